This is an optimization exercise on Yosys and OpenROAD, whose aim is small area, a short achievable clock period and few clock cycles per item, not a production implementation.
At most, simulation tests tie the RTL to the original design; equivalence was not proved.
Runs are listed by start time; runs that overlapped did not see each other's results, and the first one shown may already differ from the original design.
The series may have gaps, and a smaller design here may also do less where the tests do not look.
No functional check of the RTL was part of runs 2 and 3.
Power is estimated from default activity; no workload was simulated.

==> flow/design.v <==
module adm_arb (
  input  wire          clk,
  input  wire          rst,
  input  wire          cfg_we,
  input  wire [5:0]    cfg_sess,
  input  wire [1:0]    cfg_class,
  input  wire [9:0]    cfg_quota,
  input  wire          st_we,
  input  wire [5:0]    st_sess,
  input  wire [39:0]   st_stamp,
  input  wire          start,
  input  wire          frame_first,
  input  wire [7:0]    die_slot,
  input  wire [511:0]  cand,
  output wire          ready,
  output reg           done,
  output reg  [7:0]    gnt_valid,
  output reg  [47:0]   gnt_sess
);
  localparam CLS_NORMAL = 2'd2;
  localparam CLS_BULK   = 2'd3;
  reg [127:0]  sess_class;     
  reg [639:0]  sess_quota;     
  reg [2559:0] sess_stamp;     
  reg [639:0]  used;           
  reg [63:0]   becalmed;
  reg [47:0]   rr_normal;
  reg [47:0]   rr_bulk;
  reg        busy;
  reg [2:0]  ch;
  assign ready = ~busy;
  wire [63:0] ch_cand = cand[ch*64 +: 64];
  wire        ch_slot = die_slot[ch];
  reg [63:0] elig;
  reg [63:0] is_normal;
  reg [63:0] is_bulk;
  integer i;
  always @* begin
    for (i = 0; i < 64; i = i + 1) begin
      elig[i]      = ch_slot & ch_cand[i] & ~becalmed[i];
      is_normal[i] = elig[i] & (sess_class[2*i +: 2] == CLS_NORMAL);
      is_bulk[i]   = elig[i] & (sess_class[2*i +: 2] == CLS_BULK);
    end
  end
  function older;
    input [39:0] x;
    input [39:0] y;
    reg   [39:0] d;
    begin
      d = x - y;
      older = d[39];
    end
  endfunction
  wire        t_v   [0:126];
  wire        t_cls [0:126];    
  wire [39:0] t_st  [0:126];
  wire [5:0]  t_id  [0:126];
  genvar g;
  generate
    for (g = 0; g < 64; g = g + 1) begin : leaf
      assign t_v[g]   = elig[g] & ~sess_class[2*g+1];
      assign t_cls[g] = sess_class[2*g];
      assign t_st[g]  = sess_stamp[40*g +: 40];
      assign t_id[g]  = g;
    end
    for (g = 64; g < 127; g = g + 1) begin : node
      localparam integer A = 2 * (g - 64);
      localparam integer B = A + 1;
      wire a_wins = t_v[A] & (~t_v[B] |
                              (t_cls[A] < t_cls[B]) |
                              ((t_cls[A] == t_cls[B]) & ~older(t_st[B], t_st[A])));
      assign t_v[g]   = t_v[A] | t_v[B];
      assign t_cls[g] = a_wins ? t_cls[A] : t_cls[B];
      assign t_st[g]  = a_wins ? t_st[A]  : t_st[B];
      assign t_id[g]  = a_wins ? t_id[A]  : t_id[B];
    end
  endgenerate
  wire       pri_v  = t_v[126];
  wire [5:0] pri_id = t_id[126];
  function [6:0] lowest;
    input [63:0] req;
    integer k;
    begin
      lowest = 7'd0;
      for (k = 63; k >= 0; k = k - 1)
        if (req[k]) lowest = {1'b1, k[5:0]};
    end
  endfunction
  function [6:0] rr_pick;    
    input [63:0] req;
    input [5:0]  ptr;
    reg   [6:0]  hi;
    begin
      hi = lowest(req & ({64{1'b1}} << ptr));
      rr_pick = hi[6] ? hi : lowest(req);
    end
  endfunction
  wire [6:0] nrm = rr_pick(is_normal, rr_normal[6*ch +: 6]);
  wire [6:0] blk = rr_pick(is_bulk,   rr_bulk[6*ch +: 6]);
  reg        dec_v;
  reg [5:0]  dec_s;
  always @* begin
    if (pri_v) begin
      dec_v = 1'b1;
      dec_s = pri_id;
    end else if (nrm[6]) begin
      dec_v = 1'b1;
      dec_s = nrm[5:0];
    end else if (blk[6]) begin
      dec_v = 1'b1;
      dec_s = blk[5:0];
    end else begin
      dec_v = 1'b0;
      dec_s = 6'd0;
    end
  end
  wire [9:0] dec_used  = used[10*dec_s +: 10];
  wire [9:0] dec_q     = sess_quota[10*dec_s +: 10];
  wire [9:0] dec_quota = (dec_q == 10'd0) ? 10'd1 : dec_q;
  wire [9:0] dec_next  = (dec_used == 10'h3FF) ? dec_used : dec_used + 10'd1;
  wire       dec_calm  = ~sess_class[2*dec_s+1] & (dec_next >= dec_quota);
  wire       frame_clear = ~busy & start & frame_first;
  wire       dec_grant   = busy & dec_v;
  generate
    for (g = 0; g < 64; g = g + 1) begin : sess
      always @(posedge clk) begin
        if (rst) begin
          sess_class[2*g +: 2]   <= CLS_NORMAL;
          sess_quota[10*g +: 10] <= 10'd0;
          sess_stamp[40*g +: 40] <= 40'd0;
          used[10*g +: 10]       <= 10'd0;
          becalmed[g]            <= 1'b0;
        end else begin
          if (cfg_we && cfg_sess == g) begin
            sess_class[2*g +: 2]   <= cfg_class;
            sess_quota[10*g +: 10] <= cfg_quota;
          end
          if (st_we && st_sess == g)
            sess_stamp[40*g +: 40] <= st_stamp;
          if (frame_clear) begin
            used[10*g +: 10] <= 10'd0;
            becalmed[g]      <= 1'b0;
          end else if (dec_grant && dec_s == g) begin
            used[10*g +: 10] <= dec_next;
            if (dec_calm)
              becalmed[g] <= 1'b1;
          end
        end
      end
    end
  endgenerate
  always @(posedge clk) begin
    if (rst) begin
      busy      <= 1'b0;
      ch        <= 3'd0;
      done      <= 1'b0;
      gnt_valid <= 8'd0;
      gnt_sess  <= 48'd0;
      rr_normal <= 48'd0;
      rr_bulk   <= 48'd0;
    end else begin
      done <= 1'b0;
      if (!busy) begin
        if (start) begin
          busy <= 1'b1;
          ch   <= 3'd0;
        end
      end else begin
        gnt_valid[ch]       <= dec_v;
        gnt_sess[ch*6 +: 6] <= dec_s;
        if (dec_v) begin
          if (!pri_v && nrm[6])
            rr_normal[6*ch +: 6] <= nrm[5:0] + 6'd1;
          else if (!pri_v && !nrm[6])
            rr_bulk[6*ch +: 6] <= blk[5:0] + 6'd1;
        end
        ch <= ch + 3'd1;
        if (ch == 3'd7) begin
          busy <= 1'b0;
          done <= 1'b1;
        end
      end
    end
  end
endmodule
==> flow/run.sh <==
#!/bin/bash
# synth_recipe.tcl (not shown) runs the flow's synth.tcl, then flattens the netlist and writes it again
# the make line also repeats each setting of config.mk as NAME=value (left out here)
make -C /OpenROAD-flow-scripts/flow DESIGN_CONFIG=/design/flow/config.mk WORK_HOME=/design/flow/orfs CLKGATE_MAP_FILE= SYNTH_SCRIPT=/design/flow/synth_recipe.tcl finish
==> flow/config.mk <==
export PLATFORM = sky130hd
export DESIGN_NAME = adm_arb
export DESIGN_NICKNAME = adm_arb
export VERILOG_FILES = /design/flow/design.v
export SDC_FILE = /design/flow/constraint.sdc
export NUM_CORES = 8
export LEC_CHECK = 0
export CAP_MARGIN = 20
export CORE_MARGIN = 2
export CORE_UTILIZATION = 30
export PLACE_DENSITY = 0.4
export SLEW_MARGIN = 20
==> flow/constraint.sdc <==
create_clock -name core_clock -period 36.0 [get_ports {clk}]
set_input_delay 7.2000 -clock core_clock [delete_from_list [all_inputs] [get_ports {clk}]]
set_output_delay 7.2000 -clock core_clock [all_outputs]
set_load 0.01 [all_outputs]
==> flow_summary.yaml, run 1 <==
run_status:
  outcome: "complete, no violations"
layout:
  stdcell_area_mm2: 0.311
  final_cell_count_no_fill: 49100
  fin_nets: 39900
  syn_to_final_growth_pct: 17.3
  drive_gt1_share_pct: 9.68
  seqCellArea_mm2: 0.0839
  mostFrequentLayoutCell: "nand2_1"
  fillCellCount: 93000
  utilization_pct: 35.3
  multi_input_area_mm2: 0.166
  mostFrequentLayoutCells: "nand2_1, a21oi_1, dfxtp_1, ha_1, inv_1"
timing:
  timing.hold.ws_ns: 0.451
  worst_pin_slew_ns: 1.38
  drv_slew: 0
  setup_tns_ns: 0
  fmax_ghz: 0.0286
  fin_skew_ns: 0.0699
  min_period_over_period_pct: 97.1
  min_period_ns: 34.94
  setup_violations: 0
  slew_headroom_pct: 8.24
  finalHoldViolCount: 0
setup_path:
  rr_endpoint: "becalmed[9]"
  r2r_setup_slack_ns: 5.99
  worstPathRequired_ns: 36.98
  worstSetupPathType: "in -> reg"
  critPathLaunchType: "primary input"
  cp.arrival_ns: 35.92
  cp_slowest_cell: "o31ai_2"
  cpPeakStageDelay_ns: 0.72
  rr_startpoint: "ch[0]"
  cp_common_cell: "buf_4"
  r2r_cells: 133
  worstSetupEndpointType: "register"
  path_max_fanout: 64
synthesis:
  syn_area_per_cell_um2: 7.25
  synth_top_cell_area_share_pct: 31.7
  ys_types: 131
  ys.flop_type: "dfxtp_1"
  synth_nets: 39600
  synth-seq-cells: 4189
  syn-cell-area_mm2: 0.265
  synth_edf_count: 0
  yosys.area.top_type: "dfxtp_1"
  ys_top_cells_by_area: "dfxtp_1, nand2_1, ha_1, a21oi_1, mux2i_1"
  syn-instance-count: 36500
  async_flop_share_pct: 0
  ys_seq_area_share_pct: 31.7
  synth_warnings: 1
route:
  drc_errors: 0
  num_vias: 270000
  drtIter0Drc: 27400
  ant_nets: 0
  wl_per_cell_um: 32.1
  finalWirelength_um: 1580000
  dr.pass1.iters: 6
  vias_per_cell: 5.49
grt:
  grt_max_degree: 203
  grt_usage_pct: 33.6
  grt_pass1_wl_um: 2120000
  grt_pass1_vias: 250000
  grt_antenna_before_repair: 212
  overflow: 0
place:
  gp_congestion: 0.991
  io_buffers: 647
  hpwl_um: 1190000
  dpl_cell_area_mm2: 0.290
  dp.cells: 48000
min_path:
  hold_depth: 2
  hp-start: "sess_quota[505]"
  worstHoldEndpoint: "sess_quota[505]"
  min_path_type: "reg -> reg"
pwr:
  ir_drop_mv: 0.102
  p_per_area_mw_per_mm2: 45.3
  p_sw_share_pct: 35.7
  pwr-share-seq_pct: 33.3
  p_clk_share_pct: 41.5
  power_frac_comb_pct: 25.2
  p_sw_mw: 5.02
  internal_power_mw: 9.06
  p_leak_nw: 117
cts:
  clock_latency_ns: 1.17
  cts.sinks: 4189
  cts-root-buf: "clkbuf_16"
  cts_tree: "built"
  cts_buffers: 555
  h-tree-depth: 6
  clockBufferDepth: 4
  path_clk_slew_ns: 0.06
  cts_hold_buf: 0
floorplanning:
  rows: 345
  die_area_mm2: 0.890
  die_x_um: 943
  core_area_mm2: 0.881
  pin_count: 648
  die_h_um: 943
  initial_core_util_pct: 30.1
flow_run:
  max-cap-violations: 0
## cells by family after synthesis
kind of cell	after synthesis	share of synthesized area (%)
mux	1517	6.63
buf+inv	4484	6.60
simple gates	14400	22.8
xor+xnor	114	0.391
compound gates	9316	20.2
fa+ha+maj	2472	11.7
flops	4189	31.7
## flip-flops by register name, indices dropped and copies added, names as in the netlist, 8 cells and up
name,flops
becalmed,64
gnt_sess,48
gnt_valid,8
rr_bulk,48
rr_normal,48
sess_class,128
sess_quota,640
sess_stamp,2560
used,640
## cell type report
cell class	count	area share [%]
inverters	2001	2.42
diodes	116	0.0934
clock buffers	798	5.23
flip-flops and latches	4189	27.0
repair buffers	2218	6.27
well taps	11800	4.75
multi-input cells	27800	53.4
clock inverters	182	0.796
## per-layer routing
layer | GRT usage, % | vias to the layer above | wire, um
li1 | - | 126000 | -
met1 | 45.6 | 133000 | 701000
met2 | 52.9 | 9223 | 693000
met3 | 5.53 | 1894 | 103000
met4 | 13.9 | 64 | 77500
met5 | 0 | - | 423
## worst max-delay path by stage
| stage | start | end | slack, ns | cells after the start |
|---|---|---|---|---|
| after floorplan | die_slot[7] | becalmed[0] | 4.81 | 143 |
| after global placement | die_slot[1] | becalmed[22] | -2.85 | 135 |
| after detailed placement | die_slot[1] | becalmed[23] | -1.52 | 130 |
| after CTS | die_slot[5] | becalmed[57] | 0.02 | 128 |
| after global routing | die_slot[0] | becalmed[11] | -0.03 | 127 |
| final | die_slot[0] | becalmed[9] | 1.06 | 133 |
## cells in the mapped netlist, drive strengths merged, types with 61 or more instances
master	n
inv	1998
nand3b	66
dfxtp	4189
a211o	61
xnor2	67
o22ai	79
a21oi	5598
nor2b	265
clkbuf	2000
and3	125
o21ai	1522
nand4	443
mux2	329
or2	74
o31ai	138
o211ai	194
a22oi	156
a31oi	97
nor2	2037
nand3	1136
mux2i	1033
a21o	399
nor3	259
buf	479
a2111oi	115
ha	2471
a221oi	67
mux4	155
nor4	87
o21a	207
a211oi	165
nand2	9398
nand2b	207
and2	97
## metrics by stage
step	total power [mW]	setup WS, ns
6_report	14.1	1.06
5_1_grt	14.5	-0.0259
4_1_cts	14.1	0.0213
3_5_place_dp	8.24	-1.52
3_3_place_gp	8.25	-2.85
2_1_floorplan	6.37	4.81
## critical path: cells and delay by family
kind,cells,cell delay [ns]
adder cells (fa/ha/maj),6,1.67
AO/OA/AOI/OAI,57,13.36
multiplexers,2,0.73
XOR/XNOR,3,0.77
AND/OR/NAND/NOR,41,6.03
buffers and inverters,24,5.71
## timing repair
item,CTS,global route
gates cloned,0,11
resized for setup,6,144
pin swaps,2,17
setup buffers,2,44
setup endpoints to repair,64,501
## power by group through the flow
stage               Clock (mW)  Sequential [mW]  Combinational, mW
floorplan                    0             4.78               1.59
global route              6.13             4.69               3.63
detailed placement           0             4.79               3.45
global placement             0             4.79               3.46
finish                    5.85             4.69               3.54
CTS                       5.95             4.69               3.46
Testbench counts, summed over its fixed seeds: cycles 162,178, slots 16,000.
==> run 2: changes to the inputs <==
==> flow/design.v (replaced) <==
module adm_arb (
  input  wire          clk,
  input  wire          rst,
  input  wire          cfg_we,
  input  wire [5:0]    cfg_sess,
  input  wire [1:0]    cfg_class,
  input  wire [9:0]    cfg_quota,
  input  wire          st_we,
  input  wire [5:0]    st_sess,
  input  wire [39:0]   st_stamp,
  input  wire          start,
  input  wire          frame_first,
  input  wire [7:0]    die_slot,
  input  wire [511:0]  cand,
  output reg           ready,
  output reg           done,
  output reg  [7:0]    gnt_valid,
  output reg  [47:0]   gnt_sess
);
  localparam K = 3;    
  integer i, k, j;
  genvar g, u;
  function [2:0] pe8;
    input [7:0] x;
    reg [3:0] y;
    reg [1:0] z;
    begin
      pe8[2] = ~|x[3:0];
      y      = pe8[2] ? x[7:4] : x[3:0];
      pe8[1] = ~|y[1:0];
      z      = pe8[1] ? y[3:2] : y[1:0];
      pe8[0] = ~z[0];
    end
  endfunction
  function [5:0] pe64;
    input [63:0] x;
    reg [7:0] grp;
    reg [2:0] gi;
    reg [7:0] xs;
    integer n;
    begin
      for (n = 0; n < 8; n = n + 1)
        grp[n] = |x[8*n +: 8];
      gi = pe8(grp);
      xs = 8'd0;
      for (n = 0; n < 8; n = n + 1)
        if (gi == n) xs = x[8*n +: 8];
      pe64 = {gi, pe8(xs)};
    end
  endfunction
  function [6:0] rr_pick;
    input [63:0] req;
    input [5:0]  ptr;
    reg   [63:0] hi;
    begin
      hi = req & ({64{1'b1}} << ptr);
      rr_pick = {|req, pe64((|hi) ? hi : req)};
    end
  endfunction
  function [7:0] ffs8;
    input [7:0] x;
    integer n;
    reg below;
    begin
      below = 1'b0;
      for (n = 0; n < 8; n = n + 1) begin
        ffs8[n] = x[n] & ~below;
        below = below | x[n];
      end
    end
  endfunction
  function [5:0] enc64;
    input [63:0] x;
    integer n;
    begin
      enc64 = 6'd0;
      for (n = 0; n < 64; n = n + 1)
        if (x[n]) enc64 = enc64 | n[5:0];
    end
  endfunction
  reg [127:0]  sess_class;     
  reg [639:0]  sess_quota;     
  reg [2559:0] sess_stamp;     
  reg [639:0]  left;           
  reg [63:0]   alive;          
  reg [383:0]  rank;           
  reg [63:0]   written;        
  reg [47:0]   rr_normal;
  reg [47:0]   rr_bulk;
  wire [63:0] is_uh, is_n, is_b;
  wire [6:0]  key [0:63];      
  generate
    for (g = 0; g < 64; g = g + 1) begin : cls
      assign is_uh[g] = ~sess_class[2*g+1];
      assign is_n[g]  = sess_class[2*g +: 2] == 2'd2;
      assign is_b[g]  = sess_class[2*g +: 2] == 2'd3;
      assign key[g]   = {sess_class[2*g], rank[6*g +: 6]};
    end
  endgenerate
  reg        pv;         
  reg [5:0]  ps;
  reg [39:0] pst;
  always @(posedge clk) begin
    if (rst) pv <= 1'b0;
    else     pv <= st_we;
    if (st_we) begin
      ps  <= st_sess;
      pst <= st_stamp;
    end
  end
  wire [63:0] beats;
  generate
    for (g = 0; g < 64; g = g + 1) begin : cmp
      wire lo  = (g < ps);
      wire gt  = {sess_stamp[40*g +: 39], ~lo} > {pst[38:0], 1'b0};
      wire d39 = sess_stamp[40*g+39] ^ ~pst[39] ^ gt;
      assign beats[g] = written[g] & (ps != g) & d39;
    end
  endgenerate
  reg [6:0] pcnt;
  reg [1:0] c2 [0:31];
  reg [2:0] c3 [0:15];
  reg [3:0] c4 [0:7];
  reg [4:0] c5 [0:3];
  reg [5:0] c6 [0:1];
  always @* begin
    for (k = 0; k < 32; k = k + 1) c2[k] = {1'b0, beats[2*k]} + {1'b0, beats[2*k+1]};
    for (k = 0; k < 16; k = k + 1) c3[k] = {1'b0, c2[2*k]} + {1'b0, c2[2*k+1]};
    for (k = 0; k < 8;  k = k + 1) c4[k] = {1'b0, c3[2*k]} + {1'b0, c3[2*k+1]};
    for (k = 0; k < 4;  k = k + 1) c5[k] = {1'b0, c4[2*k]} + {1'b0, c4[2*k+1]};
    for (k = 0; k < 2;  k = k + 1) c6[k] = {1'b0, c5[2*k]} + {1'b0, c5[2*k+1]};
    pcnt = {1'b0, c6[0]} + {1'b0, c6[1]};
  end
  wire [5:0] rank_ps = rank[6*ps +: 6];
  reg          busy;
  reg [8*K-1:0] ch;           
  reg [K-1:0]  act;           
  reg [7:0]    todo;          
  reg [64*K-1:0] cr;          
  wire go   = ~busy & start;
  wire proc = busy & ~pv;       
  wire [7:0]   src = go ? die_slot : todo;
  reg  [8*K-1:0] sel;
  reg  [7:0]   rest;
  always @* begin
    rest = src;
    for (j = 0; j < K; j = j + 1) begin
      sel[8*j +: 8] = ffs8(rest);
      rest = rest & ~sel[8*j +: 8];
    end
  end
  wire [63:0] nb1, nb2, nb3;
  generate
    for (g = 0; g < 64; g = g + 1) begin : nbf
      wire [9:0] l = left[10*g +: 10];
      assign nb1[g] = ~|l[9:1];
      assign nb2[g] = ~|l[9:2] & ~(l[1] & l[0]);
      assign nb3[g] = ~|l[9:2];
    end
  endgenerate
  function [63:0] elim;
    input [63:0] e;
    input [447:0] kf;    
    reg [63:0] c;
    reg any;
    integer b, n;
    begin
      c = e;
      for (b = 6; b >= 0; b = b - 1) begin
        any = 1'b0;
        for (n = 0; n < 64; n = n + 1)
          any = any | (c[n] & ~kf[7*n + b]);
        for (n = 0; n < 64; n = n + 1)
          c[n] = c[n] & ~(any & kf[7*n + b]);
      end
      elim = c;
    end
  endfunction
  reg [447:0] keyf;
  always @*
    for (k = 0; k < 64; k = k + 1)
      keyf[7*k +: 7] = key[k];
  wire [63:0]  base = alive & is_uh;
  wire [63:0]  w   [0:K-1];     
  wire [K-1:0] uh;              
  wire [K-1:0] vld;
  wire [5:0]   sid [0:K-1];
  wire [6:0]   rn  [0:K-1];
  wire [6:0]   rb  [0:K-1];
  generate
    for (u = 0; u < K; u = u + 1) begin : unit
      wire [63:0] c = cr[64*u +: 64];
      wire [63:0] e = c & base;
      reg  [5:0]  pn, pb;
      integer m;
      always @* begin
        pn = 6'd0; pb = 6'd0;
        for (m = 0; m < 8; m = m + 1) begin
          pn = pn | ({6{ch[8*u+m]}} & rr_normal[6*m +: 6]);
          pb = pb | ({6{ch[8*u+m]}} & rr_bulk[6*m +: 6]);
        end
      end
      wire [63:0] cn = c & is_n;
      wire [63:0] cb = c & is_b;
      wire        hn = |cn;
      wire [6:0]  rp = rr_pick(hn ? cn : cb, hn ? pn : pb);
      assign w[u]   = elim(e, keyf);
      assign uh[u]  = |e;
      assign rn[u]  = {hn, rp[5:0]};
      assign rb[u]  = {~hn & rp[6], rp[5:0]};
      assign vld[u] = uh[u] | rp[6];
      assign sid[u] = uh[u] ? enc64(w[u]) : rp[5:0];
    end
  endgenerate
  reg [K-1:0] conf, commit;
  reg [63:0]  n1, n2, n3;       
  reg [63:0]  bec;
  reg         kill;
  always @* begin
    n1 = 64'd0; n2 = 64'd0; n3 = 64'd0;
    kill = 1'b0;
    for (j = 0; j < K; j = j + 1) begin
      bec     = (n1 & nb1) | (n2 & nb2) | (n3 & nb3);
      conf[j] = act[j] & |(w[j] & bec);
      kill    = kill | conf[j];
      commit[j] = act[j] & ~kill;
      n3 = n3 | (n2 & {64{act[j]}} & w[j]);
      n2 = n2 | (n1 & {64{act[j]}} & w[j]);
      n1 = n1 | ({64{act[j]}} & w[j]);
    end
  end
  wire batch_done = ~kill;
  wire load       = go | (proc & batch_done);
  reg [63:0] t1, t2, t3;
  reg [1:0]  tc [0:63];
  always @* begin
    t1 = 64'd0; t2 = 64'd0; t3 = 64'd0;
    for (j = 0; j < K; j = j + 1) begin
      t3 = t3 | (t2 & {64{commit[j]}} & w[j]);
      t2 = t2 | (t1 & {64{commit[j]}} & w[j]);
      t1 = t1 | ({64{commit[j]}} & w[j]);
    end
    for (k = 0; k < 64; k = k + 1)
      tc[k] = {1'b0, t1[k]} + {1'b0, t2[k]} + {1'b0, t3[k]};
  end
  wire [63:0] bec_now = (t1 & nb1) | (t2 & nb2) | (t3 & nb3);
  reg [8*K-1:0] nsel;
  reg [64*K-1:0] ncr;
  always @* begin
    nsel = load ? sel : ch;
    ncr  = {64*K{1'b0}};
    for (j = 0; j < K; j = j + 1)
      for (k = 0; k < 8; k = k + 1)
        ncr[64*j +: 64] = ncr[64*j +: 64] | ({64{nsel[8*j+k]}} & cand[64*k +: 64]);
  end
  always @(posedge clk)
    cr <= ncr;
  wire frame_clear = go & frame_first;
  generate
    for (g = 0; g < 64; g = g + 1) begin : sess
      wire [9:0] q    = sess_quota[10*g +: 10];
      wire [9:0] qe   = (q == 10'd0) ? 10'd1 : q;
      wire [9:0] cqe  = (cfg_quota == 10'd0) ? 10'd1 : cfg_quota;
      wire [5:0] r    = rank[6*g +: 6];
      wire       gt_r = r > rank_ps;
      always @(posedge clk) begin
        if (cfg_we && cfg_sess == g) begin
          sess_class[2*g +: 2]   <= cfg_class;
          sess_quota[10*g +: 10] <= cfg_quota;
        end
        if (st_we && st_sess == g)
          sess_stamp[40*g +: 40] <= st_stamp;
        if (cfg_we && cfg_sess == g)
          left[10*g +: 10] <= cqe;
        else if (frame_clear)
          left[10*g +: 10] <= qe;
        else if (proc && t1[g])
          left[10*g +: 10] <= left[10*g +: 10] - {8'd0, tc[g]};
        if (rst || frame_clear)
          alive[g] <= 1'b1;
        else if (proc && bec_now[g])
          alive[g] <= 1'b0;
        if (rst)
          rank[6*g +: 6] <= g;
        else if (pv) begin
          if (ps == g)
            rank[6*g +: 6] <= pcnt[5:0];
          else if (!beats[g] && !gt_r)
            rank[6*g +: 6] <= r + 6'd1;
          else if (beats[g] && gt_r)
            rank[6*g +: 6] <= r - 6'd1;
        end
        if (rst)
          written[g] <= 1'b0;
        else if (pv && ps == g)
          written[g] <= 1'b1;
      end
    end
  endgenerate
  always @(posedge clk) begin
    if (rst) begin
      busy      <= 1'b0;
      ready     <= 1'b1;
      done      <= 1'b0;
      ch        <= {8*K{1'b0}};
      act       <= {K{1'b0}};
      todo      <= 8'd0;
      gnt_valid <= 8'd0;
      rr_normal <= 48'd0;
      rr_bulk   <= 48'd0;
    end else begin
      done <= 1'b0;
      if (load) begin
        ch   <= sel;
        todo <= rest;
        for (j = 0; j < K; j = j + 1)
          act[j] <= |sel[8*j +: 8];
      end else if (proc)
        act <= act & ~commit;
      if (go) begin
        gnt_valid <= 8'd0;
        if (die_slot == 8'd0)
          done <= 1'b1;
        else begin
          busy  <= 1'b1;
          ready <= 1'b0;
        end
      end else if (proc) begin
        for (j = 0; j < K; j = j + 1)
          for (k = 0; k < 8; k = k + 1)
            if (commit[j] && ch[8*j+k]) begin
              gnt_valid[k] <= vld[j];
              if (!uh[j] && rn[j][6])
                rr_normal[6*k +: 6] <= rn[j][5:0] + 6'd1;
              else if (!uh[j] && rb[j][6])
                rr_bulk[6*k +: 6] <= rb[j][5:0] + 6'd1;
            end
        if (batch_done && todo == 8'd0) begin
          busy  <= 1'b0;
          ready <= 1'b1;
          done  <= 1'b1;
        end
      end
    end
  end
  always @(posedge clk) begin
    if (proc)
      for (j = 0; j < K; j = j + 1)
        for (k = 0; k < 8; k = k + 1)
          if (commit[j] && ch[8*j+k])
            gnt_sess[6*k +: 6] <= sid[j];
  end
endmodule
--- a/flow/config.mk
+++ b/flow/config.mk
@@ -7,6 +7,7 @@
 export LEC_CHECK = 0
 export CAP_MARGIN = 20
 export CORE_MARGIN = 2
-export CORE_UTILIZATION = 30
-export PLACE_DENSITY = 0.4
+export CORE_UTILIZATION = 60
+export GPL_TIMING_DRIVEN = 1
+export PLACE_DENSITY = 0.7
 export SLEW_MARGIN = 20
==> run 2 against run 1 <==
The run now fails in global routing. Synthesized cell count decreased by 6.0%. Synthesized area grew 28%.
==> flow_summary.yaml, run 2 <==
place:
  gp_congestion: 1.53
  io_buffers: 647
  hpwl_um: 1620000
  dp.cells: 42000
synthesis:
  syn_area_per_cell_um2: 9.89
  synth_common_cells: "edfxtp_1, ha_1, a21oi_1"
  yosys.area.top_type: "edfxtp_1"
  synth-seq-cells: 4906
  synthXorXnorAreaFrac_pct: 2.31
  synth_nets: 38500
  synth_most_common_cell: "edfxtp_1"
  synth_mux_area_share_pct: 2.08
  ys_types: 128
  synthSimpleGateAreaFrac_pct: 16.5
  async_flop_share_pct: 0
  synth_warnings: 7
  ys.flop_type: "edfxtp_1"
  syn-instance-count: 34300
  synth_comb_area_leader: "compound AO/OA/AOI/OAI gates"
  synth-compound-area-share_pct: 20.4
  synth_edf_count: 4062
  synthAdderAreaFrac_pct: 14.0
  syn-cell-area_mm2: 0.339
  ys_top_cells_by_area: "edfxtp_1, ha_1, dfxtp_1, a21oi_1, nor2_1"
  synth_top_cell_area_share_pct: 35.9
  ys_seq_area_share_pct: 40.9
cts:
  clockBufferDepth: 4
  cts_buffers: 535
  h-tree-depth: 6
  cts-root-buf: "clkbuf_16"
  cts_hold_buf: 0
  cts_setup_buffers: 0
  cts.repair.resized: 0
  cts.sinks: 4906
grt:
  grt_usage_pct: 91.1
  grt_max_degree: 160
  grt_pass1_wl_um: 3730000
  grt_pass1_vias: 408000
  overflow: 10100
floorplanning:
  pin_count: 648
  die_x_um: 756
  die_h_um: 756
  rows: 276
  initial_core_util_pct: 60.1
run_status:
  tool.error: "[ERROR GRT-0116] Global routing finished with congestion. Check the congestion regions in the DRC Viewer."
  outcome: "aborted with a tool error"
  lastStage: "global routing"
[run 2: changes by cell type after synthesis, sizes merged, moves of 443 or more]
cell and change:
a21oi -2677, dfxtp -3345, edfxtp +4062, ha +807, inv -863, mux2i -801
nand2 -7156, nand4 +443, nor2 +444, nor3 +527, nor4 +615, xnor2 +486
[run 2: metal layers]
metal | GRT overflow | track usage [%]
met1 | 921 | 90.7
met2 | 4958 | 100
met3 | 984 | 84.0
met4 | 3106 | 90.1
met5 | 154 | 64.7
[run 2: how the worst max path moves through the flow]
| stage | from | end | slack (ns) | cells after the start |
|---|---|---|---|---|
| 2_1_floorplan | sess_class[117] | left[36] | 24.16 | 53 |
| 3_3_place_gp | sess_class[116] | left[578] | 13.93 | 50 |
| 3_5_place_dp | sess_class[116] | left[578] | 14.40 | 50 |
| 4_1_cts | sess_class[116] | left[517] | 14.30 | 46 |
[run 2: logic make-up after synthesis]
group / after synthesis
compound gates: 10400
fa+ha+maj: 3631
buf+inv: 3171
flops: 4906
xor+xnor: 897
mux: 537
simple gates: 10800
[run 2: metrics by stage]
step	utilization [%]	hold slack [ns]	setup WS [ns]	area (um2)
after floorplan	-	0.429	24.16	339000
after CTS	67.1	0.461	14.30	379000
after global placement	63.9	0.437	13.93	360000
after detailed placement	64.0	0.447	14.40	361000
==> run 3: changes to the inputs <==
--- a/flow/design.v
+++ b/flow/design.v
@@ -17,7 +17,7 @@
   output reg  [7:0]    gnt_valid,
   output reg  [47:0]   gnt_sess
 );
-  localparam K = 3;    
+  localparam K = 4;    
   integer i, k, j;
   genvar g, u;
   function [2:0] pe8;
@@ -100,21 +100,27 @@
   reg        pv;         
   reg [5:0]  ps;
   reg [39:0] pst;
+  reg [63:0] psel;       
+  reg [63:0] plo;        
   always @(posedge clk) begin
     if (rst) pv <= 1'b0;
     else     pv <= st_we;
     if (st_we) begin
       ps  <= st_sess;
       pst <= st_stamp;
+      for (k = 0; k < 64; k = k + 1) begin
+        psel[k] <= st_sess == k;
+        plo[k]  <= k < st_sess;
+      end
     end
   end
   wire [63:0] beats;
   generate
     for (g = 0; g < 64; g = g + 1) begin : cmp
-      wire lo  = (g < ps);
+      wire lo  = plo[g];
       wire gt  = {sess_stamp[40*g +: 39], ~lo} > {pst[38:0], 1'b0};
       wire d39 = sess_stamp[40*g+39] ^ ~pst[39] ^ gt;
-      assign beats[g] = written[g] & (ps != g) & d39;
+      assign beats[g] = written[g] & ~psel[g] & d39;
     end
   endgenerate
   reg [6:0] pcnt;
@@ -131,14 +137,19 @@
     for (k = 0; k < 2;  k = k + 1) c6[k] = {1'b0, c5[2*k]} + {1'b0, c5[2*k+1]};
     pcnt = {1'b0, c6[0]} + {1'b0, c6[1]};
   end
-  wire [5:0] rank_ps = rank[6*ps +: 6];
+  reg [5:0] rank_ps;
+  always @* begin
+    rank_ps = 6'd0;
+    for (k = 0; k < 64; k = k + 1)
+      rank_ps = rank_ps | ({6{psel[k]}} & rank[6*k +: 6]);
+  end
   reg          busy;
   reg [8*K-1:0] ch;           
   reg [K-1:0]  act;           
   reg [7:0]    todo;          
   reg [64*K-1:0] cr;          
   wire go   = ~busy & start;
-  wire proc = busy & ~pv;       
+  wire proc = busy & ~pv & ~pr;       
   wire [7:0]   src = go ? die_slot : todo;
   reg  [8*K-1:0] sel;
   reg  [7:0]   rest;
@@ -149,37 +160,35 @@
       rest = rest & ~sel[8*j +: 8];
     end
   end
-  wire [63:0] nb1, nb2, nb3;
-  generate
-    for (g = 0; g < 64; g = g + 1) begin : nbf
-      wire [9:0] l = left[10*g +: 10];
-      assign nb1[g] = ~|l[9:1];
-      assign nb2[g] = ~|l[9:2] & ~(l[1] & l[0]);
-      assign nb3[g] = ~|l[9:2];
-    end
-  endgenerate
-  function [63:0] elim;
-    input [63:0] e;
+  reg [64*K-1:0] nb;
+  always @*
+    for (k = 0; k < 64; k = k + 1)
+      for (j = 0; j < K; j = j + 1)
+        nb[64*j + k] = left[10*k +: 10] <= j + 1;
+  wire [223:0] lbt = 224'd0;
+  reg [447:0] keyf;
+  always @*
+    for (k = 0; k < 64; k = k + 1)
+      keyf[7*k +: 7] = key[k];
+  function [63:0] pick;
+    input [63:0]  e;
     input [447:0] kf;    
+    input [223:0] lo;
     reg [63:0] c;
     reg any;
-    integer b, n;
+    integer x, y;
     begin
       c = e;
-      for (b = 6; b >= 0; b = b - 1) begin
+      for (x = 6; x >= 0; x = x - 1) begin
         any = 1'b0;
-        for (n = 0; n < 64; n = n + 1)
-          any = any | (c[n] & ~kf[7*n + b]);
-        for (n = 0; n < 64; n = n + 1)
-          c[n] = c[n] & ~(any & kf[7*n + b]);
+        for (y = 0; y < 64; y = y + 1)
+          any = any | (c[y] & ~kf[7*y + x]);
+        for (y = 0; y < 64; y = y + 1)
+          c[y] = c[y] & ~(any & kf[7*y + x]);
       end
-      elim = c;
+      pick = c;
     end
   endfunction
-  reg [447:0] keyf;
-  always @*
-    for (k = 0; k < 64; k = k + 1)
-      keyf[7*k +: 7] = key[k];
   wire [63:0]  base = alive & is_uh;
   wire [63:0]  w   [0:K-1];     
   wire [K-1:0] uh;              
@@ -204,7 +213,7 @@
       wire [63:0] cb = c & is_b;
       wire        hn = |cn;
       wire [6:0]  rp = rr_pick(hn ? cn : cb, hn ? pn : pb);
-      assign w[u]   = elim(e, keyf);
+      assign w[u]   = pick(e, keyf, lbt);
       assign uh[u]  = |e;
       assign rn[u]  = {hn, rp[5:0]};
       assign rb[u]  = {~hn & rp[6], rp[5:0]};
@@ -212,38 +221,47 @@
       assign sid[u] = uh[u] ? enc64(w[u]) : rp[5:0];
     end
   endgenerate
-  reg [K-1:0] conf, commit;
-  reg [63:0]  n1, n2, n3;       
-  reg [63:0]  bec;
-  reg         kill;
+  reg [K-1:0]    conf, commit;
+  reg [64*K-1:0] nn;            
+  reg [63:0]     bec;
+  reg            kill;
   always @* begin
-    n1 = 64'd0; n2 = 64'd0; n3 = 64'd0;
+    nn = {64*K{1'b0}};
     kill = 1'b0;
     for (j = 0; j < K; j = j + 1) begin
-      bec     = (n1 & nb1) | (n2 & nb2) | (n3 & nb3);
-      conf[j] = act[j] & |(w[j] & bec);
-      kill    = kill | conf[j];
+      bec = 64'd0;
+      for (i = 0; i < K; i = i + 1)
+        bec = bec | (nn[64*i +: 64] & nb[64*i +: 64]);
+      conf[j]   = act[j] & |(w[j] & bec);
+      kill      = kill | conf[j];
       commit[j] = act[j] & ~kill;
-      n3 = n3 | (n2 & {64{act[j]}} & w[j]);
-      n2 = n2 | (n1 & {64{act[j]}} & w[j]);
-      n1 = n1 | ({64{act[j]}} & w[j]);
+      for (i = K - 1; i > 0; i = i - 1)
+        nn[64*i +: 64] = nn[64*i +: 64] | (nn[64*(i-1) +: 64] & {64{act[j]}} & w[j]);
+      nn[63:0] = nn[63:0] | ({64{act[j]}} & w[j]);
     end
   end
   wire batch_done = ~kill;
   wire load       = go | (proc & batch_done);
-  reg [63:0] t1, t2, t3;
-  reg [1:0]  tc [0:63];
+  reg [64*K-1:0] tt;            
+  reg [2:0]      tc [0:63];
+  reg [63:0]     bec_now;
   always @* begin
-    t1 = 64'd0; t2 = 64'd0; t3 = 64'd0;
+    tt = {64*K{1'b0}};
     for (j = 0; j < K; j = j + 1) begin
-      t3 = t3 | (t2 & {64{commit[j]}} & w[j]);
-      t2 = t2 | (t1 & {64{commit[j]}} & w[j]);
-      t1 = t1 | ({64{commit[j]}} & w[j]);
+      for (i = K - 1; i > 0; i = i - 1)
+        tt[64*i +: 64] = tt[64*i +: 64] | (tt[64*(i-1) +: 64] & {64{commit[j]}} & w[j]);
+      tt[63:0] = tt[63:0] | ({64{commit[j]}} & w[j]);
+    end
+    bec_now = 64'd0;
+    for (i = 0; i < K; i = i + 1)
+      bec_now = bec_now | (tt[64*i +: 64] & nb[64*i +: 64]);
+    for (k = 0; k < 64; k = k + 1) begin
+      tc[k] = 3'd0;
+      for (i = 0; i < K; i = i + 1)
+        tc[k] = tc[k] + {2'b00, tt[64*i + k]};
     end
-    for (k = 0; k < 64; k = k + 1)
-      tc[k] = {1'b0, t1[k]} + {1'b0, t2[k]} + {1'b0, t3[k]};
   end
-  wire [63:0] bec_now = (t1 & nb1) | (t2 & nb2) | (t3 & nb3);
+  wire [63:0] t1 = tt[63:0];
   reg [8*K-1:0] nsel;
   reg [64*K-1:0] ncr;
   always @* begin
@@ -256,11 +274,22 @@
   always @(posedge clk)
     cr <= ncr;
   wire frame_clear = go & frame_first;
+  reg  need_rl, pr;
+  wire rl_go  = go & (frame_first | need_rl);
+  wire reload = (rl_go & ~cfg_we) | pr;
+  always @(posedge clk) begin
+    if (rst) begin
+      need_rl <= 1'b1;
+      pr      <= 1'b0;
+    end else begin
+      if (go) need_rl <= 1'b0;
+      pr <= rl_go & cfg_we;
+    end
+  end
   generate
     for (g = 0; g < 64; g = g + 1) begin : sess
       wire [9:0] q    = sess_quota[10*g +: 10];
       wire [9:0] qe   = (q == 10'd0) ? 10'd1 : q;
-      wire [9:0] cqe  = (cfg_quota == 10'd0) ? 10'd1 : cfg_quota;
       wire [5:0] r    = rank[6*g +: 6];
       wire       gt_r = r > rank_ps;
       always @(posedge clk) begin
@@ -270,12 +299,10 @@
         end
         if (st_we && st_sess == g)
           sess_stamp[40*g +: 40] <= st_stamp;
-        if (cfg_we && cfg_sess == g)
-          left[10*g +: 10] <= cqe;
-        else if (frame_clear)
+        if (reload)
           left[10*g +: 10] <= qe;
         else if (proc && t1[g])
-          left[10*g +: 10] <= left[10*g +: 10] - {8'd0, tc[g]};
+          left[10*g +: 10] <= left[10*g +: 10] - {7'd0, tc[g]};
         if (rst || frame_clear)
           alive[g] <= 1'b1;
         else if (proc && bec_now[g])
@@ -283,7 +310,7 @@
         if (rst)
           rank[6*g +: 6] <= g;
         else if (pv) begin
-          if (ps == g)
+          if (psel[g])
             rank[6*g +: 6] <= pcnt[5:0];
           else if (!beats[g] && !gt_r)
             rank[6*g +: 6] <= r + 6'd1;
@@ -292,7 +319,7 @@
         end
         if (rst)
           written[g] <= 1'b0;
-        else if (pv && ps == g)
+        else if (pv && psel[g])
           written[g] <= 1'b1;
       end
     end
==> flow/flow/run.sh (new file) <==
#!/bin/bash
# Standard layout, with repair_timing asked for extra setup slack so that
# the design is sized for a shorter period than the clock constraint.
# Each tool's full output is in orfs/logs/; make's output is in flow_make.log.
set -euo pipefail
bash standard.sh SETUP_SLACK_MARGIN=26 TNS_END_PERCENT=5 finish > flow_make.log 2>&1
==> flow/standard.sh (new file) <==
#!/bin/bash
# synth_recipe.tcl (not shown) runs the flow's synth.tcl, then flattens the netlist and writes it again
# the make line also repeats each setting of config.mk as NAME=value (left out here)
make -C /OpenROAD-flow-scripts/flow DESIGN_CONFIG=/design/flow/config.mk WORK_HOME=/design/flow/orfs CLKGATE_MAP_FILE= SYNTH_SCRIPT=/design/flow/synth_recipe.tcl "${@:-finish}"
==> flow/config.mk (replaced) <==
export PLATFORM = sky130hd
export DESIGN_NAME = adm_arb
export DESIGN_NICKNAME = adm_arb
export VERILOG_FILES = /design/flow/design.v
export SDC_FILE = /design/flow/constraint.sdc
export NUM_CORES = 8
export LEC_CHECK = 0
export CAP_MARGIN = 60
export CORE_MARGIN = 2
export CORE_UTILIZATION = 40
export PLACE_DENSITY = 0.55
export SLEW_MARGIN = 75
removed: flow/run.sh
==> run 3 against run 2 <==
The run again fails in global routing. Synthesized cell count rose by 16%. Synthesized area rose by 11%.
==> flow_summary.yaml, run 3 <==
run_status:
  outcome: "aborted with a tool error"
  lastStage: "global routing"
  tool.error: "[ERROR GRT-0116] Global routing finished with congestion. Check the congestion regions in the DRC Viewer."
floorplanning:
  rows: 356
  initial_core_util_pct: 40.1
  die_x_um: 975
  die_h_um: 975
  pin_count: 648
synthesis:
  async_flop_share_pct: 0
  syn-instance-count: 39800
  ys_seq_area_share_pct: 38.2
  synth_top_cell_area_share_pct: 33.3
  synth_edf_count: 4183
  ys_top_cells_by_area: "edfxtp_1, ha_1, dfxtp_1, a21oi_1, nand2_1"
  synth_common_cells: "edfxtp_1, ha_1, nand2_1"
  synth_most_common_cell: "edfxtp_1"
  syn-cell-area_mm2: 0.377
  synth_nets: 44100
  yosys.area.top_type: "edfxtp_1"
  ys_types: 117
  syn_area_per_cell_um2: 9.48
  synth_warnings: 7
  synth-seq-cells: 5101
  ys.flop_type: "edfxtp_1"
place:
  gp_congestion: 1.42
  io_buffers: 647
  hpwl_um: 2830000
grt:
  grt_max_degree: 73
  grt_usage_pct: 96.0
  grt_pass1_vias: 538000
  grt_pass1_wl_um: 6220000
  overflow: 66400
cts:
  cts_hold_buf: 0
  clockBufferDepth: 5
  h-tree-depth: 6
  cts.sinks: 5101
  cts_buffers: 602
  cts-root-buf: "clkbuf_16"
## run 3: changes by cell type after synthesis, sizes merged, moves of 175 or more
cell    change
a22oi     +198
a211oi    +266
a22o      +325
a21oi     -191
nand2    +1009
clkbuf    +471
nor3      +255
nand4     +243
a221oi    +300
o21ai     +544
xnor2     +175
a21o      +343
## run 3: per-layer routing
layer / overflow / global-route usage (%)
met2: 26100 / 103
met4: 8070 / 82.7
met3: 11100 / 92.3
met1: 20000 / 99.4
met5: 1196 / 77.0
## run 3: cells by family after synthesis
kind of cell             after synthesis  share of synthesized area [%]
flip-flops                          5101                           38.2
XOR/XNOR                             977                           2.27
buffers and inverters               3846                           3.96
AO/OA/AOI/OAI                      12800                           23.3
adder cells (fa/ha/maj)             3842                           13.6
multiplexers                         364                           1.01
AND/OR/NAND/NOR                    12800                           17.7
## run 3: how the worst min path moves through the flow
stage | cells after the start | end | slack [ns]
CTS | 2 | need_rl | 0.45
detailed placement | 2 | need_rl | 0.44
global placement | 2 | need_rl | 0.43
floorplan | 2 | need_rl | 0.42
## run 3: what timing repair did
item | CTS
setup buffers | 638
pin swaps | 460
gates resized for setup | 1321
gates cloned | 84
endpoints found under the setup margin | 2227
## run 3: stage by stage
| step | cell area (um2) | setup slack [ns] | hold slack, ns | utilization, % | instances |
|---|---|---|---|---|---|
| CTS | 509000 | 19.64 | 0.446 | 54.2 | 57700 |
| global placement | 417000 | 11.01 | 0.427 | 44.4 | 53300 |
| detailed placement | 477000 | 14.06 | 0.437 | 50.7 | 55900 |
| floorplan | 379000 | 23.13 | 0.419 | - | 39800 |
==> run 4: changes to the inputs <==
==> flow/design.v (replaced) <==
module adm_arb (
  input  wire          clk,
  input  wire          rst,
  input  wire          cfg_we,
  input  wire [5:0]    cfg_sess,
  input  wire [1:0]    cfg_class,
  input  wire [9:0]    cfg_quota,
  input  wire          st_we,
  input  wire [5:0]    st_sess,
  input  wire [39:0]   st_stamp,
  input  wire          start,
  input  wire          frame_first,
  input  wire [7:0]    die_slot,
  input  wire [511:0]  cand,
  output wire          ready,
  output reg           done,
  output reg  [7:0]    gnt_valid,
  output reg  [47:0]   gnt_sess
);
  localparam CLS_NORMAL = 2'd2;
  localparam CLS_BULK   = 2'd3;
  reg [127:0]  sess_class;     
  reg [639:0]  sess_quota;     
  reg [2559:0] sess_stamp;     
  reg [639:0]  used;           
  reg [63:0]   becalmed;
  reg [47:0]   rr_normal;
  reg [47:0]   rr_bulk;
  reg        busy;
  reg [2:0]  ch;
  assign ready = ~busy;
  wire [63:0] ch_cand = cand[ch*64 +: 64];
  wire        ch_slot = die_slot[ch];
  reg [63:0] elig;
  reg [63:0] is_normal;
  reg [63:0] is_bulk;
  integer i;
  always @* begin
    for (i = 0; i < 64; i = i + 1) begin
      elig[i]      = ch_slot & ch_cand[i] & ~becalmed[i];
      is_normal[i] = elig[i] & (sess_class[2*i +: 2] == CLS_NORMAL);
      is_bulk[i]   = elig[i] & (sess_class[2*i +: 2] == CLS_BULK);
    end
  end
  function older;
    input [39:0] x;
    input [39:0] y;
    reg   [39:0] d;
    begin
      d = x - y;
      older = d[39];
    end
  endfunction
  wire        t_v   [0:126];
  wire        t_cls [0:126];    
  wire [39:0] t_st  [0:126];
  wire [5:0]  t_id  [0:126];
  genvar g;
  generate
    for (g = 0; g < 64; g = g + 1) begin : leaf
      assign t_v[g]   = elig[g] & ~sess_class[2*g+1];
      assign t_cls[g] = sess_class[2*g];
      assign t_st[g]  = sess_stamp[40*g +: 40];
      assign t_id[g]  = g;
    end
    for (g = 64; g < 127; g = g + 1) begin : node
      localparam integer A = 2 * (g - 64);
      localparam integer B = A + 1;
      wire a_wins = t_v[A] & (~t_v[B] |
                              (t_cls[A] < t_cls[B]) |
                              ((t_cls[A] == t_cls[B]) & ~older(t_st[B], t_st[A])));
      assign t_v[g]   = t_v[A] | t_v[B];
      assign t_cls[g] = a_wins ? t_cls[A] : t_cls[B];
      assign t_st[g]  = a_wins ? t_st[A]  : t_st[B];
      assign t_id[g]  = a_wins ? t_id[A]  : t_id[B];
    end
  endgenerate
  wire       pri_v  = t_v[126];
  wire [5:0] pri_id = t_id[126];
  function [6:0] lowest;
    input [63:0] req;
    integer k;
    begin
      lowest = 7'd0;
      for (k = 63; k >= 0; k = k - 1)
        if (req[k]) lowest = {1'b1, k[5:0]};
    end
  endfunction
  function [6:0] rr_pick;    
    input [63:0] req;
    input [5:0]  ptr;
    reg   [6:0]  hi;
    begin
      hi = lowest(req & ({64{1'b1}} << ptr));
      rr_pick = hi[6] ? hi : lowest(req);
    end
  endfunction
  wire [6:0] nrm = rr_pick(is_normal, rr_normal[6*ch +: 6]);
  wire [6:0] blk = rr_pick(is_bulk,   rr_bulk[6*ch +: 6]);
  reg        dec_v;
  reg [5:0]  dec_s;
  always @* begin
    if (pri_v) begin
      dec_v = 1'b1;
      dec_s = pri_id;
    end else if (nrm[6]) begin
      dec_v = 1'b1;
      dec_s = nrm[5:0];
    end else if (blk[6]) begin
      dec_v = 1'b1;
      dec_s = blk[5:0];
    end else begin
      dec_v = 1'b0;
      dec_s = 6'd0;
    end
  end
  wire [9:0] dec_used  = used[10*dec_s +: 10];
  wire [9:0] dec_q     = sess_quota[10*dec_s +: 10];
  wire [9:0] dec_quota = (dec_q == 10'd0) ? 10'd1 : dec_q;
  wire [9:0] dec_next  = (dec_used == 10'h3FF) ? dec_used : dec_used + 10'd1;
  wire       dec_calm  = ~sess_class[2*dec_s+1] & (dec_next >= dec_quota);
  wire       frame_clear = ~busy & start & frame_first;
  wire       dec_grant   = busy & dec_v;
  generate
    for (g = 0; g < 64; g = g + 1) begin : sess
      always @(posedge clk) begin
        if (rst) begin
          sess_class[2*g +: 2]   <= CLS_NORMAL;
          sess_quota[10*g +: 10] <= 10'd0;
          sess_stamp[40*g +: 40] <= 40'd0;
          used[10*g +: 10]       <= 10'd0;
          becalmed[g]            <= 1'b0;
        end else begin
          if (cfg_we && cfg_sess == g) begin
            sess_class[2*g +: 2]   <= cfg_class;
            sess_quota[10*g +: 10] <= cfg_quota;
          end
          if (st_we && st_sess == g)
            sess_stamp[40*g +: 40] <= st_stamp;
          if (frame_clear) begin
            used[10*g +: 10] <= 10'd0;
            becalmed[g]      <= 1'b0;
          end else if (dec_grant && dec_s == g) begin
            used[10*g +: 10] <= dec_next;
            if (dec_calm)
              becalmed[g] <= 1'b1;
          end
        end
      end
    end
  endgenerate
  reg [2:0] first_ch, next_ch;
  reg       next_v;
  integer n;
  always @* begin
    first_ch = 3'd0;
    for (n = 7; n >= 0; n = n - 1)
      if (die_slot[n]) first_ch = n;
    next_ch = 3'd0;
    next_v  = 1'b0;
    for (n = 7; n >= 0; n = n - 1)
      if (die_slot[n] && n > ch) begin
        next_ch = n;
        next_v  = 1'b1;
      end
  end
  always @(posedge clk) begin
    if (rst) begin
      busy      <= 1'b0;
      ch        <= 3'd0;
      done      <= 1'b0;
      gnt_valid <= 8'd0;
      gnt_sess  <= 48'd0;
      rr_normal <= 48'd0;
      rr_bulk   <= 48'd0;
    end else begin
      done <= 1'b0;
      if (!busy) begin
        if (start) begin
          gnt_valid <= 8'd0;
          if (die_slot == 8'd0)
            done <= 1'b1;
          else begin
            busy <= 1'b1;
            ch   <= first_ch;
          end
        end
      end else begin
        gnt_valid[ch]       <= dec_v;
        gnt_sess[ch*6 +: 6] <= dec_s;
        if (dec_v) begin
          if (!pri_v && nrm[6])
            rr_normal[6*ch +: 6] <= nrm[5:0] + 6'd1;
          else if (!pri_v && !nrm[6])
            rr_bulk[6*ch +: 6] <= blk[5:0] + 6'd1;
        end
        ch <= next_ch;
        if (!next_v) begin
          busy <= 1'b0;
          done <= 1'b1;
        end
      end
    end
  end
endmodule
==> flow/run.sh (new file) <==
#!/bin/bash
# synth_recipe.tcl (not shown) runs the flow's synth.tcl, then flattens the netlist and writes it again
# the make line also repeats each setting of config.mk as NAME=value (left out here)
make -C /OpenROAD-flow-scripts/flow DESIGN_CONFIG=/design/flow/config.mk WORK_HOME=/design/flow/orfs CLKGATE_MAP_FILE= SYNTH_SCRIPT=/design/flow/synth_recipe.tcl finish
==> flow/config.mk (replaced) <==
export PLATFORM = sky130hd
export DESIGN_NAME = adm_arb
export DESIGN_NICKNAME = adm_arb
export VERILOG_FILES = /design/flow/design.v
export SDC_FILE = /design/flow/constraint.sdc
export NUM_CORES = 8
export LEC_CHECK = 0
export CAP_MARGIN = 20
export CORE_MARGIN = 2
export CORE_UTILIZATION = 30
export PLACE_DENSITY = 0.4
export SLEW_MARGIN = 20
removed: flow/flow/run.sh
removed: flow/standard.sh
==> run 4 against run 3 <==
The run now finishes clean. Synthesized cell count fell by 9.5%. Synthesized area decreased by 30%.
==> flow_summary.yaml, run 4 <==
run_status:
  outcome: "complete, no violations"
cts:
  cts_tree: "built"
  cts.sinks: 4189
  clockBufferDepth: 5
  path_clk_slew_ns: 0.06
  cts_hold_buf: 0
  cts-root-buf: "clkbuf_16"
  cts_buffers: 591
  h-tree-depth: 6
  clock_latency_ns: 1.18
synthesis:
  ys_types: 127
  syn_area_per_cell_um2: 7.37
  yosys.area.top_type: "dfxtp_1"
  synth_most_common_cell: "nand2_1"
  syn-instance-count: 36000
  synth-seq-cells: 4189
  synthSimpleGateAreaFrac_pct: 22.1
  synth_top_cell_area_share_pct: 31.6
  synth_edf_count: 0
  synth-compound-area-share_pct: 19.4
  synth_nets: 39000
  ys_top_cells_by_area: "dfxtp_1, nand2_1, ha_1, a21oi_1, mux2i_1"
  synthXorXnorAreaFrac_pct: 0.378
  ys_seq_area_share_pct: 31.6
  async_flop_share_pct: 0
  synth_mux_area_share_pct: 8.35
  syn-cell-area_mm2: 0.265
  synthAdderAreaFrac_pct: 11.7
  synth_comb_area_leader: "simple AND/OR/NAND/NOR gates"
  synth_warnings: 1
  synth_common_cells: "nand2_1, a21oi_1, dfxtp_1"
  ys.flop_type: "dfxtp_1"
floorplanning:
  die_area_mm2: 0.891
  die_x_um: 944
  initial_core_util_pct: 30.1
  core_area_mm2: 0.882
  pin_count: 648
  rows: 345
  die_h_um: 944
route:
  dr.pass1.iters: 6
  drtIter0Drc: 29600
  num_vias: 272000
  wl_per_cell_um: 32.1
  drc_errors: 0
  vias_per_cell: 5.53
  ant_nets: 0
  finalWirelength_um: 1580000
pwr:
  p_per_area_mw_per_mm2: 51.5
  power.total_mw: 16.2
  ir_drop_mv: 0.110
  p_leak_nw: 119
place:
  hpwl_um: 1210000
  io_buffers: 647
  gp_congestion: 1.01
  dp.cells: 47700
layout:
  drive_gt1_share_pct: 10.3
  fin_nets: 39600
  top_regs: "sess_stamp (2560), sess_quota (640), used (640)"
  final_cell_count_no_fill: 49200
  largest_register_ffs: 2560
  mostFrequentLayoutCell: "nand2_1"
  syn_to_final_growth_pct: 18.5
  fillCellCount: 92500
  mostFrequentLayoutCells: "nand2_1, a21oi_1, dfxtp_1, ha_1, inv_1"
  utilization_pct: 35.6
  regMostFlops: "sess_stamp"
setup_path:
  path_max_fanout: 64
  cpPeakStageDelay_ns: 0.87
  worstPathRequired_ns: 36.94
  crit_start: "die_slot[6]"
  worstSetupPathType: "in -> reg"
  cp_common_cell: "buf_4"
  crit_family: "compound AO/OA/AOI/OAI gates"
  worstSetupEndpointType: "register"
  cp.arrival_ns: 36.02
  rr_startpoint: "ch[0]"
  worst-path-buf-inv: 27
  critPathLaunchType: "primary input"
  cp_slowest_cell: "o211ai_1"
min_path:
  hp-start: "sess_stamp[1693]"
  min_path_type: "reg -> reg"
grt:
  grt_usage_pct: 33.8
  grt_max_degree: 201
  grt_pass1_wl_um: 2120000
  overflow: 0
  grt_antenna_before_repair: 253
  grt_pass1_vias: 250000
timing:
  finalHoldViolCount: 0
  drv_slew: 0
  min_period_over_period_pct: 97.5
  min_period_ns: 35.08
  fmax_ghz: 0.0285
  worst_pin_slew_ns: 1.27
  setup_tns_ns: 0
  slew_headroom_pct: 15.4
  fin_skew_ns: 0.105
  timing.hold.ws_ns: 0.452
  setup_violations: 0
flow_run:
  max-cap-violations: 0
-- run 4: cell types whose count changed after synthesis, moves of 868 or more --
| cell | previous run | this run |
|---|---|---|
| mux2i_1 | 241 | 1322 |
| a21oi_1 | 2729 | 4963 |
| nand2_1 | 3247 | 9692 |
| o21ai_0 | 2326 | 1142 |
| dfxtp_1 | 918 | 4189 |
| edfxtp_1 | 4183 | 0 |
| ha_1 | 3343 | 2475 |
-- run 4: cell families after synthesis --
logic type,Yosys count
flip-flops,4189
AO/OA/AOI/OAI,8848
XOR/XNOR,109
buffers and inverters,4429
AND/OR/NAND/NOR,14000
adder cells (fa/ha/maj),2476
multiplexers,1939
-- run 4: final timing paths --
kind / end / slack (ns) / cells after the start
max: becalmed[60] / 0.92 / 129
min: sess_stamp[1693] / 0.45 / 2
max reg2reg: becalmed[60] / 5.36 / 130
min reg2reg: sess_stamp[1693] / 0.45 / 2
-- run 4: per-stage QoR --
stage	cell area, um2	worst slack (ns)
finish	314000	0.917
global route	314000	-0.0324
CTS	312000	0.0201
floorplan	265000	4.16
detailed placement	293000	-1.83
global placement	293000	-2.26
-- run 4: final cells by class --
type | count | area [um2] | area share, %
Antenna cell | 407 | 1020 | 0.324
Clock buffer | 835 | 17000 | 5.42
Clock inverter | 157 | 2040 | 0.650
Inverter | 2011 | 7560 | 2.41
Multi-Input combinational cell | 27300 | 166000 | 52.9
Sequential cell | 4189 | 83900 | 26.7
Tap cell | 11800 | 14800 | 4.70
Timing Repair Buffer | 2414 | 21600 | 6.87
-- run 4: worst register-to-register path: cells and delay by family, from the launching register on --
kind            cells  cell delay [ns]
fa+ha+maj           6             1.61
xor+xnor            1             0.16
simple gates       37             6.42
flops               1             0.62
buf+inv            27             7.15
compound gates     54            12.87
mux                 5             1.71
-- run 4: layer usage --
layer | track usage [%] | vias to the layer above | share of wire [%] | routed length, um
met5 | 0 | - | 0.025 | 400
met4 | 17.8 | 58 | 6.0 | 94800
met3 | 5.64 | 2214 | 6.9 | 109000
met2 | 52.2 | 10700 | 43 | 685000
met1 | 45.3 | 134000 | 44 | 688000
li1 | - | 125000 | - | -
-- run 4: report_power, final --
| part | internal, mW | switching (mW) |
|---|---|---|
| registers | 4.67 | 0.0355 |
| clock network | 3.57 | 2.43 |
| logic | 1.63 | 3.82 |
| total | 9.88 | 6.28 |
-- run 4: what timing repair did --
action	4_1_cts	5_1_grt
cloned	1	2
setup endpoints to repair	64	617
pin swaps	2	8
hold endpoints to repair	0	0
setup buffers	1	18
gates resized for setup	20	84
Testbench counts for the RTL of run 4, summed over its fixed seeds: cycles 81,799, slots 16,000.
==> run 5: changes to the inputs <==
--- a/flow/design.v
+++ b/flow/design.v
@@ -124,19 +124,16 @@
   generate
     for (g = 0; g < 64; g = g + 1) begin : sess
       always @(posedge clk) begin
+        if (cfg_we && cfg_sess == g) begin
+          sess_class[2*g +: 2]   <= cfg_class;
+          sess_quota[10*g +: 10] <= cfg_quota;
+        end
+        if (st_we && st_sess == g)
+          sess_stamp[40*g +: 40] <= st_stamp;
         if (rst) begin
-          sess_class[2*g +: 2]   <= CLS_NORMAL;
-          sess_quota[10*g +: 10] <= 10'd0;
-          sess_stamp[40*g +: 40] <= 40'd0;
           used[10*g +: 10]       <= 10'd0;
           becalmed[g]            <= 1'b0;
         end else begin
-          if (cfg_we && cfg_sess == g) begin
-            sess_class[2*g +: 2]   <= cfg_class;
-            sess_quota[10*g +: 10] <= cfg_quota;
-          end
-          if (st_we && st_sess == g)
-            sess_stamp[40*g +: 40] <= st_stamp;
           if (frame_clear) begin
             used[10*g +: 10] <= 10'd0;
             becalmed[g]      <= 1'b0;
--- a/flow/config.mk
+++ b/flow/config.mk
@@ -9,4 +9,5 @@
 export CORE_MARGIN = 2
 export CORE_UTILIZATION = 30
 export PLACE_DENSITY = 0.4
+export SETUP_SLACK_MARGIN = 5
 export SLEW_MARGIN = 20
==> run 5 against run 4 <==
Via count fell by 22%. Largest cell class unchanged. Highest routed layer unchanged. Sequential share of layout area rose by 11 points. Critical path depth is 1 higher. Register-to-register slack gained 4.1 ns. Wire length shrank 21%.
==> flow_summary.yaml, run 5 <==
run_status:
  outcome: "complete, no violations"
synthesis:
  synth_top_cell_area_share_pct: 40.0
  syn_area_per_cell_um2: 9.97
  ys_seq_area_share_pct: 46.9
  ys.flop_type: "edfxtp_1"
  synth_nets: 28100
  synth_most_common_cell: "edfxtp_1"
  yosys.area.top_type: "edfxtp_1"
  ys_types: 129
  syn-cell-area_mm2: 0.250
  synth_common_cells: "edfxtp_1, nand2_1, ha_1"
  syn-instance-count: 25000
  synth-seq-cells: 4189
  synth_warnings: 1
  ys_top_cells_by_area: "edfxtp_1, ha_1, dfxtp_1, a21oi_1, nand2_1"
  async_flop_share_pct: 0
  synth_edf_count: 3328
cts:
  clockBufferDepth: 4
  path_clk_slew_ns: 0.06
  clock_latency_ns: 1.15
  cts_hold_buf: 0
  h-tree-depth: 6
  cts_tree: "built"
  cts_buffers: 539
  cts.sinks: 4189
  cts-root-buf: "clkbuf_16"
timing:
  min_period_ns: 30.80
  timing.hold.ws_ns: 0.467
  fmax_ghz: 0.0325
  worst_pin_slew_ns: 1.36
  min_period_over_period_pct: 85.6
  drv_slew: 0
  setup_violations: 0
  finalHoldViolCount: 0
  grt_setup_unrepaired: "yes"
  slew_headroom_pct: 8.28
  fin_skew_ns: 0.103
grt:
  overflow: 0
  grt_pass1_wl_um: 1670000
  grt_max_degree: 173
  grt_usage_pct: 28.3
  grt_antenna_before_repair: 205
  grt_pass1_vias: 199000
setup_path:
  worstSetupEndpointType: "register"
  worstPathRequired_ns: 36.95
  cp.arrival_ns: 31.76
  path_max_fanout: 12
  critPathLaunchType: "primary input"
  cpPeakStageDelay_ns: 0.58
  cp_slowest_cell: "dlymetal6s2s_1"
  cp_common_cell: "buf_4"
  worstSetupPathType: "in -> reg"
layout:
  fin_nets: 30100
  mostFrequentLayoutCell: "edfxtp_1"
  syn_to_final_growth_pct: 24.7
  largest_register_ffs: 2560
  multi_input_area_mm2: 0.129
  regMostFlops: "sess_stamp"
  mostFrequentLayoutCells: "edfxtp_1, nand2_1, ha_1, nor2_1, inv_1"
  seqCellArea_mm2: 0.117
  drive_gt1_share_pct: 16.9
  fillCellCount: 82600
  top_regs: "sess_stamp (2560), sess_quota (640), used (640)"
flow_run:
  max-cap-violations: 0
route:
  num_vias: 212000
  ant_nets: 0
  vias_per_cell: 5.47
  wl_per_cell_um: 32.3
  drc_errors: 0
  drtIter0Drc: 22100
  finalWirelength_um: 1250000
  dr.pass1.iters: 8
place:
  io_buffers: 647
  gp_congestion: 0.982
  hpwl_um: 938000
floorplanning:
  core_area_mm2: 0.831
  die_area_mm2: 0.839
  die_h_um: 916
  pin_count: 648
  die_x_um: 916
  rows: 335
  initial_core_util_pct: 30.1
min_path:
  min_path_type: "reg -> reg"
[run 5: cell count changes in the layout (fill, tap and decap cells not counted), sizes merged, moves of 444 or more]
| cell | previous run | this run |
|---|---|---|
| edfxtp | 0 | 3328 |
| nor2 | 1596 | 2343 |
| mux2i | 1323 | 879 |
| nand2 | 9693 | 2637 |
| dfxtp | 4189 | 861 |
| a21oi | 4968 | 2292 |
[run 5: cell type report]
class / instances / share of cell area [%]
Clock inverter: 296 / 1.06
Timing Repair inverter: 3 / 0.00844
Inverter: 2073 / 2.52
Antenna cell: 156 / 0.125
Tap cell: 11100 / 4.47
Timing Repair Buffer: 2516 / 8.12
Multi-Input combinational cell: 17700 / 41.4
Clock buffer: 665 / 4.64
Sequential cell: 4189 / 37.6
[run 5: final timing paths]
kind / depth (start not counted) / to / from / slack, ns
worst max-delay path: 130 / becalmed[43] / cand[449] / 5.20
worst min-delay path: 2 / used[186] / used[186] / 0.47
worst max register to register: 131 / becalmed[43] / ch[2] / 9.46
worst min register to register: 2 / used[186] / used[186] / 0.47
[run 5: logic make-up after synthesis]
group	share of synthesized area [%]
adder cells (fa/ha/maj)	12.4
AO/OA/AOI/OAI	14.7
AND/OR/NAND/NOR	14.0
XOR/XNOR	0.443
multiplexers	6.51
buffers and inverters	5.01
flip-flops	46.9
[run 5: worst max-delay path: cells and delay by family]
kind	cells	cell delay, ns
mux	4	1.44
fa+ha+maj	6	1.53
compound gates	54	10.09
buf+inv	28	5.31
simple gates	38	5.98
[run 5: per-layer routing]
layer  vias to the layer above  global-route usage, %  wire length, um
met5                         -                      0              208
li1                      96300                      -                -
met3                      1588                   4.52            88200
met4                        30                   10.3            53600
met2                      7945                   45.0           562000
met1                    106000                   38.8           549000
[run 5: what timing repair did]
item | in CTS | in global routing
setup buffers | 231 | 294
gates cloned | 58 | 54
pin swaps | 121 | 375
resized for setup | 799 | 1208
endpoints found under the setup margin | 752 | 704
[run 5: stage by stage]
stage | area (um2) | std cells | setup WS, ns | setup TNS [ns] | utilization [%]
final | 311000 | 38800 | 5.20 | 0 | 37.5
after detailed placement | 278000 | 37000 | -2.38 | -441.90 | 33.4
after global placement | 278000 | 37000 | -2.57 | -489.83 | 33.4
after global routing | 311000 | 38700 | 4.45 | 0 | 37.5
after CTS | 302000 | 38300 | 4.46 | 0 | 36.4
after floorplan | 250000 | 25000 | 5.01 | 0 | -
Testbench counts for the RTL of run 5, summed over its fixed seeds: cycles 81,799, slots 16,000.
Power of run 5 is not shown: default switching activity piles up to over one toggle a cycle in this logic, so the estimate is an artifact.
==> run 6: changes to the inputs <==
==> flow/config.mk (replaced) <==
export PLATFORM = sky130hd
export DESIGN_NAME = adm_arb
export DESIGN_NICKNAME = adm_arb
export VERILOG_FILES = /design/flow/design.v
export SDC_FILE = /design/flow/constraint.sdc
export NUM_CORES = 8
export LEC_CHECK = 0
export CAP_MARGIN = 10
export CORE_MARGIN = 2
export CORE_UTILIZATION = 30
export PLACE_DENSITY = 0.45
export SETUP_SLACK_MARGIN = 5
export SLEW_MARGIN = 10
==> run 6 against run 5 <==
Still clean on timing, DRC and antenna. Critical path type unchanged. Cell count down 0.46%. Sequential share of layout area up 0.51 points. Sequential cell count unchanged. First-iteration DRC count up 12%. Cell area down 1.3%. Utilization down 0.50 points. Die area unchanged. Register-to-register slack worse by 0.46 ns.
==> flow_summary.yaml, run 6 <==
floorplanning:
  pin_count: 648
  rows: 335
  die_x_um: 916
  die_area_mm2: 0.839
  initial_core_util_pct: 30.1
  core_area_mm2: 0.831
  die_h_um: 916
place:
  gp_congestion: 1.01
  hpwl_um: 908000
  io_buffers: 647
  place_ws_ns: -0.827
cts:
  cts_hold_buf: 0
  cts_buffers: 526
  path_clk_slew_ns: 0.06
  cts.sinks: 4189
  cts_tree: "built"
  clock_latency_ns: 1.19
  cts-root-buf: "clkbuf_16"
  clockBufferDepth: 4
  h-tree-depth: 6
setup_path:
  cpPeakStageDelay_ns: 0.81
  worstSetupPathType: "in -> reg"
  worstPathRequired_ns: 37.03
  cp_slowest_cell: "a21oi_1"
  crit_family: "compound AO/OA/AOI/OAI gates"
  worstSetupEndpointType: "register"
  r2r_cells: 139
  critPathLaunchType: "primary input"
  rr_startpoint: "ch[1]"
  worst-path-buf-inv: 34
  rr_endpoint: "becalmed[20]"
  path_max_fanout: 13
  cp.arrival_ns: 32.59
  cp_common_cell: "a21oi_2"
  r2r_setup_slack_ns: 9.00
grt:
  grt_antenna_before_repair: 217
  grt_usage_pct: 27.6
  grt_pass1_vias: 200000
  overflow: 0
  grt_pass1_wl_um: 1640000
  grt_max_degree: 168
synthesis:
  synth_warnings: 1
  syn_area_per_cell_um2: 9.97
  ys_seq_area_share_pct: 46.9
  synth-seq-cells: 4189
  synth_nets: 28100
  synth_most_common_cell: "edfxtp_1"
  async_flop_share_pct: 0
  ys_top_cells_by_area: "edfxtp_1, ha_1, dfxtp_1, a21oi_1, nand2_1"
  synth_edf_count: 3328
  yosys.area.top_type: "edfxtp_1"
  synth_top_cell_area_share_pct: 40.0
  syn-cell-area_mm2: 0.250
  synth_common_cells: "edfxtp_1, nand2_1, ha_1"
  ys_types: 129
  ys.flop_type: "edfxtp_1"
  syn-instance-count: 25000
route:
  met2WireLength_um: 530000
  finalWirelength_um: 1220000
  num_vias: 213000
  vias_per_cell: 5.52
  drt-met1-wl_um: 524000
  ant_nets: 0
  met3WireLength_um: 97500
  drc_errors: 0
  drtIter0Drc: 24800
  dr.pass1.iters: 8
  wl_per_cell_um: 31.5
  top_layer: "met5"
timing:
  finalHoldViolCount: 0
  fmax_ghz: 0.0317
  slew_headroom_pct: 9.34
  fin_skew_ns: 0.158
  setup_ws_ns: 4.43
  drv_slew: 0
  setup_violations: 0
  worst_pin_slew_ns: 1.35
  grt_setup_unrepaired: "yes"
  timing.hold.ws_ns: 0.465
  min_period_ns: 31.57
  min_period_over_period_pct: 87.7
layout:
  top_regs: "sess_stamp (2560), sess_quota (640), used (640)"
  largest_register_ffs: 2560
  regMostFlops: "sess_stamp"
  fin_nets: 30000
  mostFrequentLayoutCell: "edfxtp_1"
  multi_input_area_mm2: 0.127
  drive_gt1_share_pct: 15.5
  mostFrequentLayoutCells: "edfxtp_1, nand2_1, ha_1, nor2_1, inv_1"
  seqCellArea_mm2: 0.117
  fillCellCount: 82700
  syn_to_final_growth_pct: 23.1
run_status:
  outcome: "complete, no violations"
flow_run:
  max-cap-violations: 0
min_path:
  worstHoldEndpoint: "used[76]"
  hp-start: "used[76]"
  hold_depth: 2
  min_path_type: "reg -> reg"
-- run 6: cell counts after synthesis --
Identical to the previous run, type by type.
-- run 6: cells by family after synthesis --
group,count (synthesis),share of synthesized area (%)
adder cells (fa/ha/maj),2478,12.4
AO/OA/AOI/OAI,5975,14.7
multiplexers,1391,6.51
buffers and inverters,3142,5.01
XOR/XNOR,119,0.443
flip-flops,4189,46.9
AND/OR/NAND/NOR,7753,14.0
-- run 6: timing repair --
action,CTS,global route
gates cloned,65,23
setup buffers,283,182
pin swaps,145,210
setup endpoints to repair,750,574
hold endpoints to repair,0,0
resized for setup,898,581
-- run 6: worst max-delay path by stage --
stage	start	to	slack [ns]	depth (start not counted)
CTS	die_slot[6]	becalmed[20]	5.00	149
finish	die_slot[1]	becalmed[20]	4.43	132
global placement	die_slot[7]	becalmed[61]	-1.27	133
detailed placement	die_slot[7]	becalmed[10]	-0.83	132
floorplan	die_slot[7]	becalmed[35]	5.01	146
global route	die_slot[3]	becalmed[11]	3.82	150
-- run 6: per-stage QoR --
stage                     instances  instance area, um2  utilization (%)  TNS, ns
after floorplan               25000              250000                -        0
after global placement        36900              277000             33.3   -83.63
after detailed placement      36900              277000             33.3   -50.15
after CTS                     38200              302000             36.4        0
after global routing          38500              307000             37.0        0
final                         38600              307000             37.0        0
-- run 6: area by class of cell --
cell class,count,area share [%]
multi-input combinational,17700,41.4
inverter,2073,2.56
clock buffer,673,4.63
clock inverter,281,1.06
tap,11100,4.53
timing repair inverter,5,0.0155
antenna,134,0.109
timing repair buffer,2362,7.58
sequential,4189,38.1
-- run 6: per-layer routing --
layer / GRT usage (%) / up-vias
li1: - / 95900
met1: 37.6 / 106000
met2: 42.6 / 9039
met3: 5.09 / 1838
met4: 12.4 / 48
met5: 0 / -
-- run 6: tightest hold or removal path, delay by kind of cell, from the launching register on --
kind | cells | cell delay, ns
compound gates | 1 | 0.06
flops | 1 | 0.31
simple gates | 1 | 0.05
Power of run 6 is left out for the same reason.

port drivers added, routing unchanged:
In the flow no input, the clock included, has a driving cell. The finished layouts below were timed again as built, in two steps.
Step 1 assumes that a clkbuf_16 drives the clock port and a buf_2 every other input.
Step 2 also shifts input and output timing later by t, the mid clock arrival at the registers, as if the neighbouring blocks saw the same clock.
Slacks: ideal / step 1 / step 2; pairs: ideal / step 1.
run	t, ns	slack for setup (ns)	worst setup path at the end
run 1	1.292	1.058 / 1.183 / -0.109	input to register
run 4	1.283	0.917 / 0.871 / -0.411	input to register
run 5	1.239	5.195 / 5.021 / 3.782	input to register
run 6	1.258	4.432 / 4.281 / 3.023	input to register
Met with ideal ports but missed after step 2: setup timing in run 1 and run 4. The setup slack of run 5, which loses most, moves by -0.174 ns with the drivers and by -1.413 ns with both steps.
